This design comes from an exercise in tuning for small area on the open sky130 flow, not from production work.
Where RTL was checked, it was by simulation tests only, not by an equivalence proof against the original.
Order is by start time. A run may have started before the one above it ended, and the first run may already hold edits.
Not every run is shown, and edits may drop behaviour that the tests do not exercise.
The RTL of runs 1 and 2 was laid out without a check of its function.
Power is estimated from default activity; no workload was simulated.

File: design.v
module sns_slot (
    input  wire               clk,
    input  wire               rst,
    input  wire               bit_valid,
    input  wire               bit_in,
    input  wire               last_of_tick,    
    input  wire               last_of_oct,     
    input  wire               en,
    input  wire               fast_en,
    input  wire signed [23:0] offset,
    input  wire        [23:0] gain,
    input  wire        [7:0]  dly,
    input  wire               st1,             
    input  wire               st2,
    input  wire               st3,
    output reg                smp_valid,
    output reg                smp_ovr,
    output reg  signed [23:0] smp_z,
    output reg                fast_valid,
    output reg  signed [15:0] fast_f,
    output wire               stuck
);
    localparam signed [24:0] ZMAX = 25'sd8388607;
    localparam signed [24:0] ZMIN = -25'sd8388608;
    reg  signed [31:0] i1, i2, i3;
    reg  signed [31:0] d1, d2, d3;
    wire signed [31:0] x32 = bit_in ? 32'sd1 : -32'sd1;
    wire signed [31:0] i1_n = i1 + x32;
    wire signed [31:0] i2_n = i2 + i1_n;
    wire signed [31:0] i3_n = i3 + i2_n;
    always @(posedge clk) begin
        if (rst) begin
            i1 <= 32'sd0;
            i2 <= 32'sd0;
            i3 <= 32'sd0;
        end else if (bit_valid) begin
            i1 <= i1_n;
            i2 <= i2_n;
            i3 <= i3_n;
        end
    end
    reg  signed [15:0] j1, j2, e1, e2;
    wire signed [15:0] x16 = bit_in ? 16'sd1 : -16'sd1;
    wire signed [15:0] j1_n = j1 + x16;
    wire signed [15:0] j2_n = j2 + j1_n;
    wire signed [15:0] k1 = j2_n - e1;
    wire signed [15:0] k2 = k1 - e2;
    wire signed [25:0] f_raw = ($signed({{10{k2[15]}}, k2}) <<< 9) - {{10{offset[23]}}, offset[23:8]};
    wire signed [15:0] f_sat = (f_raw > 26'sd32767)  ? 16'sd32767 :
                               (f_raw < -26'sd32768) ? -16'sd32768 : f_raw[15:0];
    always @(posedge clk) begin
        if (rst) begin
            j1 <= 16'sd0;
            j2 <= 16'sd0;
            e1 <= 16'sd0;
            e2 <= 16'sd0;
        end else if (bit_valid) begin
            j1 <= j1_n;
            j2 <= j2_n;
            if (last_of_oct) begin
                e1 <= j2_n;
                e2 <= k1;
            end
        end
    end
    reg  [7:0] run;
    reg        last_bit;
    reg  [8:0] ok_cnt;
    reg        r32_tick;        
    reg  [1:0] r32_hist;        
    wire [7:0] run_n    = (bit_in == last_bit) ? ((run == 8'd255) ? 8'd255 : run + 8'd1) : 8'd1;
    wire       r128_n   = run_n >= 8'd128;
    wire       r32_n    = run_n >= 8'd32;
    wire [8:0] ok_cnt_n = r128_n ? 9'd0 : ((ok_cnt == 9'd256) ? 9'd256 : ok_cnt + 9'd1);
    assign stuck = run >= 8'd128;
    reg pres_p1, ovr_p1, pres_p2, ovr_p2;
    always @(posedge clk) begin
        if (rst) begin
            run      <= 8'd0;
            last_bit <= 1'b0;
            ok_cnt   <= 9'd0;
            r32_tick <= 1'b0;
            r32_hist <= 2'b00;
            pres_p1  <= 1'b0;
            ovr_p1   <= 1'b0;
        end else if (bit_valid) begin
            run      <= run_n;
            last_bit <= bit_in;
            ok_cnt   <= ok_cnt_n;
            if (last_of_tick) begin
                r32_tick <= 1'b0;
                r32_hist <= {r32_hist[0], r32_tick | r32_n};
                pres_p1  <= en && (ok_cnt_n == 9'd256);
                ovr_p1   <= r32_tick | r32_n | (|r32_hist);
            end else begin
                r32_tick <= r32_tick | r32_n;
            end
        end
    end
    always @(posedge clk) begin
        if (rst) begin
            fast_valid <= 1'b0;
            fast_f     <= 16'sd0;
        end else if (bit_valid && last_of_oct) begin
            fast_valid <= en && fast_en && (ok_cnt_n >= 9'd15);
            fast_f     <= (en && fast_en && (ok_cnt_n >= 9'd15)) ? f_sat : 16'sd0;
        end
    end
    wire signed [31:0] c1 = i3 - d1;
    wire signed [31:0] c2 = c1 - d2;
    wire signed [31:0] c3 = c2 - d3;
    wire signed [36:0] c3x32 = $signed({{5{c3[31]}}, c3}) <<< 5;
    wire signed [24:0] y = (c3x32 > 37'sd8388607) ? ZMAX : c3x32[24:0];
    wire signed [25:0] a_full = y - offset;
    wire signed [24:0] a = (a_full > 26'sd8388607) ? ZMAX :
                           (a_full < -26'sd8388608) ? ZMIN : a_full[24:0];
    reg signed [24:0] a_r;
    always @(posedge clk) begin
        if (rst) begin
            d1 <= 32'sd0;
            d2 <= 32'sd0;
            d3 <= 32'sd0;
            a_r <= 25'sd0;
            pres_p2 <= 1'b0;
            ovr_p2  <= 1'b0;
        end else if (st1) begin
            d1 <= i3;
            d2 <= c1;
            d3 <= c2;
            a_r <= a;
            pres_p2 <= pres_p1;
            ovr_p2  <= ovr_p1;
        end
    end
    wire        a_neg = a_r[24];
    wire [23:0] a_mag = a_neg ? (~a_r[23:0] + 24'd1) : a_r[23:0];    
    wire [47:0] p_mag = a_mag * gain;
    wire [25:0] q_mag = (p_mag + 48'd2097152) >> 22;
    wire signed [24:0] g = a_neg ? ((q_mag > 26'd8388608) ? ZMIN : -$signed({1'b0, q_mag[23:0]}))
                                 : ((q_mag > 26'd8388607) ? ZMAX : $signed({1'b0, q_mag[23:0]}));
    reg signed [24:0] g_r;
    reg               pres_p3, ovr_p3;
    always @(posedge clk) begin
        if (rst) begin
            g_r     <= 25'sd0;
            pres_p3 <= 1'b0;
            ovr_p3  <= 1'b0;
        end else if (st2) begin
            g_r     <= g;
            pres_p3 <= pres_p2;
            ovr_p3  <= ovr_p2;
        end
    end
    reg  signed [24:0] g_prev;
    wire signed [25:0] dg = g_r - g_prev;
    wire signed [34:0] dp = dg * $signed({1'b0, dly});
    wire signed [26:0] dsh = dp >>> 8;
    wire signed [26:0] z = g_r - dsh;
    always @(posedge clk) begin
        if (rst) begin
            g_prev    <= 25'sd0;
            smp_valid <= 1'b0;
            smp_ovr   <= 1'b0;
            smp_z     <= 24'sd0;
        end else if (st3) begin
            g_prev    <= g_r;
            smp_valid <= pres_p3;
            smp_ovr   <= pres_p3 & ovr_p3;
            smp_z     <= pres_p3 ? z[23:0] : 24'sd0;
        end
    end
endmodule
module sns_lane (
    input  wire         clk,
    input  wire         rst,
    input  wire         grp_valid,
    input  wire [7:0]   grp,
    input  wire         cfg_we,
    input  wire [2:0]   cfg_slot,
    input  wire [1:0]   cfg_sel,      
    input  wire [23:0]  cfg_wdata,
    output wire         smp_strobe,
    output wire [7:0]   smp_valid,
    output wire [7:0]   smp_ovr,
    output wire [191:0] smp_z,
    output reg          fast_strobe,
    output wire [7:0]   fast_valid,
    output wire [127:0] fast_f,
    output wire [7:0]   stuck
);
    reg [7:0]  cfg_en;
    reg [7:0]  cfg_fast;
    reg [23:0] cfg_off  [0:7];
    reg [23:0] cfg_gain [0:7];
    reg [7:0]  cfg_dly  [0:7];
    wire [23:0] gain_clamped = (cfg_wdata < 24'h200000) ? 24'h200000 : cfg_wdata;
    integer k;
    always @(posedge clk) begin
        if (rst) begin
            cfg_en   <= 8'd0;
            cfg_fast <= 8'd0;
            for (k = 0; k < 8; k = k + 1) begin
                cfg_off[k]  <= 24'd0;
                cfg_gain[k] <= 24'h400000;
                cfg_dly[k]  <= 8'd130;
            end
        end else if (cfg_we) begin
            case (cfg_sel)
                2'd0: begin
                    cfg_en[cfg_slot]   <= cfg_wdata[0];
                    cfg_fast[cfg_slot] <= cfg_wdata[1];
                end
                2'd1: cfg_off[cfg_slot]  <= cfg_wdata;
                2'd2: cfg_gain[cfg_slot] <= gain_clamped[23] ? 24'h7FFFFF : gain_clamped;
                2'd3: cfg_dly[cfg_slot]  <= cfg_wdata[7:0];
            endcase
        end
    end
    reg [5:0] phase;
    reg       st1, st2, st3, st4;
    wire last_of_tick = (phase == 6'd63);
    wire last_of_oct  = (phase[2:0] == 3'd7);
    always @(posedge clk) begin
        if (rst) begin
            phase       <= 6'd0;
            st1         <= 1'b0;
            st2         <= 1'b0;
            st3         <= 1'b0;
            st4         <= 1'b0;
            fast_strobe <= 1'b0;
        end else begin
            if (grp_valid)
                phase <= phase + 6'd1;
            st1         <= grp_valid && last_of_tick;
            st2         <= st1;
            st3         <= st2;
            st4         <= st3;
            fast_strobe <= grp_valid && last_of_oct;
        end
    end
    assign smp_strobe = st4;
    genvar m;
    generate
        for (m = 0; m < 8; m = m + 1) begin : g_slot
            sns_slot u_slot (
                .clk          (clk),
                .rst          (rst),
                .bit_valid    (grp_valid),
                .bit_in       (grp[m]),
                .last_of_tick (last_of_tick),
                .last_of_oct  (last_of_oct),
                .en           (cfg_en[m]),
                .fast_en      (cfg_fast[m]),
                .offset       (cfg_off[m]),
                .gain         (cfg_gain[m]),
                .dly          (cfg_dly[m]),
                .st1          (st1),
                .st2          (st2),
                .st3          (st3),
                .smp_valid    (smp_valid[m]),
                .smp_ovr      (smp_ovr[m]),
                .smp_z        (smp_z[24*m +: 24]),
                .fast_valid   (fast_valid[m]),
                .fast_f       (fast_f[16*m +: 16]),
                .stuck        (stuck[m])
            );
        end
    endgenerate
endmodule
File: run.sh
#!/bin/bash
# synth_recipe.tcl (not shown) runs the flow's synth.tcl, then flattens the netlist and writes it again
# the make line also repeats each setting of config.mk as NAME=value (left out here)
make -C /OpenROAD-flow-scripts/flow DESIGN_CONFIG=/design/flow/config.mk WORK_HOME=/design/flow/orfs CLKGATE_MAP_FILE= SYNTH_SCRIPT=/design/flow/synth_recipe.tcl finish
File: config.mk
export PLATFORM = sky130hd
export DESIGN_NAME = sns_lane
export DESIGN_NICKNAME = sns_lane
export VERILOG_FILES = /design/flow/design.v
export SDC_FILE = /design/flow/constraint.sdc
export NUM_CORES = 8
export LEC_CHECK = 0
export CAP_MARGIN = 20
export CORE_MARGIN = 2
export CORE_UTILIZATION = 40
export SLEW_MARGIN = 20
File: constraint.sdc
create_clock -name core_clock -period 14.0 [get_ports {clk}]
set_input_delay 2.8000 -clock core_clock [delete_from_list [all_inputs] [get_ports {clk}]]
set_output_delay 2.8000 -clock core_clock [all_outputs]
set_load 0.01 [all_outputs]
==> flow_summary.json, run 1 <==
{
  "min_from": "g_slot[0].u_slot.pres_p1",
  "hpwl_um": 1022000,
  "final.setup_skew_ns": 0.1014,
  "coreArea_mm2": 1.140,
  "final-setup-viol-count": 0,
  "post-synth-top-count-cell": "inv_1",
  "met1_length_um": 624900,
  "routed_via_density": 5.232,
  "routed_wl_um": 1338000,
  "cts_tree": "done",
  "hp-class": "flop to flop",
  "ys_async_sr_fraction": 0,
  "clk_pin_slew_ns": 0.06,
  "rsz0062_at_grt": "no",
  "ys_types": 109,
  "ys_top_cells_by_count": "inv_1 (8,064), nand2_1 (5,543), fa_1 (5,008)",
  "top_layer_used": "met5",
  "multi_input_area_mm2": 0.3442,
  "status": "no timing/DRC/antenna violations",
  "num-fill-cells": 113408,
  "clockRootBuffer": "clkbuf_16",
  "tns_ns": 0,
  "reg2reg_from": "g_slot[3].u_slot.d1[0]",
  "yosys_most_used_dff": "dfxtp_1",
  "rr_worst_depth": 52,
  "ff2ff_setup_slack_ns": 1.0,
  "grt_pass1_wl_um": 2085000,
  "syn_inst": 54020,
  "drv_slew": 0,
  "crit_fanout": 21,
  "wl_met3_um": 105300,
  "synth_area_mm2": 0.4575,
  "slew-limit-headroom": 0.1521,
  "clock_sinks": 3675,
  "wl_met2_um": 567500,
  "yosysWarnings": 2,
  "cp-end-kind": "flop",
  "ctsHoldBuffers": 0,
  "dieWidth_um": 1074,
  "regArea_mm2": 0.07799,
  "dieArea_mm2": 1.152,
  "h-tree-depth": 5,
  "wire_per_inst_um": 19.32,
  "synthesis.nets": 63938,
  "die_h_um": 1074,
  "yosysTopAreaCellShare": 0.2191,
  "grt_overflow": 0,
  "grt_max_degree": 214,
  "synth-seq-cells": 3675,
  "fmax_ghz": 0.07692,
  "r2r-end": "g_slot[3].u_slot.a_r[17]",
  "period_needed_ns": 13.00,
  "start_util": 0.4014,
  "first_pass_iters": 9,
  "clk_path_buf_depth": 5,
  "synth-seq-area-share": 0.1704,
  "syn_to_final_growth_pct": 8.772,
  "clock_latency_ns": 1.14,
  "drt_drc_violations_left": 0,
  "worst_pin_slew_ns": 1.263,
  "cap_violations": 0,
  "cp_num_buf_inv": 4,
  "crit_slowest_cell": "o41ai_1",
  "detail-route-antenna-nets": 0,
  "drt-initial-drc-count": 25369,
  "crit_top_cell": "a21oi_1",
  "cts_buffers": 466,
  "postLayoutCoreUtil": 0.4366,
  "critPathRequiredTime_ns": 15.05,
  "ys_top_cells_by_area": "fa_1 (22%), dfxtp_1 (14%), ha_1 (13%)",
  "period_share": 0.9286,
  "synth_top_cell_by_area": "fa_1",
  "post_route_cells_drive_above_1_share": 0.03817,
  "syn_area_per_cell_um2": 8.470,
  "cp-start-kind": "flop",
  "grt_usage": 0.2288,
  "num_rows": 392,
  "num_vias": 362429,
  "antenna_found_initial": 139,
  "crit_path_max_incr_delay_ns": 0.66,
  "crit_family": "compound AO/OA/AOI/OAI gates",
  "pin_count": 395,
  "holdPathStages": 2,
  "place.port_buffers": 394,
  "grt_pass1_vias": 354065,
  "hold_viol": 0,
  "gp_congestion": 0.9026,
  "synth_edf_count": 440,
  "criticalPathCategory": "flop to flop",
  "min_to": "g_slot[0].u_slot.pres_p1",
  "final_nets": 63393,
  "crit_arrival_ns": 14.05
}
==> sequential cells by signal (all words and copies together), names as in the netlist, 184 cells and up <==
register / flops
g_slot.u_slot.i1: 256
g_slot.u_slot.i2: 256
g_slot.u_slot.g_r: 200
g_slot.u_slot.a_r: 200
g_slot.u_slot.d3: 256
g_slot.u_slot.d2: 256
g_slot.u_slot.d1: 256
cfg_gain: 184
g_slot.u_slot.i3: 256
g_slot.u_slot.g_prev: 200
cfg_off: 192
g_slot.u_slot.smp_z: 192
==> how the worst max path moves through the flow <==
stage | from | end | slack [ns] | cells after the start
after detailed placement | g_slot[3].u_slot.i3[0] | g_slot[3].u_slot.a_r[20] | 0.92 | 53
after CTS | g_slot[3].u_slot.d1[0] | g_slot[3].u_slot.a_r[5] | 0.86 | 52
after floorplan | g_slot[3].u_slot.i3[0] | g_slot[3].u_slot.a_r[1] | 2.68 | 53
final | g_slot[3].u_slot.d1[0] | g_slot[3].u_slot.a_r[17] | 1.0 | 52
after global routing | g_slot[3].u_slot.d1[0] | g_slot[3].u_slot.a_r[5] | 0.09 | 52
after global placement | g_slot[3].u_slot.i3[0] | g_slot[3].u_slot.a_r[4] | 0.53 | 53
==> cell usage in the layout (no fill, tap or decap), types with 1725 or more instances in the layout <==
cell,Yosys,routed
fa_1,5008,5008
xnor2_1,2090,1956
nand2_1,5543,5537
nor2_1,4637,4623
inv_1,8064,8054
a21oi_1,2434,2431
and2_1,3037,3033
ha_1,4869,4869
mux2i_1,1725,1725
dfxtp_1,3235,3228
==> tightest hold or removal path: stages (launching register included) <==
cell     delay, ns
dfxtp_1       0.31
nand2_1       0.05
nand2_1       0.04
==> per-stage QoR <==
stage / area, um2 / setup WS, ns / cells / hold WS (ns)
floorplan: 457500 / 2.676 / 54020 / 0.4221
global placement: 480100 / 0.5306 / 68157 / 0.4367
detailed placement: 480200 / 0.9218 / 68161 / 0.4378
CTS: 496800 / 0.8571 / 69025 / 0.4477
global route: 497300 / 0.08801 / 69115 / 0.4635
finish: 497700 / 0.9995 / 69271 / 0.4436
==> routing by layer <==
layer	GRT usage	vias to the layer above
li1	-	175694
met1	0.3253	175497
met3	0.04689	1562
met2	0.3493	9630
met4	0.06946	46
met5	0.0006987	-
==> kinds of logic (layout without fill, tap and decap cells) <==
logic type                 count (synthesis)  count (layout)  share of synthesized area
AOI/OAI and AO/OA                       8655            8655                     0.1242
xor gates and xnor gates                2922            2922                    0.05641
DFF                                     3675            3675                     0.1704
and+or+nand+nor                        17017           17017                     0.1749
adders and majority gates               9877            9877                     0.3523
buffers and inverters                  10115            9966                    0.08330
muxes                                   1759            1759                    0.03858
other                                      0             231                          0
==> cell type report <==
class,instances,share of cell area
repair buffers,1031,0.01823
clock buffers,621,0.02700
flip-flops and latches,3675,0.1567
diodes,231,0.001162
inverters,8071,0.06094
multi-input cells,40230,0.6916
well taps,15169,0.03814
clock inverters,243,0.006187
==> timing repair <==
action | in CTS | in global routing
setup buffers | 0 | 0
setup endpoints to repair | 0 | 21
gates resized for setup | 0 | 1
Power of run 1 is not shown: the default activity estimate is doubtful for this run.
==> run 2, diff against run 1 <==
==> design.v (replaced) <==
module sns_slot (
    input  wire        clk,
    input  wire        rst,
    input  wire        v,           
    input  wire        b,           
    input  wire        te,          
    input  wire        p0,          
    input  wire [11:0] wa,          
    input  wire [11:0] wb,
    input  wire [10:0] wc,
    input  wire [3:0]  wx,          
    input  wire [2:0]  wy,
    input  wire        en,
    input  wire        fen,
    input  wire [15:0] ohi,         
    output wire [17:0] c3,          
    output wire        pres,        
    output wire        ovr,
    output wire        fv,          
    output wire [15:0] ff,          
    output wire        stuck
);
    function [32:0] rca;
        input [32:0] x;
        input [32:0] y;
        input        c0;
        integer      i;
        reg          c;
        begin
            c = c0;
            for (i = 0; i < 33; i = i + 1) begin
                rca[i] = x[i] ^ y[i] ^ c;
                c      = (x[i] & y[i]) | (c & (x[i] ^ y[i]));
            end
        end
    endfunction
    reg  [17:0] A, B;
    reg  [15:0] C;
    wire [17:0] sA, sB;
    wire [15:0] sC;
    assign sA = rca(A, {6'd0, wa & {12{b}}}, 1'b0);
    assign sB = rca(B, {6'd0, wb & {12{b}}}, 1'b0);
    assign sC = rca(C, {5'd0, wc & {11{b}}}, 1'b0);
    always @(posedge clk) begin
        A <= te ? sB : sA;
        B <= te ? {2'd0, sC} : sB;
        C <= (te | rst) ? 16'd0 : sC;
    end
    assign c3 = sA;
    reg  [6:0] X;
    reg  [4:0] Y;
    wire [6:0] xb = p0 ? {2'd0, Y} : X;
    wire [6:0] sX;
    wire [4:0] sY;
    assign sX = rca(xb, {3'd0, wx & {4{b}}}, 1'b0);
    assign sY = rca(Y, {2'd0, wy & {3{b}}}, 1'b0);
    always @(posedge clk) begin
        X <= sX;
        Y <= p0 ? 5'd0 : sY;
    end
    reg  [7:0] run;
    reg        last;
    wire [7:0] run_i;
    assign run_i = rca(run, 8'd0, ~run[7]);
    wire [7:0] run_n = (b == last) ? run_i : 8'd1;
    wire       r128  = run_n[7];
    wire       r32   = |run_n[7:5];
    reg  [3:0] ok;
    reg        s128, s32;
    reg  [2:0] e;
    reg  [1:0] d;
    always @(posedge clk) begin
        if (v)
            last <= b;
        if (rst) begin
            run  <= 8'd0;
            ok   <= 4'd0;
            s128 <= 1'b0;
            s32  <= 1'b0;
            e    <= 3'd4;
            d    <= 2'd0;
        end else if (v) begin
            run <= run_n;
            ok  <= r128 ? 4'd0 : ((&ok) ? ok : ok + 4'd1);
            if (te) begin
                s128 <= 1'b0;
                s32  <= 1'b0;
                e    <= (s128 | r128) ? 3'd4 : ((e == 3'd0) ? 3'd0 : e - 3'd1);
                d    <= (s32 | r32) ? 2'd3 : ((d == 2'd0) ? 2'd0 : d - 2'd1);
            end else begin
                s128 <= s128 | r128;
                s32  <= s32 | r32;
            end
        end
    end
    assign stuck = run[7];
    assign pres  = en & (e == 3'd0);
    assign ovr   = pres & (d != 2'd0);
    wire        wrap = (ohi == 16'h7FFF);
    wire [16:0] nn   = {wrap, ohi[15], ~ohi[14:0]};           
    wire [7:0]  shi;
    assign shi = rca({1'b0, X}, {1'b0, nn[16:10]}, 1'b0);
    wire [17:0] S    = {shi, nn[9:0]};
    wire        lo   = (S[17:15] == 3'b000);
    wire        hi   = S[17] | (S[16] & S[15]);
    wire [15:0] fs   = lo ? 16'h8000 : (hi ? 16'h7FFF : S[15:0]);
    assign fv = en & fen & (&ok);
    assign ff = fv ? fs : 16'd0;
endmodule
module sns_lane (
    input  wire         clk,
    input  wire         rst,
    input  wire         grp_valid,
    input  wire [7:0]   grp,
    input  wire         cfg_we,
    input  wire [2:0]   cfg_slot,
    input  wire [1:0]   cfg_sel,      
    input  wire [23:0]  cfg_wdata,
    output wire         smp_strobe,
    output wire [7:0]   smp_valid,
    output wire [7:0]   smp_ovr,
    output wire [191:0] smp_z,
    output reg          fast_strobe,
    output wire [7:0]   fast_valid,
    output wire [127:0] fast_f,
    output wire [7:0]   stuck
);
    wire [7:0]   cfg_en, cfg_fast;
    wire [191:0] cfg_offx;
    wire [183:0] cfg_gain;
    wire [63:0]  cfg_dly;
    sns_cfg u_cfg (
        .clk(clk), .rst(rst),
        .cfg_we(cfg_we), .cfg_slot(cfg_slot), .cfg_sel(cfg_sel), .cfg_wdata(cfg_wdata),
        .en(cfg_en), .fen(cfg_fast), .offx(cfg_offx), .gain(cfg_gain), .dly(cfg_dly)
    );
    reg  [5:0] phase;
    wire       te = grp_valid & (&phase);
    wire       p0 = grp_valid & (phase[2:0] == 3'd0);
    always @(posedge clk) begin
        if (rst) begin
            phase       <= 6'd0;
            fast_strobe <= 1'b0;
        end else begin
            if (grp_valid)
                phase <= phase + 6'd1;
            fast_strobe <= grp_valid & (&phase[2:0]);
        end
    end
    reg [34:0] w;
    always @(*) begin
        case (phase)
            6'd0: w = {12'd2080, 12'd2016, 11'd0};
            6'd1: w = {12'd2016, 12'd2080, 11'd0};
            6'd2: w = {12'd1953, 12'd2142, 11'd1};
            6'd3: w = {12'd1891, 12'd2202, 11'd3};
            6'd4: w = {12'd1830, 12'd2260, 11'd6};
            6'd5: w = {12'd1770, 12'd2316, 11'd10};
            6'd6: w = {12'd1711, 12'd2370, 11'd15};
            6'd7: w = {12'd1653, 12'd2422, 11'd21};
            6'd8: w = {12'd1596, 12'd2472, 11'd28};
            6'd9: w = {12'd1540, 12'd2520, 11'd36};
            6'd10: w = {12'd1485, 12'd2566, 11'd45};
            6'd11: w = {12'd1431, 12'd2610, 11'd55};
            6'd12: w = {12'd1378, 12'd2652, 11'd66};
            6'd13: w = {12'd1326, 12'd2692, 11'd78};
            6'd14: w = {12'd1275, 12'd2730, 11'd91};
            6'd15: w = {12'd1225, 12'd2766, 11'd105};
            6'd16: w = {12'd1176, 12'd2800, 11'd120};
            6'd17: w = {12'd1128, 12'd2832, 11'd136};
            6'd18: w = {12'd1081, 12'd2862, 11'd153};
            6'd19: w = {12'd1035, 12'd2890, 11'd171};
            6'd20: w = {12'd990, 12'd2916, 11'd190};
            6'd21: w = {12'd946, 12'd2940, 11'd210};
            6'd22: w = {12'd903, 12'd2962, 11'd231};
            6'd23: w = {12'd861, 12'd2982, 11'd253};
            6'd24: w = {12'd820, 12'd3000, 11'd276};
            6'd25: w = {12'd780, 12'd3016, 11'd300};
            6'd26: w = {12'd741, 12'd3030, 11'd325};
            6'd27: w = {12'd703, 12'd3042, 11'd351};
            6'd28: w = {12'd666, 12'd3052, 11'd378};
            6'd29: w = {12'd630, 12'd3060, 11'd406};
            6'd30: w = {12'd595, 12'd3066, 11'd435};
            6'd31: w = {12'd561, 12'd3070, 11'd465};
            6'd32: w = {12'd528, 12'd3072, 11'd496};
            6'd33: w = {12'd496, 12'd3072, 11'd528};
            6'd34: w = {12'd465, 12'd3070, 11'd561};
            6'd35: w = {12'd435, 12'd3066, 11'd595};
            6'd36: w = {12'd406, 12'd3060, 11'd630};
            6'd37: w = {12'd378, 12'd3052, 11'd666};
            6'd38: w = {12'd351, 12'd3042, 11'd703};
            6'd39: w = {12'd325, 12'd3030, 11'd741};
            6'd40: w = {12'd300, 12'd3016, 11'd780};
            6'd41: w = {12'd276, 12'd3000, 11'd820};
            6'd42: w = {12'd253, 12'd2982, 11'd861};
            6'd43: w = {12'd231, 12'd2962, 11'd903};
            6'd44: w = {12'd210, 12'd2940, 11'd946};
            6'd45: w = {12'd190, 12'd2916, 11'd990};
            6'd46: w = {12'd171, 12'd2890, 11'd1035};
            6'd47: w = {12'd153, 12'd2862, 11'd1081};
            6'd48: w = {12'd136, 12'd2832, 11'd1128};
            6'd49: w = {12'd120, 12'd2800, 11'd1176};
            6'd50: w = {12'd105, 12'd2766, 11'd1225};
            6'd51: w = {12'd91, 12'd2730, 11'd1275};
            6'd52: w = {12'd78, 12'd2692, 11'd1326};
            6'd53: w = {12'd66, 12'd2652, 11'd1378};
            6'd54: w = {12'd55, 12'd2610, 11'd1431};
            6'd55: w = {12'd45, 12'd2566, 11'd1485};
            6'd56: w = {12'd36, 12'd2520, 11'd1540};
            6'd57: w = {12'd28, 12'd2472, 11'd1596};
            6'd58: w = {12'd21, 12'd2422, 11'd1653};
            6'd59: w = {12'd15, 12'd2370, 11'd1711};
            6'd60: w = {12'd10, 12'd2316, 11'd1770};
            6'd61: w = {12'd6, 12'd2260, 11'd1830};
            6'd62: w = {12'd3, 12'd2202, 11'd1891};
            6'd63: w = {12'd1, 12'd2142, 11'd1953};
            default: w = 35'd0;
        endcase
    end
    wire [11:0] wa = grp_valid ? w[34:23] : 12'd0;
    wire [11:0] wb = grp_valid ? w[22:11] : 12'd0;
    wire [10:0] wc = grp_valid ? w[10:0]  : 11'd0;
    wire [3:0]  wx = grp_valid ? (4'd8 - {1'b0, phase[2:0]}) : 4'd0;
    wire [2:0]  wy = grp_valid ? phase[2:0] : 3'd0;
    wire [143:0] c3;
    wire [7:0]   pres;
    genvar m;
    generate
        for (m = 0; m < 8; m = m + 1) begin : g_slot
            sns_slot u_slot (
                .clk   (clk),
                .rst   (rst),
                .v     (grp_valid),
                .b     (grp[m]),
                .te    (te),
                .p0    (p0),
                .wa    (wa),
                .wb    (wb),
                .wc    (wc),
                .wx    (wx),
                .wy    (wy),
                .en    (cfg_en[m]),
                .fen   (cfg_fast[m]),
                .ohi   (cfg_offx[24*m+8 +: 16]),
                .c3    (c3[18*m +: 18]),
                .pres  (pres[m]),
                .ovr   (smp_ovr[m]),
                .fv    (fast_valid[m]),
                .ff    (fast_f[16*m +: 16]),
                .stuck (stuck[m])
            );
        end
    endgenerate
    assign smp_valid = pres;
    wire        zsh, gsh;
    wire [23:0] zin, gin;
    reg  [23:0] zr [0:7];
    reg  [23:0] gp [0:7];
    sns_cal u_cal (
        .clk(clk), .rst(rst), .te(te),
        .offx(cfg_offx), .gain(cfg_gain), .dly(cfg_dly), .pres(pres),
        .zhead(zr[0][17:0]), .ghead(gp[0]), .gtail(gp[7]),
        .zsh(zsh), .zin(zin), .gsh(gsh), .gin(gin), .strobe(smp_strobe)
    );
    integer n;
    always @(posedge clk) begin
        for (n = 0; n < 8; n = n + 1) begin
            if (te)
                zr[n] <= {(n == 7) ? zin[23:18] : zr[n + 1][23:18], c3[18*n +: 18]};
            else if (zsh)
                zr[n] <= (n == 7) ? zin : zr[n + 1];
            if (gsh)
                gp[n] <= (n == 7) ? gin : gp[n + 1];
        end
    end
    generate
        for (m = 0; m < 8; m = m + 1) begin : g_out
            assign smp_z[24*m +: 24] = zr[m];
        end
    endgenerate
endmodule
module sns_cfg (
    input  wire         clk,
    input  wire         rst,
    input  wire         cfg_we,
    input  wire [2:0]   cfg_slot,
    input  wire [1:0]   cfg_sel,
    input  wire [23:0]  cfg_wdata,
    output reg  [7:0]   en,
    output reg  [7:0]   fen,
    output reg  [191:0] offx,
    output reg  [183:0] gain,
    output reg  [63:0]  dly
);
    function [32:0] rca;
        input [32:0] x;
        input [32:0] y;
        input        c0;
        integer      i;
        reg          c;
        begin
            c = c0;
            for (i = 0; i < 33; i = i + 1) begin
                rca[i] = x[i] ^ y[i] ^ c;
                c      = (x[i] & y[i]) | (c & (x[i] ^ y[i]));
            end
        end
    endfunction
    reg        we_q;
    reg [2:0]  slot_q;
    reg [1:0]  sel_q;
    reg [23:0] wd_q;
    always @(posedge clk) begin
        we_q   <= cfg_we;
        slot_q <= cfg_slot;
        sel_q  <= cfg_sel;
        wd_q   <= cfg_wdata;
    end
    wire [15:0] ohi_w  = rca(wd_q[23:8], 16'hFFFF, 1'b0);
    wire [23:0] offx_w = {ohi_w, wd_q[7:0]};
    wire [22:0] gain_w = wd_q[23] ? 23'h7FFFFF :
                         (wd_q[22:21] == 2'b00) ? 23'h200000 : wd_q[22:0];
    wire [1:0]  ctl_d = rst ? 2'b00 : wd_q[1:0];
    wire [23:0] off_d = rst ? 24'hFFFF00 : offx_w;
    wire [22:0] gn_d  = rst ? 23'h400000 : gain_w;
    wire [7:0]  dly_d = rst ? 8'd130 : wd_q[7:0];
    genvar k;
    generate
        for (k = 0; k < 8; k = k + 1) begin : g_reg
            wire wk = we_q & (slot_q == k);
            always @(posedge clk) begin
                if (rst | (wk & (sel_q == 2'd0))) begin
                    en[k]  <= ctl_d[0];
                    fen[k] <= ctl_d[1];
                end
                if (rst | (wk & (sel_q == 2'd1)))
                    offx[24*k +: 24] <= off_d;
                if (rst | (wk & (sel_q == 2'd2)))
                    gain[23*k +: 23] <= gn_d;
                if (rst | (wk & (sel_q == 2'd3)))
                    dly[8*k +: 8] <= dly_d;
            end
        end
    endgenerate
endmodule
module sns_cal (
    input  wire         clk,
    input  wire         rst,
    input  wire         te,
    input  wire [191:0] offx,
    input  wire [183:0] gain,
    input  wire [63:0]  dly,
    input  wire [7:0]   pres,
    input  wire [17:0]  zhead,
    input  wire [23:0]  ghead,
    input  wire [23:0]  gtail,
    output wire         zsh,
    output wire [23:0]  zin,
    output wire         gsh,
    output wire [23:0]  gin,
    output reg          strobe
);
    function [32:0] rca;
        input [32:0] x;
        input [32:0] y;
        input        c0;
        integer      i;
        reg          c;
        begin
            c = c0;
            for (i = 0; i < 33; i = i + 1) begin
                rca[i] = x[i] ^ y[i] ^ c;
                c      = (x[i] & y[i]) | (c & (x[i] ^ y[i]));
            end
        end
    endfunction
    reg        busy, pre;
    reg [2:0]  cc;
    reg [3:0]  jj;
    always @(posedge clk) begin
        if (rst) begin
            busy   <= 1'b0;
            pre    <= 1'b0;
            strobe <= 1'b0;
        end else begin
            strobe <= busy & ~pre & (jj == 4'd8) & (cc == 3'd6);
            if (te) begin
                busy <= 1'b1;
                pre  <= 1'b1;
            end else if (pre) begin
                pre <= 1'b0;
                cc  <= 3'd1;
                jj  <= 4'd0;
            end else if (busy) begin
                if (cc == 3'd6) begin
                    cc <= 3'd1;
                    jj <= jj + 4'd1;
                    if (jj == 4'd8)
                        busy <= 1'b0;
                end else begin
                    cc <= cc + 3'd1;
                end
            end
        end
    end
    wire run_c = busy & ~pre;
    assign zsh = pre | (run_c & (cc == 3'd6));
    assign gsh = run_c & (cc == 3'd4) & (jj != 4'd0);
    wire m1    = ~cc[2] | (cc == 3'd4);                        
    wire [1:0] st = m1 ? (cc[1:0] - 2'd1) : {1'b0, cc[1]};     
    wire [2:0] osel = pre ? 3'd0 : (jj[2:0] + 3'd1);
    wire [2:0] gsel = jj[2:0];
    wire [2:0] dsel = jj[2:0] - 3'd1;
    wire [23:0] y    = {~zhead[17], zhead[16:0], 6'd0};
    wire [23:0] ofx  = offx[24*osel +: 24];
    wire [15:0] ofh  = rca(ofx[23:8], 16'd0, 1'b1);
    wire [23:0] off  = {ofh, ofx[7:0]};
    wire [24:0] dif  = rca({y[23], y}, ~{off[23], off}, 1'b1);
    wire [23:0] a    = (dif[24] != dif[23]) ? (dif[24] ? 24'h800000 : 24'h7FFFFF) : dif[23:0];
    reg  [24:0] MC;
    reg  [32:0] ACC;
    reg  [23:0] G;
    wire [24:0] dg = rca({ghead[23], ghead}, ~{G[23], G}, 1'b1);
    wire [24:0] gx = {1'b0, gain[23*gsel +: 23], 1'b0};
    wire [12:0] dx = {4'd0, dly[8*dsel +: 8], 1'b0};
    reg  [6:0]  win;
    always @(*) begin
        if (m1) begin
            case (st)
                2'd0: win = gx[6:0];
                2'd1: win = gx[12:6];
                2'd2: win = gx[18:12];
                default: win = gx[24:18];
            endcase
        end else begin
            win = st[0] ? dx[12:6] : dx[6:0];
        end
    end
    wire [32:0] ppx [0:2];
    wire [2:0]  neg;
    genvar i;
    generate
        for (i = 0; i < 3; i = i + 1) begin : g_pp
            wire b2 = win[2*i+2], b1 = win[2*i+1], b0 = win[2*i];
            wire one = b1 ^ b0;
            wire two = (b2 & ~b1 & ~b0) | (~b2 & b1 & b0);
            assign neg[i] = b2 & ~(b1 & b0);
            wire [25:0] sel = one ? {MC[24], MC} : (two ? {MC, 1'b0} : 26'd0);
            wire [32:0] sh  = {{7{sel[25]}}, sel} << (2 * i);
            assign ppx[i] = neg[i] ? ~sh : sh;
        end
    endgenerate
    wire        first = (cc == 3'd1) | (cc == 3'd5);
    wire [32:0] init1 = 33'd2097152 - {32'd0, MC[24]};
    wire [32:0] init2 = {gtail[23], gtail, 8'hFF};
    wire [32:0] ain   = first ? (m1 ? init1 : init2) : {{6{ACC[32]}}, ACC[32:6]};
    wire [32:0] s1 = ain ^ ppx[0] ^ ppx[1];
    wire [32:0] k1 = (ain & ppx[0]) | (ppx[1] & (ain ^ ppx[0]));
    wire [32:0] c1 = {k1[31:0], neg[0]};
    wire [32:0] s2 = s1 ^ c1 ^ ppx[2];
    wire [32:0] k2 = (s1 & c1) | (ppx[2] & (s1 ^ c1));
    wire [32:0] c2 = {k2[31:0], neg[1]};
    wire [32:0] accn = rca(s2, c2, neg[2]);
    wire [28:0] gr  = accn[32:4];
    wire        gov = ~((&gr[28:23]) | ~(|gr[28:23]));
    wire [23:0] gc  = gov ? (gr[28] ? 24'h800000 : 24'h7FFFFF) : gr[23:0];
    assign zin = pres[dsel] ? accn[25:2] : 24'd0;
    assign gin = G;
    always @(posedge clk) begin
        ACC <= accn;
        if (zsh)
            MC <= {a[23], a};
        else if (gsh)
            MC <= dg;
        if (run_c & (cc == 3'd4))
            G <= gc;
    end
endmodule
==> flow_summary.json, run 2 <==
{
  "status": "finished with violations",
  "so.violations": "setup timing",
  "wire_per_inst_um": 23.44,
  "crit_top_cell": "fa_2",
  "final.setup_skew_ns": 0.03998,
  "ys_top_cells_by_area": "edfxtp_1 (34%), dfxtp_1 (19%), fa_1 (12%)",
  "dieArea_mm2": 0.2044,
  "cp-end-kind": "flop",
  "place_inst": 9929,
  "synth_comb_area_leader": "adder cells",
  "final_cell_mix": "nand2_1 (1,552), edfxtp_1 (912), dfxtp_1 (751), fa_1 (440), inv_1 (434)",
  "ys_types": 89,
  "ys_async_sr_fraction": 0,
  "fin_cells": 10305,
  "fin_ws_ns": -1.727,
  "first_pass_iters": 6,
  "syn_inst": 7127,
  "grt_pass1_wl_um": 357300,
  "grt_pass1_vias": 54390,
  "clk_path_buf_depth": 3,
  "yosys_most_used_dff": "edfxtp_1",
  "synthesis.nets": 7964,
  "irDropWorstVdd_mv": 0.1186,
  "synth_edf_count": 912,
  "total_power_uw": 14300,
  "clockRootBuffer": "clkbuf_16",
  "clock_latency_ns": 0.84,
  "synth_compound_area_frac": 0.06909,
  "synthMuxAreaShare": 0.02450,
  "cts_tree": "done",
  "h-tree-depth": 4,
  "ctsHoldBuffers": 0,
  "crit_arrival_ns": 16.29,
  "clock_sinks": 1663,
  "crit_path_max_incr_delay_ns": 0.50,
  "criticalPathCategory": "flop to flop",
  "syn_area_per_cell_um2": 11.27,
  "grt_overflow": 0,
  "crit_slowest_cell": "fa_1",
  "cts_buffers": 182,
  "worst_pin_slew_ns": 1.097,
  "synth-seq-area-share": 0.5280,
  "post_route_cells_drive_above_1_share": 0.09997,
  "antenna_found_initial": 18,
  "syn_to_final_growth_pct": 17.23,
  "final-setup-viol-count": 28,
  "drt-initial-drc-count": 5132,
  "synthAdderAreaFrac": 0.1679,
  "top_regs": "gp x192, u_cfg.offx x192, zr x192",
  "dieWidth_um": 452.2,
  "yosysWarnings": 8,
  "critPathRequiredTime_ns": 14.56,
  "synth-seq-cells": 1663,
  "crit_fanout": 10,
  "synth_area_mm2": 0.08034,
  "drt_drc_violations_left": 0,
  "num_vias": 54117,
  "final_nets": 8321,
  "num_rows": 164,
  "rsz0062_at_grt": "yes",
  "post-synth-top-count-cell": "nand2_1",
  "gp_congestion": 0.9162,
  "yosysTopAreaCellShare": 0.3409,
  "power_leakage_uw": 0.03975,
  "mostFrequentLayoutCell": "nand2_1",
  "cap_violations": 0,
  "period_needed_ns": 15.73,
  "start_util": 0.4024,
  "grt_usage": 0.2346,
  "cp-start-kind": "flop",
  "synthXorXnorAreaFrac": 0.01863,
  "detail-route-antenna-nets": 0,
  "routed_via_density": 5.252,
  "place.port_buffers": 394,
  "hpwl_um": 173800,
  "hold_viol": 0,
  "drv_slew": 0,
  "slew-limit-headroom": 0.2672,
  "coreArea_mm2": 0.1997,
  "die_h_um": 452.2,
  "hp-class": "flop to flop",
  "period_share": 1.123,
  "ys_top_cells_by_count": "nand2_1 (1,557), edfxtp_1 (912), dfxtp_1 (751)",
  "fmax_ghz": 0.06359,
  "pin_count": 395,
  "num-fill-cells": 18051,
  "grt_max_degree": 191,
  "clk_pin_slew_ns": 0.06,
  "routed_wl_um": 241500,
  "synth_top_cell_by_area": "edfxtp_1",
  "cellPowerDensity_mw_per_mm2": 151.8,
  "dp_slack_ns": -1.746,
  "yosys.area_share.simple": 0.1471,
  "postLayoutCoreUtil": 0.4717
}
run 2: final cells by class:
| type | count | area [um2] | share of cell area |
|---|---|---|---|
| flip-flops and latches | 1663 | 42420 | 0.4504 |
| multi-input cells | 4579 | 34800 | 0.3695 |
| repair buffers | 611 | 5916 | 0.06281 |
| clock buffers | 250 | 5210 | 0.05532 |
| well taps | 2656 | 3323 | 0.03529 |
| inverters | 447 | 1700 | 0.01805 |
| clock inverters | 92 | 790.8 | 0.008396 |
| diodes | 7 | 17.52 | 0.0001860 |
run 2: repair_timing:
item | 4_1_cts | 5_1_grt
gates cloned | 6 | 1
setup buffers | 14 | 7
pin swaps | 2 | 9
setup endpoints to repair | 28 | 29
gates resized for setup | 39 | 20
run 2: power by group:
part           switching (uW)  total, uW  internal, uW
Sequential                289       6100          5820
Clock                    2040       4830          2790
Combinational            1890       3370          1480
run 2: worst paths after layout:
path / startpoint / depth (start not counted) / slack, ns / to
max: u_cal.jj[0] / 57 / -1.73 / u_cal.G[11]
min reg2reg: gp[5][3] / 0 / 0.41 / gp[4][3]
min: gp[5][3] / 0 / 0.41 / gp[4][3]
max reg2reg: u_cal.jj[0] / 57 / -1.73 / u_cal.G[11]
run 2: worst max-delay path, delay by kind of cell, from the launching register on:
family,cells,cell delay (ns)
buf+inv,10,1.03
flops,1,0.39
compound gates,7,1.02
fa+ha+maj,33,11.33
xor+xnor,3,0.54
simple gates,2,0.28
mux,2,0.87
run 2: metal layers:
metal | global-route usage | wire length, um
met1 | 0.3092 | 99990
met2 | 0.3772 | 112700
met3 | 0.03625 | 14920
met4 | 0.1163 | 13920
met5 | 0 | 35
run 2: cell families (layout without fill, tap and decap cells):
logic type,after synthesis,in the layout
AO/OA/AOI/OAI,844,844
AND/OR/NAND/NOR,2654,2654
flip-flops,1663,1663
XOR/XNOR,170,170
buffers and inverters,885,1400
multiplexers,115,115
adder cells (fa/ha/maj),796,796
other,0,7
run 2: metrics by stage:
step	instance area (um2)	hold slack (ns)	setup TNS (ns)
CTS	94020	0.4118	-41.00
global route	94170	0.4156	-50.48
finish	94180	0.4145	-42.12
detailed placement	87560	0.4045	-44.09
floorplan	80610	0.4003	-60.00
global placement	87550	0.4012	-41.75
==> run 3, diff against run 2 <==
--- a/design.v
+++ b/design.v
@@ -13,5 +13,5 @@
     input  wire        en,
     input  wire        fen,
-    input  wire [15:0] ohi,         
+    input  wire [15:0] onn,         
     output wire [17:0] c3,          
     output wire        pres,        
@@ -97,6 +97,6 @@
     assign pres  = en & (e == 3'd0);
     assign ovr   = pres & (d != 2'd0);
-    wire        wrap = (ohi == 16'h7FFF);
-    wire [16:0] nn   = {wrap, ohi[15], ~ohi[14:0]};           
+    wire        wrap = ~(|onn);
+    wire [16:0] nn   = {wrap, onn};
     wire [7:0]  shi;
     assign shi = rca({1'b0, X}, {1'b0, nn[16:10]}, 1'b0);
@@ -242,5 +242,5 @@
                 .en    (cfg_en[m]),
                 .fen   (cfg_fast[m]),
-                .ohi   (cfg_offx[24*m+8 +: 16]),
+                .onn   (cfg_offx[24*m+8 +: 16]),
                 .c3    (c3[18*m +: 18]),
                 .pres  (pres[m]),
@@ -317,10 +317,10 @@
         wd_q   <= cfg_wdata;
     end
-    wire [15:0] ohi_w  = rca(wd_q[23:8], 16'hFFFF, 1'b0);
-    wire [23:0] offx_w = {ohi_w, wd_q[7:0]};
+    wire [15:0] onn_w  = rca(~wd_q[23:8], 16'd0, 1'b1) ^ 16'h8000;
+    wire [23:0] offx_w = {onn_w, wd_q[7:0]};
     wire [22:0] gain_w = wd_q[23] ? 23'h7FFFFF :
                          (wd_q[22:21] == 2'b00) ? 23'h200000 : wd_q[22:0];
     wire [1:0]  ctl_d = rst ? 2'b00 : wd_q[1:0];
-    wire [23:0] off_d = rst ? 24'hFFFF00 : offx_w;
+    wire [23:0] off_d = rst ? 24'h800000 : offx_w;
     wire [22:0] gn_d  = rst ? 23'h400000 : gain_w;
     wire [7:0]  dly_d = rst ? 8'd130 : wd_q[7:0];
@@ -377,5 +377,16 @@
     reg        busy, pre;
     reg [2:0]  cc;
-    reg [3:0]  jj;
+    reg [7:0]  oh;       
+    function [23:0] pick;
+        input [7:0]   s;
+        input [191:0] x;
+        input integer w;
+        integer       q;
+        begin
+            pick = 24'd0;
+            for (q = 0; q < 8; q = q + 1)
+                pick = pick | (x[w*q +: 24] & {24{s[q]}});
+        end
+    endfunction
     always @(posedge clk) begin
         if (rst) begin
@@ -384,5 +395,5 @@
             strobe <= 1'b0;
         end else begin
-            strobe <= busy & ~pre & (jj == 4'd8) & (cc == 3'd6);
+            strobe <= busy & ~pre & oh[7] & (cc == 3'd7);
             if (te) begin
                 busy <= 1'b1;
@@ -391,10 +402,10 @@
                 pre <= 1'b0;
                 cc  <= 3'd1;
-                jj  <= 4'd0;
+                oh  <= 8'd1;
             end else if (busy) begin
-                if (cc == 3'd6) begin
+                if (cc == 3'd7) begin
                     cc <= 3'd1;
-                    jj <= jj + 4'd1;
-                    if (jj == 4'd8)
+                    oh <= {oh[6:0], oh[7]};
+                    if (oh[7])
                         busy <= 1'b0;
                 end else begin
@@ -405,14 +416,12 @@
     end
     wire run_c = busy & ~pre;
-    assign zsh = pre | (run_c & (cc == 3'd6));
-    assign gsh = run_c & (cc == 3'd4) & (jj != 4'd0);
+    assign zsh = pre | (run_c & (cc == 3'd7));
+    assign gsh = run_c & (cc == 3'd5);
     wire m1    = ~cc[2] | (cc == 3'd4);                        
-    wire [1:0] st = m1 ? (cc[1:0] - 2'd1) : {1'b0, cc[1]};     
-    wire [2:0] osel = pre ? 3'd0 : (jj[2:0] + 3'd1);
-    wire [2:0] gsel = jj[2:0];
-    wire [2:0] dsel = jj[2:0] - 3'd1;
+    wire [2:0]  ccn  = (pre | (cc == 3'd7)) ? 3'd1 : cc + 3'd1;
+    wire [7:0]  ohn  = pre ? 8'd1 : ((cc == 3'd7) ? {oh[6:0], oh[7]} : oh);
     wire [23:0] y    = {~zhead[17], zhead[16:0], 6'd0};
-    wire [23:0] ofx  = offx[24*osel +: 24];
-    wire [15:0] ofh  = rca(ofx[23:8], 16'd0, 1'b1);
+    wire [23:0] ofx  = pick(ohn, offx, 24);
+    wire [15:0] ofh  = rca(~ofx[23:8], 16'd0, 1'b1) ^ 16'h8000;
     wire [23:0] off  = {ofh, ofx[7:0]};
     wire [24:0] dif  = rca({y[23], y}, ~{off[23], off}, 1'b1);
@@ -420,20 +429,23 @@
     reg  [24:0] MC;
     reg  [32:0] ACC;
-    reg  [23:0] G;
-    wire [24:0] dg = rca({ghead[23], ghead}, ~{G[23], G}, 1'b1);
-    wire [24:0] gx = {1'b0, gain[23*gsel +: 23], 1'b0};
-    wire [12:0] dx = {4'd0, dly[8*dsel +: 8], 1'b0};
+    wire [28:0] gr  = ACC[32:4];
+    wire        gov = ~((&gr[28:23]) | ~(|gr[28:23]));
+    wire [23:0] gc  = gov ? (gr[28] ? 24'h800000 : 24'h7FFFFF) : gr[23:0];
+    wire [24:0] dg  = rca({ghead[23], ghead}, ~{gc[23], gc}, 1'b1);
+    assign gin = gc;
+    wire [22:0] gsel = pick(ohn, {8'd0, gain}, 23);
+    wire [7:0]  dsel = pick(ohn, {128'd0, dly}, 8);
+    wire [24:0] gx = {1'b0, gsel, 1'b0};
+    wire [12:0] dx = {4'd0, dsel, 1'b0};
     reg  [6:0]  win;
-    always @(*) begin
-        if (m1) begin
-            case (st)
-                2'd0: win = gx[6:0];
-                2'd1: win = gx[12:6];
-                2'd2: win = gx[18:12];
-                default: win = gx[24:18];
-            endcase
-        end else begin
-            win = st[0] ? dx[12:6] : dx[6:0];
-        end
+    always @(posedge clk) begin
+        case (ccn)
+            3'd1:    win <= gx[6:0];
+            3'd2:    win <= gx[12:6];
+            3'd3:    win <= gx[18:12];
+            3'd4:    win <= gx[24:18];
+            3'd7:    win <= dx[12:6];
+            default: win <= dx[6:0];
+        endcase
     end
     wire [32:0] ppx [0:2];
@@ -451,5 +463,5 @@
         end
     endgenerate
-    wire        first = (cc == 3'd1) | (cc == 3'd5);
+    wire        first = (cc == 3'd1) | (cc == 3'd6);
     wire [32:0] init1 = 33'd2097152 - {32'd0, MC[24]};
     wire [32:0] init2 = {gtail[23], gtail, 8'hFF};
@@ -461,10 +473,9 @@
     wire [32:0] k2 = (s1 & c1) | (ppx[2] & (s1 ^ c1));
     wire [32:0] c2 = {k2[31:0], neg[1]};
-    wire [32:0] accn = rca(s2, c2, neg[2]);
-    wire [28:0] gr  = accn[32:4];
-    wire        gov = ~((&gr[28:23]) | ~(|gr[28:23]));
-    wire [23:0] gc  = gov ? (gr[28] ? 24'h800000 : 24'h7FFFFF) : gr[23:0];
-    assign zin = pres[dsel] ? accn[25:2] : 24'd0;
-    assign gin = G;
+    wire [32:0] alo  = rca({19'd0, s2[13:0]}, {19'd0, c2[13:0]}, neg[2]);
+    wire [18:0] ah0  = rca({14'd0, s2[32:14]}, {14'd0, c2[32:14]}, 1'b0);
+    wire [18:0] ah1  = rca({14'd0, s2[32:14]}, {14'd0, c2[32:14]}, 1'b1);
+    wire [32:0] accn = {alo[14] ? ah1 : ah0, alo[13:0]};
+    assign zin = (|(pres & oh)) ? accn[25:2] : 24'd0;
     always @(posedge clk) begin
         ACC <= accn;
@@ -473,6 +484,4 @@
         else if (gsh)
             MC <= dg;
-        if (run_c & (cc == 3'd4))
-            G <= gc;
     end
 endmodule
==> flow_summary.json, run 3 <==
{
  "hold_viol": 0,
  "switchingPower_uw": 4234,
  "clk_path_buf_depth": 3,
  "ys_top_cells_by_area": "edfxtp_1 (34%), dfxtp_1 (19%), fa_1 (12%)",
  "r2r-end": "u_cal.ACC[32]",
  "hpwl_um": 164600,
  "yosysWarnings": 8,
  "synth_top_cell_by_area": "edfxtp_1",
  "yosys_most_used_dff": "edfxtp_1",
  "ys_top_cells_by_count": "nand2_1 (1,368), edfxtp_1 (892), dfxtp_1 (760)",
  "synth_area_mm2": 0.07900,
  "grt_usage": 0.2311,
  "cp-start-kind": "flop",
  "cap_violations": 0,
  "place.port_buffers": 394,
  "place_inst": 9716,
  "final.setup_skew_ns": 0.03498,
  "syn_inst": 6993,
  "period_share": 0.9718,
  "ys_async_sr_fraction": 0,
  "post_route_cells_drive_above_1_share": 0.06804,
  "fin_ws_ns": 0.3948,
  "dieWidth_um": 448.4,
  "status": "no timing/DRC/antenna violations",
  "crit_fanout": 3,
  "slew-limit-headroom": 0.2519,
  "reg2reg_from": "u_cal.win[1]",
  "gp_congestion": 0.9132,
  "period_needed_ns": 13.61,
  "synth_edf_count": 892,
  "synth-seq-area-share": 0.5317,
  "cts_tree": "done",
  "pwr-share-seq": 0.437,
  "first_pass_iters": 6,
  "drv_slew": 0,
  "syn_to_final_growth_pct": 16.20,
  "cts_buffers": 179,
  "fin_cells": 10066,
  "clockRootBuffer": "clkbuf_16",
  "rr_worst_depth": 41,
  "crit_top_cell": "fa_2",
  "coreArea_mm2": 0.1968,
  "final-setup-viol-count": 0,
  "antenna_found_initial": 18,
  "post-synth-top-count-cell": "nand2_1",
  "crit_path_max_incr_delay_ns": 0.47,
  "detail-route-antenna-nets": 0,
  "num_vias": 53368,
  "rsz0062_at_grt": "no",
  "num_rows": 163,
  "drt_drc_violations_left": 0,
  "path_depth": 41,
  "critPathRequiredTime_ns": 14.70,
  "grt_pass1_wl_um": 345400,
  "grt_max_degree": 228,
  "wire_per_inst_um": 23.26,
  "synth-seq-cells": 1652,
  "switching_share": 0.3004,
  "pin_count": 395,
  "clock_latency_ns": 0.86,
  "final_nets": 8103,
  "ff2ff_setup_slack_ns": 0.39,
  "p_int_uw": 9862,
  "routed_wl_um": 234100,
  "cp-end-kind": "flop",
  "syn_area_per_cell_um2": 11.30,
  "final_area_mm2": 0.09179,
  "fmax_ghz": 0.07350,
  "grt_pass1_vias": 52960,
  "total_power_uw": 14100,
  "synthesis.nets": 7832,
  "routed_via_density": 5.302,
  "crit_end": "u_cal.ACC[32]",
  "h-tree-depth": 4,
  "hp-class": "flop to flop",
  "place_area_mm2": 0.08556,
  "tns_ns": 0,
  "power_leakage_uw": 0.03898,
  "clock_sinks": 1652,
  "yosysTopAreaCellShare": 0.3391,
  "worst_pin_slew_ns": 1.118,
  "startpoint": "u_cal.win[1]",
  "irDropWorstVdd_mv": 0.1344,
  "grt_overflow": 0,
  "start_util": 0.4014,
  "p_clk_frac": 0.344,
  "ys_types": 79,
  "final_cell_mix": "nand2_1 (1,364), edfxtp_1 (892), dfxtp_1 (757), fa_1 (442), inv_1 (437)",
  "criticalPathCategory": "flop to flop",
  "dieArea_mm2": 0.2011,
  "die_h_um": 448.4,
  "p_comb_frac": 0.219,
  "cp_num_buf_inv": 0,
  "mostFrequentLayoutCell": "nand2_1",
  "top_regs": "gp x192, u_cfg.offx x192, zr x192",
  "crit_slowest_cell": "fa_1",
  "cellPowerDensity_mw_per_mm2": 153.6,
  "drt-initial-drc-count": 5096,
  "crit_arrival_ns": 14.30,
  "crit_family": "adder cells",
  "clk_pin_slew_ns": 0.06,
  "dp_slack_ns": -0.4136,
  "holdPathStages": 0
}
run 3: changes by cell type in the layout (fill, tap and decap cells not counted), sizes merged, moves of 62 or more:
cell	change
o21a	+132
and3	+103
a21oi	-162
mux4	-63
nand3	-62
buf	-104
and2	-113
a22oi	+150
nand2	-188
run 3: timing repair:
item | 4_1_cts | 5_1_grt
setup buffers | 2 | 2
gates cloned | 0 | 0
hold buffers | 0 | 0
setup endpoints to repair | 2 | 2
pin swaps | 4 | 7
resized for setup | 13 | 16
run 3: power groups by stage:
stage / Combinational, uW / Sequential [uW] / Clock, uW
after floorplan: 1940 / 6110 / 0
after global placement: 2970 / 6230 / 0
after detailed placement: 3030 / 6250 / 0
after CTS: 3080 / 6150 / 4940
after global routing: 3470 / 6210 / 5130
final: 3090 / 6150 / 4860
run 3: worst register-to-register path: cells and delay by family, from the launching register on:
family / cells / cell delay (ns)
compound gates: 1 / 0.17
simple gates: 1 / 0.07
fa+ha+maj: 33 / 11.91
flops: 1 / 0.34
mux: 2 / 0.37
xor+xnor: 4 / 0.64
run 3: cell families (layout without fill, tap and decap cells):
kind of cell | after synthesis | after routing | share of synthesized area
other cells | 0 | 4 | 0
fa+ha+maj | 798 | 798 | 0.1711
compound gates | 882 | 882 | 0.07344
simple gates | 2534 | 2534 | 0.1478
buf+inv | 859 | 1288 | 0.04402
flops | 1652 | 1652 | 0.5317
mux | 98 | 98 | 0.01292
xor+xnor | 170 | 170 | 0.01909
run 3: metal layers:
| metal | up-vias | routed length [um] | global-route usage |
|---|---|---|---|
| met1 | 26863 | 102700 | 0.3257 |
| met3 | 340 | 15830 | 0.03813 |
| met5 | - | 52 | 0 |
| li1 | 24341 | - | - |
| met2 | 1816 | 107300 | 0.3591 |
| met4 | 8 | 8197 | 0.08353 |
run 3: layout make-up:
cell class | count | area (um2)
antenna | 4 | 10.01
timing repair buffer | 505 | 4872
fill | 17844 | 105000
clock inverter | 97 | 1030
tap | 2640 | 3303
clock buffer | 242 | 5020
multi-input combinational | 4482 | 33880
sequential | 1652 | 42000
inverter | 444 | 1679
run 3: worst min path at each step:
stage          slack, ns      start   endpoint
2_1_floorplan       0.40   gp[1][0]   gp[0][0]
3_3_place_gp        0.40   gp[5][2]   gp[4][2]
3_5_place_dp        0.40  gp[3][16]  gp[2][16]
4_1_cts             0.41   gp[6][8]   gp[5][8]
5_1_grt             0.42   gp[5][1]   gp[4][1]
6_report            0.41   gp[5][2]   gp[4][2]
run 3: metrics by stage:
stage               hold WS (ns)    util
floorplan                 0.4003       -
global placement          0.4002  0.4347
detailed placement        0.4045  0.4347
CTS                       0.4119  0.4658
global route              0.4199  0.4664
finish                    0.4126  0.4664
==> run 4, diff against run 3 <==
==> flow/run.sh (new file) <==
#!/bin/bash
# The standard layout, with the ports buffered by the smallest buffer
# (sky130_fd_sc_hd__buf_1) instead of the one buffer_ports picks itself.
set -euo pipefail
export BUFFER_PORTS_ARGS="-buffer_cell sky130_fd_sc_hd__buf_1"
bash standard.sh > standard_flow.log 2>&1
==> standard.sh (new file) <==
#!/bin/bash
# synth_recipe.tcl (not shown) runs the flow's synth.tcl, then flattens the netlist and writes it again
# the make line also repeats each setting of config.mk as NAME=value (left out here)
make -C /OpenROAD-flow-scripts/flow DESIGN_CONFIG=/design/flow/config.mk WORK_HOME=/design/flow/orfs CLKGATE_MAP_FILE= SYNTH_SCRIPT=/design/flow/synth_recipe.tcl "${@:-finish}"
removed: run.sh
==> flow_summary.json, run 4 <==
{
  "status": "no timing/DRC/antenna violations",
  "p_clk_frac": 0.348,
  "cp-start-kind": "flop",
  "num-fill-cells": 18086,
  "syn_to_final_growth_pct": 13.14,
  "final-setup-viol-count": 0,
  "period_needed_ns": 13.68,
  "top_regs": "gp x192, u_cfg.offx x192, zr x192",
  "coreArea_mm2": 0.1968,
  "regArea_mm2": 0.04200,
  "final.setup_skew_ns": 0.04284,
  "ctsHoldBuffers": 0,
  "critPathRequiredTime_ns": 14.70,
  "post_route_cells_drive_above_1_share": 0.06778,
  "grt_pass1_wl_um": 341800,
  "detail-route-antenna-nets": 0,
  "cap_violations": 0,
  "slew-limit-headroom": 0.1932,
  "synthesis.nets": 7832,
  "place_inst": 9722,
  "routed_via_density": 5.301,
  "cp-end-kind": "flop",
  "ys_types": 79,
  "worst_pin_slew_ns": 1.210,
  "place.port_buffers": 394,
  "ys_async_sr_fraction": 0,
  "grt_pass1_vias": 52439,
  "postLayoutCoreUtil": 0.4541,
  "hold_viol": 0,
  "hp-class": "flop to flop",
  "cellPowerDensity_mw_per_mm2": 158.8,
  "ys_top_cells_by_count": "nand2_1 (1,368), edfxtp_1 (892), dfxtp_1 (760)",
  "first_pass_iters": 6,
  "p_comb_frac": 0.218,
  "yosysTopAreaCellShare": 0.3391,
  "post-synth-top-count-cell": "nand2_1",
  "gp_congestion": 0.9097,
  "rsz0062_at_grt": "no",
  "p_int_uw": 9934,
  "synth-seq-area-share": 0.5317,
  "drv_slew": 0,
  "cts_buffers": 180,
  "clock_sinks": 1652,
  "grt_usage": 0.2284,
  "clk_path_buf_depth": 3,
  "crit_arrival_ns": 14.37,
  "num_vias": 53385,
  "antenna_found_initial": 24,
  "synth_edf_count": 892,
  "die_h_um": 448.4,
  "clock_latency_ns": 0.85,
  "yosys_most_used_dff": "edfxtp_1",
  "place_area_mm2": 0.08312,
  "yosysWarnings": 8,
  "syn_inst": 6993,
  "crit_slowest_cell": "fa_1",
  "drt_drc_violations_left": 0,
  "final_cell_mix": "nand2_1 (1,365), edfxtp_1 (892), dfxtp_1 (757), fa_1 (441), inv_1 (439)",
  "routed_wl_um": 232000,
  "dieWidth_um": 448.4,
  "fin_cells": 10070,
  "drt-initial-drc-count": 5331,
  "final_area_mm2": 0.08938,
  "cts_tree": "done",
  "clockRootBuffer": "clkbuf_16",
  "wire_per_inst_um": 23.04,
  "grt_max_degree": 220,
  "grt_overflow": 0,
  "clk_pin_slew_ns": 0.06,
  "mostFrequentLayoutCell": "nand2_1",
  "crit_path_max_incr_delay_ns": 0.49,
  "pwr-share-seq": 0.434,
  "irDropWorstVdd_mv": 0.1519,
  "criticalPathCategory": "flop to flop",
  "synth_top_cell_by_area": "edfxtp_1",
  "synth-seq-cells": 1652,
  "switching_share": 0.3000,
  "pin_count": 395,
  "start_util": 0.4014,
  "dieArea_mm2": 0.2011,
  "ys_top_cells_by_area": "edfxtp_1 (34%), dfxtp_1 (19%), fa_1 (12%)",
  "num_rows": 163,
  "holdWs_ns": 0.3992,
  "hpwl_um": 162300,
  "period_share": 0.9768,
  "power_leakage_uw": 0.03804,
  "synth_area_mm2": 0.07900,
  "crit_fanout": 2,
  "crit_top_cell": "fa_2",
  "syn_area_per_cell_um2": 11.30,
  "fmax_ghz": 0.07312,
  "multi_input_area_mm2": 0.03383,
  "switchingPower_uw": 4258,
  "h-tree-depth": 4,
  "final_nets": 8104
}
[run 4: changes by cell type in the layout (fill, tap and decap cells not counted), sizes merged, moves of 3 or more]
cell	delta
diode	+5
inv	+3
clkinv	+7
clkinvlp	-9
bufinv	+6
buf	+381
clkdlybuf4s50	-390
[run 4: cell families (layout without fill, tap and decap cells)]
| kind of cell | after synthesis | count (layout) | synth area share |
|---|---|---|---|
| muxes | 98 | 98 | 0.01292 |
| DFF | 1652 | 1652 | 0.5317 |
| AOI/OAI and AO/OA | 882 | 882 | 0.07344 |
| xor gates and xnor gates | 170 | 170 | 0.01909 |
| other | 0 | 9 | 0 |
| adders and majority gates | 798 | 798 | 0.1711 |
| and+or+nand+nor | 2534 | 2534 | 0.1478 |
| buffers and inverters | 859 | 1287 | 0.04402 |
[run 4: through the flow]
stage	setup WS (ns)	total power [uW]	setup TNS [ns]
final	0.3244	14190	0
after detailed placement	-0.4095	9290	-0.4928
after global routing	0.02464	14910	0
after floorplan	0.02849	8056	0
after CTS	0.03598	14260	0
after global placement	-0.3296	9194	-0.3296
[run 4: worst paths after layout]
kind,slack (ns),start,cells after the start,to
worst max-delay path,0.32,u_cal.win[0],43,u_cal.ACC[32]
worst min-delay path,0.40,gp[4][10],0,gp[3][10]
worst max register to register,0.32,u_cal.win[0],43,u_cal.ACC[32]
worst min register to register,0.40,gp[4][10],0,gp[3][10]
[run 4: critical path: cells and delay by family (launching register included)]
kind / cells / cell delay, ns
fa+ha+maj: 32 / 11.58
xor+xnor: 4 / 0.68
flops: 1 / 0.36
simple gates: 3 / 0.34
buf+inv: 2 / 0.24
compound gates: 1 / 0.17
mux: 1 / 0.17
[run 4: repair_timing]
| item | in CTS | in global routing |
|---|---|---|
| endpoints found under the setup margin | 2 | 2 |
| resized for setup | 13 | 15 |
| pin swaps | 4 | 7 |
| setup buffers | 0 | 1 |
[run 4: layout make-up]
class                           count  area share
Sequential cell                  1652      0.4700
Clock buffer                      234     0.05506
Multi-Input combinational cell   4482      0.3785
Inverter                          444     0.01879
Antenna cell                        9   0.0002520
Tap cell                         2640     0.03696
Clock inverter                    104     0.01351
Timing Repair Buffer              505     0.02696
[run 4: power groups by stage]
stage          registers (uW)  clock network, uW  logic (uW)
2_1_floorplan            6110                  0        1940
6_report                 6160               4940        3090
4_1_cts                  6150               5020        3080
5_1_grt                  6210               5220        3480
3_5_place_dp             6250                  0        3040
3_3_place_gp             6230                  0        2970
[run 4: per-layer routing]
| metal | track usage | routed length [um] | vias up |
|---|---|---|---|
| li1 | - | - | 24361 |
| met1 | 0.3188 | 100000 | 26737 |
| met2 | 0.3535 | 105400 | 1930 |
| met3 | 0.04270 | 18120 | 351 |
| met4 | 0.08471 | 8475 | 6 |
| met5 | 0 | 32 | - |
==> run 5, diff against run 4 <==
--- a/config.mk
+++ b/config.mk
@@ -8,4 +8,6 @@
 export CAP_MARGIN = 20
 export CORE_MARGIN = 2
-export CORE_UTILIZATION = 40
+export CORE_UTILIZATION = 60
+export CTS_CLUSTER_DIAMETER = 80
+export CTS_CLUSTER_SIZE = 30
 export SLEW_MARGIN = 20
==> flow_summary.json, run 5 <==
{
  "status": "no timing/DRC/antenna violations",
  "fin_cells": 9001,
  "final.setup_skew_ns": 0.04027,
  "drt_drc_violations_left": 0,
  "yosysWarnings": 8,
  "fmax_ghz": 0.07304,
  "first_pass_iters": 7,
  "cap_violations": 0,
  "postLayoutCoreUtil": 0.6495,
  "ys_top_cells_by_count": "nand2_1 (1,368), edfxtp_1 (892), dfxtp_1 (760)",
  "mostFrequentLayoutCell": "nand2_1",
  "cp-end-kind": "flop",
  "synthesis.nets": 7832,
  "startpoint": "u_cal.cc[0]",
  "num_vias": 53042,
  "crit_path_max_incr_delay_ns": 0.51,
  "drv_slew": 0,
  "crit_family": "adder cells",
  "crit_fanout": 3,
  "dieWidth_um": 366.9,
  "die_h_um": 366.9,
  "yosysTopAreaCellShare": 0.3391,
  "criticalPathCategory": "flop to flop",
  "routed_via_density": 5.893,
  "min_from": "gp[1][5]",
  "cts_tree": "done",
  "detail-route-antenna-nets": 0,
  "ys_async_sr_fraction": 0,
  "synth-seq-area-share": 0.5317,
  "final-setup-viol-count": 0,
  "clk_pin_slew_ns": 0.11,
  "clock_latency_ns": 0.74,
  "synth-seq-cells": 1652,
  "ff2ff_setup_slack_ns": 0.31,
  "clock_sinks": 1652,
  "irDropWorstVdd_mv": 0.1166,
  "top_usage_layer": "met2",
  "pwr-share-seq": 0.506,
  "synthXorXnorAreaFrac": 0.01909,
  "wire_per_inst_um": 24.19,
  "start_util": 0.6024,
  "clockRootBuffer": "clkbuf_16",
  "regArea_mm2": 0.04200,
  "hold_viol": 0,
  "syn_to_final_growth_pct": 7.809,
  "synthMuxAreaShare": 0.01292,
  "ys_top_cells_by_area": "edfxtp_1 (34%), dfxtp_1 (19%), fa_1 (12%)",
  "post_route_cells_drive_above_1_share": 0.04901,
  "worst_pin_slew_ns": 1.190,
  "drt-initial-drc-count": 5847,
  "r2r-end": "u_cal.ACC[32]",
  "antenna_found_initial": 11,
  "cp-start-kind": "flop",
  "crit_arrival_ns": 14.29,
  "syn_area_per_cell_um2": 11.30,
  "synth_top_cell_by_area": "edfxtp_1",
  "top_regs": "gp x192, u_cfg.offx x192, zr x192",
  "period_needed_ns": 13.69,
  "cellPowerDensity_mw_per_mm2": 142.9,
  "num-fill-cells": 10497,
  "grt_max_degree": 182,
  "cp_num_buf_inv": 2,
  "final_nets": 8013,
  "post-synth-top-count-cell": "nand2_1",
  "final_cell_mix": "nand2_1 (1,364), edfxtp_1 (892), dfxtp_1 (759), fa_1 (441), inv_1 (438)",
  "place_inst": 8841,
  "h-tree-depth": 3,
  "slew-limit-headroom": 0.2050,
  "grt_usage": 0.3233,
  "num_rows": 133,
  "tns_ns": 0,
  "final_area_mm2": 0.08516,
  "place_area_mm2": 0.08202,
  "use_met1": 0.4765,
  "syn_inst": 6993,
  "clk_path_buf_depth": 3,
  "gp_congestion": 0.9628,
  "synth_edf_count": 892,
  "crit_top_cell": "fa_2",
  "ctsHoldBuffers": 0,
  "p_comb_frac": 0.239,
  "cts_buffers": 83,
  "period_share": 0.9779,
  "hpwl_um": 153000,
  "critPathRequiredTime_ns": 14.60,
  "hp-class": "flop to flop",
  "crit_end": "u_cal.ACC[32]",
  "grt_pass1_wl_um": 326100,
  "coreArea_mm2": 0.1311,
  "synthAdderAreaFrac": 0.1711,
  "crit_slowest_cell": "fa_1",
  "synth_comb_area_leader": "adder cells",
  "path_depth": 45,
  "synth_area_mm2": 0.07900,
  "ys_types": 79,
  "use_met3": 0.05477,
  "place.port_buffers": 394,
  "pin_count": 395,
  "grt_util_met2": 0.4882,
  "yosys_most_used_dff": "edfxtp_1",
  "routed_wl_um": 217800,
  "rr_worst_depth": 45,
  "multi_input_area_mm2": 0.03380,
  "yosys.area_share.simple": 0.1478,
  "power_leakage_uw": 0.03653,
  "reg2reg_from": "u_cal.cc[0]",
  "p_int_uw": 8342,
  "grt_pass1_vias": 51763,
  "synth_compound_area_frac": 0.07344,
  "switchingPower_uw": 3826,
  "dieArea_mm2": 0.1346,
  "switching_share": 0.3144,
  "grt_overflow": 0,
  "p_clk_frac": 0.254
}
run 5: cell counts after synthesis:
No cell type changed its count.
run 5: worst reg2reg max path: cells and delay by family (launching register included):
kind	cells	cell delay, ns
flip-flops	1	0.42
multiplexers	1	0.16
XOR/XNOR	3	0.43
adder cells (fa/ha/maj)	33	11.55
buffers and inverters	2	0.11
AO/OA/AOI/OAI	3	0.41
AND/OR/NAND/NOR	3	0.45
run 5: worst min-delay path by stage:
stage	endpoint	depth (start not counted)	slack [ns]
after global routing	gp[1][19]	0	0.43
after CTS	gp[1][19]	0	0.43
after floorplan	gp[0][0]	0	0.40
after detailed placement	gp[0][4]	0	0.40
final	gp[0][5]	0	0.42
after global placement	gp[2][2]	0	0.40
run 5: per-layer routing:
| metal | wire [um] | vias up |
|---|---|---|
| met5 | 0 | - |
| met4 | 8668 | 0 |
| met3 | 18660 | 369 |
| met2 | 97130 | 2169 |
| met1 | 93320 | 26437 |
| li1 | - | 24067 |
run 5: metrics by stage:
stage / hold slack (ns) / setup slack (ns) / power, uW
6_report: 0.4241 / 0.3093 / 12170
5_1_grt: 0.4284 / -0.009289 / 12840
4_1_cts: 0.4256 / 0.0006608 / 12210
3_5_place_dp: 0.4045 / -0.3674 / 9120
3_3_place_gp: 0.4005 / -0.2956 / 9020
2_1_floorplan: 0.4003 / 0.02849 / 8056
run 5: logic make-up (layout without fill, tap and decap cells):
logic type,count (synthesis),count (layout)
adders and majority gates,798,798
and+or+nand+nor,2534,2534
AOI/OAI and AO/OA,882,882
buffers and inverters,859,1109
muxes,98,98
xor gates and xnor gates,170,170
DFF,1652,1652
other,0,3
run 5: area by class of cell:
cell class                      instances  share of cell area
Clock buffer                          103             0.02614
Tap cell                             1755             0.02578
Antenna cell                            3          0.00008815
Inverter                              444             0.01972
Multi-Input combinational cell       4482              0.3969
Clock inverter                         51            0.009755
Sequential cell                      1652              0.4932
Timing Repair Buffer                  511             0.02841
run 5: power by group through the flow:
stage	Sequential [uW]	Combinational, uW	Clock, uW
2_1_floorplan	6110	1940	0
3_3_place_gp	6240	2780	0
3_5_place_dp	6270	2850	0
4_1_cts	6160	2900	3150
5_1_grt	6220	3320	3310
6_report	6160	2910	3100
run 5: timing repair:
| action | in CTS | in global routing |
|---|---|---|
| resized for setup | 7 | 11 |
| gates cloned | 0 | 0 |
| setup endpoints to repair | 2 | 2 |
| setup buffers | 2 | 1 |
| pin swaps | 2 | 5 |
==> run 6, diff against run 5 <==
--- a/config.mk
+++ b/config.mk
@@ -10,4 +10,4 @@
 export CORE_UTILIZATION = 60
 export CTS_CLUSTER_DIAMETER = 80
-export CTS_CLUSTER_SIZE = 30
+export CTS_CLUSTER_SIZE = 26
 export SLEW_MARGIN = 20
==> flow_summary.json, run 6 <==
{
  "status": "no timing/DRC/antenna violations",
  "drt_drc_violations_left": 0,
  "synth_comb_area_leader": "adder cells",
  "pin_count": 395,
  "grt_usage": 0.3237,
  "final-setup-viol-count": 0,
  "clock_latency_ns": 0.75,
  "worst_pin_slew_ns": 1.198,
  "cap_violations": 0,
  "total_power_uw": 12160,
  "crit_top_cell": "fa_2",
  "cts_tree": "done",
  "hp-class": "flop to flop",
  "final_nets": 8017,
  "drt-initial-drc-count": 6140,
  "yosysWarnings": 8,
  "place_inst": 8841,
  "h-tree-depth": 3,
  "holdPathStages": 0,
  "synth-seq-cells": 1652,
  "crit_path_max_incr_delay_ns": 0.51,
  "num_vias": 53203,
  "cp-end-kind": "flop",
  "syn_inst": 6993,
  "num_rows": 133,
  "num-fill-cells": 10506,
  "grt_pass1_vias": 51905,
  "clk_path_buf_depth": 3,
  "yosysTopAreaCellShare": 0.3391,
  "dieArea_mm2": 0.1346,
  "cp_num_buf_inv": 0,
  "power_leakage_uw": 0.03654,
  "detail-route-antenna-nets": 0,
  "grt_max_degree": 182,
  "rr_worst_depth": 41,
  "coreArea_mm2": 0.1311,
  "ys_top_cells_by_area": "edfxtp_1 (34%), dfxtp_1 (19%), fa_1 (12%)",
  "cts_buffers": 88,
  "grt_overflow": 0,
  "clock_sinks": 1652,
  "first_pass_iters": 7,
  "slew-limit-headroom": 0.1995,
  "drv_slew": 0,
  "ctsHoldBuffers": 0,
  "synth-seq-area-share": 0.5317,
  "regArea_mm2": 0.04200,
  "fin_cells": 9008,
  "path_depth": 41,
  "cp-start-kind": "flop",
  "clk_pin_slew_ns": 0.10,
  "irDropWorstVdd_mv": 0.1153,
  "syn_to_final_growth_pct": 7.793,
  "gp_congestion": 0.9628,
  "synthesis.nets": 7832,
  "multi_input_area_mm2": 0.03380,
  "dieWidth_um": 366.9,
  "post-synth-top-count-cell": "nand2_1",
  "crit_fanout": 3,
  "routed_wl_um": 218100,
  "wire_per_inst_um": 24.21,
  "hpwl_um": 153000,
  "synthXorXnorAreaFrac": 0.01909,
  "final_area_mm2": 0.08515,
  "crit_arrival_ns": 14.29,
  "post_route_cells_drive_above_1_share": 0.04895,
  "start_util": 0.6024,
  "crit_family": "adder cells",
  "clockRootBuffer": "clkbuf_16",
  "place_area_mm2": 0.08202,
  "grt_pass1_wl_um": 326500,
  "yosys_most_used_dff": "edfxtp_1",
  "period_needed_ns": 13.69,
  "critPathRequiredTime_ns": 14.60,
  "ys_types": 79,
  "criticalPathCategory": "flop to flop",
  "mostFrequentLayoutCell": "nand2_1",
  "period_share": 0.9780,
  "synthMuxAreaShare": 0.01292,
  "crit_slowest_cell": "fa_1",
  "synth_compound_area_frac": 0.07344,
  "holdWs_ns": 0.4218,
  "synth_top_cell_by_area": "edfxtp_1",
  "syn_area_per_cell_um2": 11.30,
  "ys_top_cells_by_count": "nand2_1 (1,368), edfxtp_1 (892), dfxtp_1 (760)",
  "fmax_ghz": 0.07304,
  "hold_viol": 0,
  "routed_via_density": 5.906,
  "top_regs": "gp x192, u_cfg.offx x192, zr x192",
  "final_cell_mix": "nand2_1 (1,364), edfxtp_1 (892), dfxtp_1 (759), fa_1 (441), inv_1 (438)",
  "cellPowerDensity_mw_per_mm2": 142.8,
  "synth_area_mm2": 0.07900,
  "synth_edf_count": 892,
  "yosys.area_share.simple": 0.1478,
  "rsz0062_at_grt": "yes",
  "synthAdderAreaFrac": 0.1711,
  "die_h_um": 366.9,
  "ys_async_sr_fraction": 0,
  "final.setup_skew_ns": 0.03667,
  "antenna_found_initial": 12,
  "place.port_buffers": 394
}
run 6: cell counts after synthesis:
No cell type changed its count.
run 6: kinds of logic after synthesis:
family                   count (synthesis)
adder cells (fa/ha/maj)                798
buffers and inverters                  859
flip-flops                            1652
AO/OA/AOI/OAI                          882
AND/OR/NAND/NOR                       2534
multiplexers                            98
XOR/XNOR                               170
run 6: layout make-up:
type,count,area share
diodes,1,0.00002939
inverters,444,0.01972
well taps,1755,0.02579
clock inverters,41,0.006524
repair buffers,510,0.02833
clock buffers,123,0.02937
multi-input cells,4482,0.3970
flip-flops and latches,1652,0.4933
run 6: timing repair:
action / 4_1_cts / 5_1_grt
gates resized for setup: 9 / 9
setup buffers: 2 / 0
setup endpoints to repair: 2 / 2
pin swaps: 2 / 6
run 6: metrics by stage:
stage                     utilization  worst slack (ns)  TNS (ns)
after floorplan                     -           0.02849         0
after global placement         0.6255           -0.2956   -0.2956
after detailed placement       0.6255           -0.3674   -0.4302
after CTS                      0.6491           0.02332         0
after global routing           0.6493          -0.01772  -0.01772
final                          0.6494            0.3087         0
run 6: report_power, final:
| part | switching [uW] | total [uW] | internal (uW) |
|---|---|---|---|
| registers | 368 | 6160 | 5790 |
| clock network | 1740 | 3090 | 1360 |
| logic | 1680 | 2910 | 1230 |
| total | 3790 | 12200 | 8370 |
run 6: routing by layer:
| layer | part of all wire | GRT usage | up-vias |
|---|---|---|---|
| li1 | - | - | 24101 |
| met1 | 0.43 | 0.4770 | 26484 |
| met2 | 0.45 | 0.4896 | 2232 |
| met3 | 0.087 | 0.05310 | 384 |
| met4 | 0.039 | 0.1122 | 2 |
| met5 | 0.000050 | 0 | - |
run 6: path summary, 6_finish.rpt:
kind | startpoint | end | slack (ns)
max | u_cal.cc[0] | u_cal.ACC[32] | 0.31
min | gp[1][4] | gp[0][4] | 0.42
max reg2reg | u_cal.cc[0] | u_cal.ACC[32] | 0.31
min reg2reg | gp[1][4] | gp[0][4] | 0.42
==> run 7, diff against run 6 <==
--- a/config.mk
+++ b/config.mk
@@ -8,5 +8,5 @@
 export CAP_MARGIN = 20
 export CORE_MARGIN = 2
-export CORE_UTILIZATION = 60
+export CORE_UTILIZATION = 70
 export CTS_CLUSTER_DIAMETER = 80
 export CTS_CLUSTER_SIZE = 26
==> flow_summary.json, run 7 <==
{
  "p_int_uw": 8140,
  "crit_fanout": 3,
  "ys_top_cells_by_area": "edfxtp_1 (34%), dfxtp_1 (19%), fa_1 (12%)",
  "die_h_um": 339.9,
  "place_area_mm2": 0.08163,
  "ys_types": 79,
  "min_to": "gp[0][2]",
  "synthesis.nets": 7832,
  "met1_length_um": 83840,
  "synth_top_cell_by_area": "edfxtp_1",
  "switchingPower_uw": 3693,
  "reg2reg_from": "u_cal.cc[1]",
  "rsz0062_at_grt": "no",
  "rr_worst_depth": 42,
  "final_nets": 7998,
  "top_layer_used": "met5",
  "clockRootBuffer": "clkbuf_16",
  "top_regs": "gp x192, u_cfg.offx x192, zr x192",
  "start_util": 0.7041,
  "synth_edf_count": 892,
  "antenna_found_initial": 12,
  "cap_violations": 0,
  "hpwl_um": 148500,
  "criticalPathCategory": "flop to flop",
  "multi_input_area_mm2": 0.03384,
  "hp-class": "flop to flop",
  "slew-limit-headroom": 0.2146,
  "yosysWarnings": 8,
  "synth_area_mm2": 0.07900,
  "pwr-share-seq": 0.521,
  "r2r-end": "u_cal.ACC[32]",
  "crit_top_cell": "fa_2",
  "wire_per_inst_um": 24.74,
  "hold_viol": 0,
  "synth-seq-area-share": 0.5317,
  "cellPowerDensity_mw_per_mm2": 140.7,
  "min_from": "gp[1][2]",
  "num_rows": 123,
  "holdPathStages": 0,
  "grt_usage": 0.3729,
  "routed_wl_um": 215900,
  "regArea_mm2": 0.04200,
  "final_area_mm2": 0.08410,
  "yosysTopAreaCellShare": 0.3391,
  "critPathRequiredTime_ns": 14.57,
  "drt_drc_violations_left": 0,
  "clk_pin_slew_ns": 0.10,
  "wl_met3_um": 22960,
  "syn_to_final_growth_pct": 6.457,
  "post-synth-top-count-cell": "nand2_1",
  "switching_share": 0.3121,
  "irDropWorstVdd_mv": 0.1266,
  "worst_pin_slew_ns": 1.178,
  "dieArea_mm2": 0.1156,
  "p_comb_frac": 0.255,
  "cts_tree": "done",
  "cp-end-kind": "flop",
  "wl_met2_um": 98020,
  "ys_async_sr_fraction": 0,
  "first_pass_iters": 6,
  "p_clk_frac": 0.225,
  "holdWs_ns": 0.4063,
  "post_route_cells_drive_above_1_share": 0.04251,
  "ctsHoldBuffers": 0,
  "clock_sinks": 1652,
  "detail-route-antenna-nets": 0,
  "clock_latency_ns": 0.71,
  "syn_area_per_cell_um2": 11.30,
  "yosys_most_used_dff": "edfxtp_1",
  "total_power_uw": 11830,
  "mostFrequentLayoutCell": "nand2_1",
  "h-tree-depth": 3,
  "ff2ff_setup_slack_ns": 0.32,
  "grt_max_degree": 169,
  "power_leakage_uw": 0.03613,
  "tns_ns": 0,
  "final_cell_mix": "nand2_1 (1,365), edfxtp_1 (892), dfxtp_1 (759), fa_1 (442), inv_1 (438)",
  "final-setup-viol-count": 0,
  "dieWidth_um": 339.9,
  "place.port_buffers": 394,
  "crit_path_max_incr_delay_ns": 0.57,
  "pin_count": 395,
  "final.setup_skew_ns": 0.04239,
  "grt_pass1_vias": 52603,
  "cts_buffers": 76,
  "drt-initial-drc-count": 6461,
  "period_share": 0.9772,
  "num_vias": 54301,
  "status": "no timing/DRC/antenna violations",
  "clk_path_buf_depth": 3,
  "routed_via_density": 6.222,
  "coreArea_mm2": 0.1122,
  "grt_pass1_wl_um": 323600,
  "postLayoutCoreUtil": 0.7496,
  "period_needed_ns": 13.68,
  "grt_overflow": 0,
  "gp_congestion": 0.9961,
  "crit_arrival_ns": 14.25,
  "num-fill-cells": 7576,
  "syn_inst": 6993,
  "cp-start-kind": "flop",
  "crit_slowest_cell": "fa_1",
  "ys_top_cells_by_count": "nand2_1 (1,368), edfxtp_1 (892), dfxtp_1 (760)",
  "fmax_ghz": 0.07309,
  "synth-seq-cells": 1652,
  "drv_slew": 0
}
[run 7: critical path: cells and delay by family, from the launching register on]
family          cells  cell delay [ns]
fa+ha+maj          33            11.75
flops               1             0.44
mux                 2             0.32
simple gates        1             0.08
compound gates      2             0.35
xor+xnor            3             0.47
buf+inv             1             0.16
[run 7: layout make-up]
| type | count | share of cell area |
|---|---|---|
| clock inverter | 19 | 0.002291 |
| tap | 1500 | 0.02232 |
| clock buffer | 121 | 0.02537 |
| inverter | 444 | 0.01997 |
| antenna | 6 | 0.0001785 |
| multi-input combinational | 4482 | 0.4024 |
| timing repair buffer | 503 | 0.02802 |
| sequential | 1652 | 0.4994 |
[run 7: cell families after synthesis]
family,after synthesis,share of synthesized area
xor+xnor,170,0.01909
fa+ha+maj,798,0.1711
simple gates,2534,0.1478
compound gates,882,0.07344
flops,1652,0.5317
buf+inv,859,0.04402
mux,98,0.01292
[run 7: metrics by stage]
stage	std cells	setup slack, ns
CTS	8719	0.009853
global placement	8578	-0.1889
global route	8721	0.005069
finish	8727	0.3186
floorplan	6993	0.02849
detailed placement	8578	-0.2973
[run 7: metal layers]
layer  vias up  GRT usage
li1      24036          -
met1     26805     0.5263
met2      2883     0.5715
met3       557    0.07434
met4        20     0.1573
met5         -          0
[run 7: power groups by stage]
| stage | combinational [uW] | clock [uW] | sequential, uW |
|---|---|---|---|
| 2_1_floorplan | 1940 | 0 | 6110 |
| 3_3_place_gp | 2790 | 0 | 6230 |
| 3_5_place_dp | 2900 | 0 | 6260 |
| 4_1_cts | 2970 | 2680 | 6150 |
| 5_1_grt | 3380 | 2830 | 6210 |
| 6_report | 3010 | 2660 | 6160 |
[run 7: worst max path at each step]
stage,startpoint,end,slack [ns],cells after the start
3_3_place_gp,u_cal.cc[0],u_cal.ACC[32],-0.19,45
5_1_grt,u_cal.cc[1],u_cal.ACC[32],0.005,42
3_5_place_dp,u_cal.win[0],u_cal.ACC[32],-0.30,41
6_report,u_cal.cc[1],u_cal.ACC[32],0.32,42
4_1_cts,u_cal.win[1],u_cal.ACC[32],0.01,42
2_1_floorplan,u_cal.win[0],u_cal.ACC[32],0.03,43
[run 7: what timing repair did]
action | 4_1_cts | 5_1_grt
endpoints found under the setup margin | 2 | 2
pin swaps | 3 | 5
gates resized for setup | 11 | 13
setup buffers | 1 | 1
==> run 8, diff against run 7 <==
--- a/config.mk
+++ b/config.mk
@@ -8,5 +8,5 @@
 export CAP_MARGIN = 20
 export CORE_MARGIN = 2
-export CORE_UTILIZATION = 70
+export CORE_UTILIZATION = 80
 export CTS_CLUSTER_DIAMETER = 80
 export CTS_CLUSTER_SIZE = 26
==> flow_summary.json, run 8 <==
{
  "fin_ws_ns": 0.1890,
  "place.port_buffers": 394,
  "drv_slew": 0,
  "top_usage_layer": "met2",
  "post-synth-top-count-cell": "nand2_1",
  "criticalPathCategory": "flop to flop",
  "use_met1": 0.5711,
  "yosysWarnings": 8,
  "syn_inst": 6993,
  "syn_area_per_cell_um2": 11.30,
  "fmax_ghz": 0.07241,
  "clock_sinks": 1652,
  "ys_top_cells_by_area": "edfxtp_1 (34%), dfxtp_1 (19%), fa_1 (12%)",
  "reg2reg_from": "u_cal.cc[1]",
  "rr_worst_depth": 42,
  "final-setup-viol-count": 0,
  "coreArea_mm2": 0.09813,
  "ctsHoldBuffers": 0,
  "cp-start-kind": "flop",
  "num_vias": 56435,
  "ys_top_cells_by_count": "nand2_1 (1,368), edfxtp_1 (892), dfxtp_1 (760)",
  "cp-end-kind": "flop",
  "antenna_found_initial": 17,
  "start_util": 0.8050,
  "regArea_mm2": 0.04200,
  "num-fill-cells": 4983,
  "r2r-end": "u_cal.ACC[32]",
  "irDropWorstVdd_mv": 0.1582,
  "clk_path_buf_depth": 3,
  "die_h_um": 318.2,
  "clk_pin_slew_ns": 0.11,
  "synth_top_cell_by_area": "edfxtp_1",
  "worst_pin_slew_ns": 1.141,
  "cts_tree": "done",
  "slew-limit-headroom": 0.2391,
  "crit_fanout": 3,
  "synth-seq-cells": 1652,
  "first_pass_iters": 9,
  "clock_latency_ns": 0.72,
  "post_route_cells_drive_above_1_share": 0.04073,
  "yosys_most_used_dff": "edfxtp_1",
  "mostFrequentLayoutCell": "nand2_1",
  "synth_area_mm2": 0.07900,
  "holdPathStages": 0,
  "grt_pass1_wl_um": 332500,
  "crit_top_cell": "fa_2",
  "cap_violations": 0,
  "grt_max_degree": 254,
  "gp_congestion": 1.026,
  "final_cell_mix": "nand2_1 (1,366), edfxtp_1 (892), dfxtp_1 (759), fa_1 (441), inv_1 (439)",
  "final_nets": 7998,
  "dieArea_mm2": 0.1013,
  "synthesis.nets": 7832,
  "crit_arrival_ns": 14.39,
  "grt_util_met2": 0.6716,
  "syn_to_final_growth_pct": 5.971,
  "holdWs_ns": 0.4170,
  "detail-route-antenna-nets": 0,
  "wire_per_inst_um": 26.13,
  "hp-class": "flop to flop",
  "use_met3": 0.1247,
  "dieWidth_um": 318.2,
  "crit_slowest_cell": "fa_1",
  "hpwl_um": 152200,
  "rsz0062_at_grt": "yes",
  "grt_pass1_vias": 55775,
  "final.setup_skew_ns": 0.04187,
  "multi_input_area_mm2": 0.03381,
  "hold_viol": 0,
  "critPathRequiredTime_ns": 14.57,
  "top_regs": "gp x192, u_cfg.offx x192, zr x192",
  "drt_drc_violations_left": 0,
  "synth_edf_count": 892,
  "min_from": "gp[2][0]",
  "dp_slack_ns": -0.3818,
  "ys_async_sr_fraction": 0,
  "cts_buffers": 74,
  "cellPowerDensity_mw_per_mm2": 141.8,
  "crit_path_max_incr_delay_ns": 0.50,
  "clockRootBuffer": "clkbuf_16",
  "period_needed_ns": 13.81,
  "grt_usage": 0.4386,
  "h-tree-depth": 3,
  "status": "no timing/DRC/antenna violations",
  "power_leakage_uw": 0.03608,
  "ff2ff_setup_slack_ns": 0.19,
  "num_rows": 115,
  "period_share": 0.9865,
  "min_to": "gp[1][0]",
  "drt-initial-drc-count": 8281,
  "synth-seq-area-share": 0.5317,
  "routed_wl_um": 222600,
  "ys_types": 79,
  "grt_overflow": 0,
  "yosysTopAreaCellShare": 0.3391,
  "pin_count": 395,
  "routed_via_density": 6.625
}
-- run 8: what timing repair did --
item,4_1_cts,5_1_grt
resized for setup,13,10
setup endpoints to repair,2,2
hold endpoints to repair,0,0
pin swaps,3,5
setup buffers,1,1
-- run 8: cells by family (layout without fill, tap and decap cells) --
| logic type | Yosys count | after routing | share of synthesized area |
|---|---|---|---|
| buf+inv | 859 | 1084 | 0.04402 |
| flops | 1652 | 1652 | 0.5317 |
| simple gates | 2534 | 2534 | 0.1478 |
| compound gates | 882 | 882 | 0.07344 |
| fa+ha+maj | 798 | 798 | 0.1711 |
| mux | 98 | 98 | 0.01292 |
| xor+xnor | 170 | 170 | 0.01909 |
| other cells | 0 | 14 | 0 |
-- run 8: worst max path at each step --
stage	from	endpoint	slack, ns	cells past startpoint
floorplan	u_cal.win[0]	u_cal.ACC[32]	0.03	43
global placement	u_cal.cc[0]	u_cal.ACC[32]	-0.20	45
detailed placement	u_cal.cc[0]	u_cal.ACC[32]	-0.38	45
CTS	u_cal.cc[1]	u_cal.ACC[32]	0.04	42
global route	u_cal.win[0]	u_cal.ACC[32]	-0.06	41
finish	u_cal.cc[1]	u_cal.ACC[32]	0.19	42
-- run 8: metrics by stage --
| step | utilization | setup TNS [ns] | power (uW) | instance area (um2) | std cells |
|---|---|---|---|---|---|
| 2_1_floorplan | - | 0 | 8056 | 79080 | 6993 |
| 6_report | 0.8531 | 0 | 11870 | 83710 | 8519 |
| 5_1_grt | 0.8528 | -0.06368 | 12370 | 83680 | 8507 |
| 3_3_place_gp | 0.8291 | -0.1955 | 8939 | 81360 | 8368 |
| 4_1_cts | 0.8523 | 0 | 11720 | 83630 | 8504 |
| 3_5_place_dp | 0.8291 | -0.4406 | 9150 | 81360 | 8368 |
-- run 8: where the power goes --
part           switching [uW]  total [uW]  internal (uW)  leakage (uW)
sequential                401        6190           5790        0.0146
combinational            1820        3070           1260        0.0205
clock                    1540        2600           1070       0.00107
total                    3750       11900           8120        0.0361
-- run 8: cell type report --
cell class / count / area share
sequential: 1652 / 0.5017
clock inverter: 8 / 0.001196
inverter: 444 / 0.02003
multi-input combinational: 4482 / 0.4038
timing repair buffer: 505 / 0.02807
clock buffer: 127 / 0.02548
tap: 1287 / 0.01924
antenna: 14 / 0.0004185
-- run 8: critical path: cells and delay by family, from the launching register on --
family / cells / cell delay (ns)
muxes: 2 / 0.40
AOI/OAI and AO/OA: 2 / 0.30
DFF: 1 / 0.42
adders and majority gates: 33 / 11.78
buffers and inverters: 2 / 0.32
xor gates and xnor gates: 3 / 0.42
-- run 8: per-layer routing --
| layer | routed length, um | vias to the layer above |
|---|---|---|
| met3 | 29810 | 967 |
| li1 | - | 24022 |
| met1 | 76620 | 27199 |
| met4 | 15450 | 20 |
| met2 | 100600 | 4227 |
| met5 | 149 | - |
==> run 9, diff against run 8 <==
--- a/design.v
+++ b/design.v
@@ -59,12 +59,18 @@
         Y <= p0 ? 5'd0 : sY;
     end
-    reg  [7:0] run;
+    reg        P;
+    reg  [7:0] F;
     reg        last;
-    wire [7:0] run_i;
-    assign run_i = rca(run, 8'd0, ~run[7]);
-    wire [7:0] run_n = (b == last) ? run_i : 8'd1;
-    wire       r128  = run_n[7];
-    wire       r32   = |run_n[7:5];
-    reg  [3:0] ok;
+    wire       same  = (b == last);
+    wire [3:0] lo_i  = rca(F[3:0], 4'd0, 1'b1);
+    wire [4:0] hi_i  = rca(F[7:4], 4'd0, P | (same & (&F[3:0])));
+    wire [3:0] lo_n  = same ? lo_i : 4'd1;
+    wire [7:0] run_n = same ? (F[7] ? F : {hi_i[3:0], lo_i}) : 8'd1;    
+    wire       r128  = ~P & run_n[7];
+    wire       r32   = ~P & (|run_n[7:5]);
+    wire       okful = P & (hi_i[3:0] == 4'd15);                       
+    wire       P_n   = P ? ~okful : (F[7] & ~same);
+    wire [7:0] F_n   = P ? (okful ? {4'd0, lo_n} : {hi_i[3:0], lo_n}) :
+                       ((F[7] & ~same) ? 8'h11 : run_n);
     reg        s128, s32;
     reg  [2:0] e;
@@ -74,6 +80,6 @@
             last <= b;
         if (rst) begin
-            run  <= 8'd0;
-            ok   <= 4'd0;
+            P    <= 1'b1;
+            F    <= 8'd0;
             s128 <= 1'b0;
             s32  <= 1'b0;
@@ -81,6 +87,6 @@
             d    <= 2'd0;
         end else if (v) begin
-            run <= run_n;
-            ok  <= r128 ? 4'd0 : ((&ok) ? ok : ok + 4'd1);
+            P <= P_n;
+            F <= F_n;
             if (te) begin
                 s128 <= 1'b0;
@@ -94,5 +100,5 @@
         end
     end
-    assign stuck = run[7];
+    assign stuck = ~P & F[7];
     assign pres  = en & (e == 3'd0);
     assign ovr   = pres & (d != 2'd0);
@@ -105,5 +111,5 @@
     wire        hi   = S[17] | (S[16] & S[15]);
     wire [15:0] fs   = lo ? 16'h8000 : (hi ? 16'h7FFF : S[15:0]);
-    assign fv = en & fen & (&ok);
+    assign fv = en & fen & ~P & ~F[7];
     assign ff = fv ? fs : 16'd0;
 endmodule
--- a/config.mk
+++ b/config.mk
@@ -8,5 +8,5 @@
 export CAP_MARGIN = 20
 export CORE_MARGIN = 2
-export CORE_UTILIZATION = 80
+export CORE_UTILIZATION = 70
 export CTS_CLUSTER_DIAMETER = 80
 export CTS_CLUSTER_SIZE = 26
==> flow_summary.json, run 9 <==
{
  "power_leakage_uw": 0.03563,
  "gp_congestion": 0.9889,
  "crit_path_max_incr_delay_ns": 0.47,
  "clock_latency_ns": 0.71,
  "clk_pin_slew_ns": 0.10,
  "crit_fanout": 3,
  "post-synth-top-count-cell": "nand2_1",
  "dp_slack_ns": -0.2353,
  "final_nets": 7918,
  "final_cell_mix": "nand2_1 (1,324), edfxtp_1 (892), dfxtp_1 (735), inv_1 (482), fa_1 (441)",
  "r2r-end": "u_cal.ACC[32]",
  "num_rows": 122,
  "rr_worst_depth": 43,
  "clockRootBuffer": "clkbuf_16",
  "slew-limit-headroom": 0.1262,
  "grt_usage": 0.3626,
  "synth_edf_count": 892,
  "synth_top_cell_by_area": "edfxtp_1",
  "cts_buffers": 77,
  "drt-initial-drc-count": 6235,
  "crit_arrival_ns": 14.25,
  "num_vias": 52733,
  "worst_pin_slew_ns": 1.305,
  "grt_pass1_vias": 51528,
  "syn_area_per_cell_um2": 11.31,
  "mostFrequentLayoutCell": "nand2_1",
  "synth-seq-area-share": 0.5310,
  "drv_slew": 0,
  "first_pass_iters": 6,
  "syn_inst": 6911,
  "syn_to_final_growth_pct": 6.751,
  "detail-route-antenna-nets": 0,
  "min_from": "gp[6][7]",
  "ff2ff_setup_slack_ns": 0.32,
  "wire_per_inst_um": 24.07,
  "post_route_cells_drive_above_1_share": 0.04556,
  "reg2reg_from": "u_cal.cc[0]",
  "die_h_um": 338.2,
  "period_share": 0.9774,
  "grt_pass1_wl_um": 313000,
  "clk_path_buf_depth": 3,
  "critPathRequiredTime_ns": 14.57,
  "crit_top_cell": "fa_2",
  "ys_top_cells_by_area": "edfxtp_1 (34%), dfxtp_1 (19%), fa_1 (12%)",
  "cap_violations": 0,
  "cp-start-kind": "flop",
  "grt_overflow": 0,
  "regArea_mm2": 0.04152,
  "status": "no timing/DRC/antenna violations",
  "criticalPathCategory": "flop to flop",
  "clock_sinks": 1628,
  "routed_wl_um": 208100,
  "ys_async_sr_fraction": 0,
  "crit_slowest_cell": "fa_1",
  "drt_drc_violations_left": 0,
  "cellPowerDensity_mw_per_mm2": 140.8,
  "place_inst": 8500,
  "holdPathStages": 0,
  "grt_max_degree": 216,
  "hpwl_um": 147300,
  "multi_input_area_mm2": 0.03349,
  "irDropWorstVdd_mv": 0.1125,
  "hp-class": "flop to flop",
  "synth-seq-cells": 1628,
  "cts_tree": "done",
  "yosysTopAreaCellShare": 0.3426,
  "fin_ws_ns": 0.3165,
  "h-tree-depth": 3,
  "fin_cells": 8646,
  "min_to": "gp[5][7]",
  "final-setup-viol-count": 0,
  "final.setup_skew_ns": 0.03718,
  "cp-end-kind": "flop",
  "yosys_most_used_dff": "edfxtp_1",
  "period_needed_ns": 13.68,
  "fmax_ghz": 0.07308,
  "pin_count": 395,
  "num-fill-cells": 7555,
  "place.port_buffers": 394,
  "routed_via_density": 6.099,
  "coreArea_mm2": 0.1107,
  "holdWs_ns": 0.4253,
  "total_power_uw": 11750,
  "ys_top_cells_by_count": "nand2_1 (1,326), edfxtp_1 (892), dfxtp_1 (736)",
  "tns_ns": 0,
  "top_regs": "gp x192, u_cfg.offx x192, zr x192",
  "dieArea_mm2": 0.1144,
  "yosysWarnings": 8,
  "start_util": 0.7065,
  "ys_types": 74,
  "antenna_found_initial": 15,
  "synthesis.nets": 7734,
  "hold_viol": 0,
  "dieWidth_um": 338.2,
  "synth_area_mm2": 0.07819
}
-- run 9: cell count changes after synthesis, moves of 24 or more --
| cell | change |
|---|---|
| nor2_1 | +33 |
| and3_1 | -117 |
| inv_1 | +43 |
| nand2_1 | -42 |
| and2_1 | +102 |
| dfxtp_1 | -24 |
| a21oi_1 | -43 |
| a22oi_1 | +35 |
| nand3_1 | -64 |
| nand2b_1 | -55 |
| buf_2 | -44 |
-- run 9: power by group --
part	leakage (uW)	total (uW)	switching [uW]	internal, uW
logic	0.0200	3010	1760	1250
registers	0.0144	6060	353	5710
clock network	0.00116	2680	1550	1130
-- run 9: kinds of logic (layout without fill, tap and decap cells) --
logic type	Yosys count	in the layout	synth area share
flip-flops	1628	1628	0.5310
other	0	3	0
AND/OR/NAND/NOR	2404	2404	0.1404
buffers and inverters	890	1134	0.04511
adder cells (fa/ha/maj)	782	782	0.1703
multiplexers	105	105	0.01483
XOR/XNOR	153	153	0.01714
AO/OA/AOI/OAI	949	949	0.08130
-- run 9: area by class of cell --
type | instances | share of cell area
clock buffer | 117 | 0.02589
sequential | 1628 | 0.4974
clock inverter | 22 | 0.002923
inverter | 490 | 0.02212
multi-input combinational | 4393 | 0.4012
antenna | 3 | 0.00008994
tap | 1488 | 0.02230
timing repair buffer | 505 | 0.02803
-- run 9: how the worst max path moves through the flow --
| stage | slack (ns) | depth (start not counted) | startpoint | to |
|---|---|---|---|---|
| detailed placement | -0.24 | 43 | u_cal.cc[0] | u_cal.ACC[32] |
| floorplan | 0.03 | 43 | u_cal.win[0] | u_cal.ACC[32] |
| global placement | -0.18 | 41 | u_cal.win[0] | u_cal.ACC[32] |
| CTS | 0.02 | 42 | u_cal.cc[0] | u_cal.ACC[32] |
| global route | -0.008 | 45 | u_cal.cc[0] | u_cal.ACC[32] |
| finish | 0.32 | 43 | u_cal.cc[0] | u_cal.ACC[32] |
-- run 9: routing by layer --
| metal | share of wire | routed length, um | global-route usage |
|---|---|---|---|
| met1 | 0.40 | 83680 | 0.5201 |
| met4 | 0.040 | 8401 | 0.1355 |
| met2 | 0.46 | 95120 | 0.5598 |
| met5 | 0.00022 | 45 | 0 |
| met3 | 0.10 | 20890 | 0.06486 |
-- run 9: repair_timing --
action                     CTS  global route
hold buffers                 0             0
gates resized for setup     16             7
setup buffers                1             2
setup endpoints to repair    2             2
cloned                       0             0
pin swaps                    4             4
-- run 9: metrics by stage --
step	area [um2]	util
after floorplan	78280	-
after global placement	80930	0.7313
after detailed placement	80940	0.7314
after CTS	83410	0.7537
after global routing	83460	0.7542
final	83470	0.7542
-- run 9: critical path: cells and delay by family, from the launching register on --
| family | cells | cell delay [ns] |
|---|---|---|
| AO/OA/AOI/OAI | 2 | 0.31 |
| flip-flops | 1 | 0.46 |
| buffers and inverters | 1 | 0.08 |
| XOR/XNOR | 3 | 0.46 |
| adder cells (fa/ha/maj) | 33 | 11.70 |
| multiplexers | 1 | 0.15 |
| AND/OR/NAND/NOR | 3 | 0.40 |
==> run 10, diff against run 9 <==
--- a/config.mk
+++ b/config.mk
@@ -10,4 +10,4 @@
 export CORE_UTILIZATION = 70
 export CTS_CLUSTER_DIAMETER = 80
-export CTS_CLUSTER_SIZE = 26
+export CTS_CLUSTER_SIZE = 32
 export SLEW_MARGIN = 20
==> flow_summary.json, run 10 <==
{
  "crit_arrival_ns": 14.22,
  "cts_tree": "done",
  "grt_pass1_vias": 51249,
  "yosysWarnings": 8,
  "clock_sinks": 1628,
  "crit_fanout": 3,
  "mostFrequentLayoutCell": "nand2_1",
  "ys_top_cells_by_area": "edfxtp_1 (34%), dfxtp_1 (19%), fa_1 (12%)",
  "first_pass_iters": 9,
  "irDropWorstVdd_mv": 0.1525,
  "syn_to_final_growth_pct": 6.460,
  "clk_path_buf_depth": 3,
  "slew-limit-headroom": 0.1516,
  "detail-route-antenna-nets": 0,
  "syn_inst": 6911,
  "drt-initial-drc-count": 6310,
  "regArea_mm2": 0.04152,
  "drv_slew": 0,
  "pin_count": 395,
  "total_power_uw": 11620,
  "rsz0062_at_grt": "no",
  "ys_top_cells_by_count": "nand2_1 (1,326), edfxtp_1 (892), dfxtp_1 (736)",
  "crit_path_max_incr_delay_ns": 0.51,
  "criticalPathCategory": "flop to flop",
  "grt_max_degree": 216,
  "die_h_um": 338.2,
  "fin_ws_ns": 0.3223,
  "period_share": 0.9770,
  "dieWidth_um": 338.2,
  "clk_pin_slew_ns": 0.12,
  "cellPowerDensity_mw_per_mm2": 139.5,
  "power_leakage_uw": 0.03552,
  "hold_viol": 0,
  "num_vias": 52836,
  "yosysTopAreaCellShare": 0.3426,
  "final.setup_skew_ns": 0.03330,
  "final_cell_mix": "nand2_1 (1,324), edfxtp_1 (892), dfxtp_1 (735), inv_1 (482), fa_1 (441)",
  "wire_per_inst_um": 24.10,
  "top_regs": "gp x192, u_cfg.offx x192, zr x192",
  "routed_wl_um": 208000,
  "start_util": 0.7065,
  "critPathRequiredTime_ns": 14.54,
  "drt_drc_violations_left": 0,
  "place_inst": 8500,
  "syn_area_per_cell_um2": 11.31,
  "multi_input_area_mm2": 0.03348,
  "status": "no timing/DRC/antenna violations",
  "synth-seq-area-share": 0.5310,
  "fin_cells": 8632,
  "grt_pass1_wl_um": 312100,
  "clock_latency_ns": 0.70,
  "antenna_found_initial": 14,
  "period_needed_ns": 13.68,
  "num_rows": 122,
  "hpwl_um": 147300,
  "yosys_most_used_dff": "edfxtp_1",
  "grt_usage": 0.3616,
  "tns_ns": 0,
  "synth_area_mm2": 0.07819,
  "final-setup-viol-count": 0,
  "hp-class": "flop to flop",
  "crit_top_cell": "fa_2",
  "post_route_cells_drive_above_1_share": 0.04455,
  "crit_slowest_cell": "fa_1",
  "final_nets": 7909,
  "holdWs_ns": 0.4203,
  "ctsHoldBuffers": 0,
  "synth_top_cell_by_area": "edfxtp_1",
  "fmax_ghz": 0.07311,
  "cp-end-kind": "flop",
  "synth_edf_count": 892,
  "place.port_buffers": 394,
  "h-tree-depth": 3,
  "cp-start-kind": "flop",
  "routed_via_density": 6.121,
  "ys_async_sr_fraction": 0,
  "cts_buffers": 67,
  "synthesis.nets": 7734,
  "grt_overflow": 0,
  "clockRootBuffer": "clkbuf_16",
  "num-fill-cells": 7593,
  "ys_types": 74,
  "coreArea_mm2": 0.1107,
  "post-synth-top-count-cell": "nand2_1",
  "synth-seq-cells": 1628,
  "dieArea_mm2": 0.1144,
  "gp_congestion": 0.9889,
  "worst_pin_slew_ns": 1.267,
  "cap_violations": 0,
  "dp_slack_ns": -0.2353
}
[run 10: cell counts after synthesis]
No cell type changed its count.
[run 10: layout make-up]
type	count	area share
sequential	1628	0.4988
multi-input combinational	4393	0.4022
timing repair buffer	506	0.02817
tap	1488	0.02237
clock buffer	95	0.02229
inverter	490	0.02219
clock inverter	26	0.003773
antenna	6	0.0001804
[run 10: logic make-up (layout without fill, tap and decap cells)]
group                    count (synthesis)  in the layout  share of synthesized area
AO/OA/AOI/OAI                          949            949                    0.08130
XOR/XNOR                               153            153                    0.01714
adder cells (fa/ha/maj)                782            782                     0.1703
buffers and inverters                  890           1117                    0.04511
flip-flops                            1628           1628                     0.5310
multiplexers                           105            105                    0.01483
other                                    0              6                          0
AND/OR/NAND/NOR                       2404           2404                     0.1404
[run 10: final timing paths]
path / start / to / slack, ns / cells past startpoint
min reg2reg: gp[4][5] / gp[3][5] / 0.42 / 0
max: u_cal.cc[0] / u_cal.ACC[32] / 0.32 / 45
max reg2reg: u_cal.cc[0] / u_cal.ACC[32] / 0.32 / 45
min: gp[4][5] / gp[3][5] / 0.42 / 0
[run 10: metal layers]
layer  global-route usage  routed length, um  vias up
li1                     -                  -    23732
met2               0.5626              95560     2511
met4               0.1276               8563        6
met3              0.06587              20850      389
met1               0.5169              83010    26198
met5                    0                 41        -
[run 10: report_power, final]
group / switching [uW] / total, uW / internal (uW)
Sequential: 354 / 6060 / 5710
Combinational: 1770 / 3020 / 1250
Clock: 1530 / 2540 / 1010
Total: 3650 / 11600 / 7970
[run 10: stage by stage]
stage               cell area (um2)  utilization
floorplan                     78280            -
global placement              80930       0.7313
detailed placement            80940       0.7314
CTS                           83180       0.7516
global route                  83230       0.7521
finish                        83240       0.7522
[run 10: worst max-delay path: cells and delay by family, from the launching register on]
family	cells	cell delay (ns)
muxes	2	0.47
adders and majority gates	32	11.29
xor gates and xnor gates	3	0.42
DFF	1	0.47
buffers and inverters	3	0.23
AOI/OAI and AO/OA	2	0.27
and+or+nand+nor	3	0.38
[run 10: timing repair]
item,CTS,global route
gates resized for setup,16,7
hold endpoints to repair,0,0
pin swaps,4,3
setup buffers,1,2
setup endpoints to repair,2,2

==> what the ideal ports hide <==
No port has a modelled driver above. Below, the same layouts with a new extraction and two added sets of constraints. Step 1 assumes that a clkbuf_16 drives the clock port and a buf_2 every other input. Step 2 adds t to the input delays and takes it off the output delays; t is the mean of the earliest and latest rising clock arrival at the registers after step 1. Input paths then give back, and output paths get back, about the clock's delay inside the block. Slacks: ideal / step 1 / step 2; pairs: ideal / step 1.
run	shift t [ns]	setup slack, ns	clock arrival spread, ns	pins driven straight from the clock port
run 1	1.268	0.999 / 0.999 / 0.999	0.124 / 0.124	1
run 2	0.909	-1.727 / -1.727 / -1.727	0.041 / 0.040	1
run 3	0.926	0.395 / 0.395 / 0.395	0.037 / 0.038	1
run 4	0.916	0.324 / 0.324 / 0.324	0.044 / 0.043	1
run 5	0.806	0.309 / 0.309 / 0.309	0.043 / 0.043	1
run 6	0.818	0.309 / 0.309 / 0.309	0.040 / 0.039	1
run 7	0.776	0.319 / 0.319 / 0.319	0.043 / 0.043	1
run 8	0.783	0.189 / 0.189 / 0.189	0.042 / 0.042	1
run 9	0.778	0.317 / 0.317 / 0.317	0.037 / 0.038	1
run 10	0.766	0.322 / 0.322 / 0.322	0.036 / 0.035	1
